Background: an optimization exercise with open tools, aiming at small area, a short achievable clock period and few clock cycles per item. Do not read the settings as production practice. At most, simulation tests tie the RTL to the original design; equivalence was not proved. Order is by start time. A run may have started before the one above it ended, and the first run may already hold edits. The series may have gaps, and a smaller design here may also do less where the tests do not look. Only the layout flow was run in run 2; the RTL was not checked for function there. No activity file was given, so power comes from the tool's default toggle rates.

--- config.mk ---
export PLATFORM = sky130hd
export DESIGN_NAME = hxi_alu
export DESIGN_NICKNAME = hxi_alu
export VERILOG_FILES = /design/flow/design.v
export SDC_FILE = /design/flow/constraint.sdc
export NUM_CORES = 4
export LEC_CHECK = 0
export CAP_MARGIN = 40
export CORE_MARGIN = 2
export CORE_UTILIZATION = 20
export SLEW_MARGIN = 40
--- constraint.sdc ---
create_clock -name core_clock -period 11.0 [get_ports {clk}]
set_input_delay 2.2000 -clock core_clock [delete_from_list [all_inputs] [get_ports {clk}]]
set_output_delay 2.2000 -clock core_clock [all_outputs]
set_load 0.01 [all_outputs]
--- design.v ---
module hxi_alu (
    input  wire        clk,
    input  wire        rst,
    input  wire        start,
    output wire        ready,
    input  wire [4:0]  fn,
    input  wire [2:0]  ty,
    input  wire [2:0]  ty2,
    input  wire        d,
    input  wire [63:0] wa_in,
    input  wire [63:0] wb_in,
    input  wire [4:0]  flags_in,
    output reg         done,
    output reg  [63:0] wa_out,
    output reg  [63:0] wb_out,
    output reg  [4:0]  flags_out,
    output reg  [1:0]  fault
);
    localparam FN_ADD = 5'h00, FN_SUB = 5'h01, FN_MUL = 5'h02, FN_DIV = 5'h03,
               FN_MOD = 5'h04, FN_NEG = 5'h05, FN_ABS = 5'h06, FN_MIN = 5'h07,
               FN_MAX = 5'h08, FN_SQRT = 5'h09, FN_AND = 5'h0A, FN_OR = 5'h0B,
               FN_XOR = 5'h0C, FN_NOT = 5'h0D, FN_SHL = 5'h0E, FN_SHR = 5'h0F,
               FN_SAR = 5'h10, FN_ROL = 5'h11, FN_CVT = 5'h12, FN_TRUNC = 5'h13,
               FN_MOV = 5'h14, FN_SWP = 5'h15, FN_CLRW = 5'h16, FN_SEXTB = 5'h17,
               FN_SEXTH = 5'h18;
    localparam T_I32 = 3'd3, T_U32 = 3'd4, T_I64 = 3'd5;
    localparam F_NONE = 2'd0, F_ILLEGAL = 2'd1, F_DIVZERO = 2'd2;
    localparam S_IDLE = 3'd0, S_EXEC = 3'd1, S_MUL = 3'd2, S_DIV = 3'd3, S_POST = 3'd4;
    reg  [2:0]  state;
    reg  [4:0]  r_fn;
    reg  [2:0]  r_ty, r_ty2;
    reg         r_d;
    reg  [63:0] r_wa, r_wb;
    reg  [4:0]  r_flags;
    assign ready = (state == S_IDLE);
    wire [63:0] dst = r_d ? r_wb : r_wa;
    wire [63:0] oth = r_d ? r_wa : r_wb;
    wire        is32   = (r_ty != T_I64);
    wire        signd  = (r_ty != T_U32);
    wire [63:0] a_m    = is32 ? {32'd0, dst[31:0]} : dst;             
    wire [63:0] b_m    = is32 ? {32'd0, oth[31:0]} : oth;             
    wire [63:0] a_sx   = is32 ? {{32{dst[31]}}, dst[31:0]} : dst;     
    wire [63:0] b_sx   = is32 ? {{32{oth[31]}}, oth[31:0]} : oth;
    wire [63:0] a_val  = signd ? a_sx : a_m;                         
    wire [63:0] b_val  = signd ? b_sx : b_m;
    wire        a_neg  = signd & a_sx[63];
    wire        b_neg  = signd & b_sx[63];
    wire [63:0] a_mag  = a_neg ? (~a_sx + 64'd1) : a_m;
    wire [63:0] b_mag  = b_neg ? (~b_sx + 64'd1) : b_m;
    wire ty_int  = (r_ty == T_I32) || (r_ty == T_U32) || (r_ty == T_I64);
    wire ty2_int = (r_ty2 == T_I32) || (r_ty2 == T_U32) || (r_ty2 == T_I64);
    wire illegal = (r_fn > FN_SEXTH) || !ty_int || (r_fn == FN_SQRT) || (r_fn == FN_TRUNC) ||
                   ((r_fn == FN_CVT) ? !ty2_int : (r_ty2 != 3'd0));
    wire is_div  = (r_fn == FN_DIV) || (r_fn == FN_MOD);
    wire divzero = is_div && (b_m == 64'd0);
    wire [64:0] sum   = {1'b0, a_m} + {1'b0, b_m};
    wire [64:0] diff  = {1'b0, a_m} - {1'b0, b_m};
    wire [64:0] ndiff = 65'd0 - {1'b0, a_m};
    wire [5:0]  sh    = oth[5:0];
    wire [127:0] shl_w = {64'd0, a_m} << sh;
    wire [127:0] shr_w = {a_m, 64'd0} >> sh;
    wire [127:0] sar_w = $signed({a_sx, 64'd0}) >>> sh;
    wire [127:0] rol64 = {a_m, a_m} << sh;
    wire [63:0]  rol32 = {a_m[31:0], a_m[31:0]} << sh[4:0];
    wire a_lt_b = signd ? ($signed(a_val) < $signed(b_val)) : (a_m < b_m);
    wire [64:0] cvt_src = {a_val[63] & signd, a_val};
    wire        cvt_lo  = (r_ty2 == T_I32) ? ($signed(cvt_src) < -65'sd2147483648) :
                          (r_ty2 == T_U32) ? cvt_src[64] : 1'b0;
    wire        cvt_hi  = (r_ty2 == T_I32) ? ($signed(cvt_src) > 65'sd2147483647) :
                          (r_ty2 == T_U32) ? ($signed(cvt_src) > 65'sd4294967295) :
                          ($signed(cvt_src) > 65'sd9223372036854775807);
    wire [63:0] cvt_val = cvt_lo ? ((r_ty2 == T_I32) ? 64'hFFFF_FFFF_8000_0000 : 64'd0) :
                          cvt_hi ? ((r_ty2 == T_I32) ? 64'h0000_0000_7FFF_FFFF :
                                    (r_ty2 == T_U32) ? 64'h0000_0000_FFFF_FFFF :
                                                       64'h7FFF_FFFF_FFFF_FFFF) :
                          cvt_src[63:0];
    reg  [63:0] s_res;     
    reg  [2:0]  s_rty;     
    reg         s_v, s_c;
    reg  [63:0] s_oth;     
    always @(*) begin
        s_res = 64'd0;
        s_rty = r_ty;
        s_v   = 1'b0;
        s_c   = 1'b0;
        s_oth = oth;
        case (r_fn)
            FN_ADD: begin
                s_res = sum[63:0];
                s_c   = is32 ? sum[32] : sum[64];
                s_v   = is32 ? ((a_m[31] ^ sum[31]) & (b_m[31] ^ sum[31]))
                             : ((a_m[63] ^ sum[63]) & (b_m[63] ^ sum[63]));
            end
            FN_SUB: begin
                s_res = diff[63:0];
                s_c   = diff[64];
                s_v   = is32 ? ((a_m[31] ^ b_m[31]) & (a_m[31] ^ diff[31]))
                             : ((a_m[63] ^ b_m[63]) & (a_m[63] ^ diff[63]));
            end
            FN_NEG: begin
                s_res = ndiff[63:0];
                s_c   = (a_m != 64'd0);
                s_v   = is32 ? (a_m[31] & ndiff[31]) : (a_m[63] & ndiff[63]);
            end
            FN_ABS: begin
                s_res = a_mag;
                s_v   = a_neg & (is32 ? a_mag[31] : a_mag[63]);
            end
            FN_MIN:   s_res = a_lt_b ? a_m : b_m;
            FN_MAX:   s_res = a_lt_b ? b_m : a_m;
            FN_AND:   s_res = a_m & b_m;
            FN_OR:    s_res = a_m | b_m;
            FN_XOR:   s_res = a_m ^ b_m;
            FN_NOT:   s_res = ~a_m;
            FN_SHL: begin
                s_res = shl_w[63:0];
                s_c   = is32 ? shl_w[32] : shl_w[64];
            end
            FN_SHR: begin
                s_res = shr_w[127:64];
                s_c   = shr_w[63];
            end
            FN_SAR: begin
                s_res = sar_w[127:64];
                s_c   = sar_w[63];
            end
            FN_ROL: begin
                s_res = is32 ? {32'd0, rol32[63:32]} : rol64[127:64];
                s_c   = (sh != 6'd0) & (is32 ? rol32[32] : rol64[64]);
            end
            FN_CVT: begin
                s_res = cvt_val;
                s_rty = r_ty2;
                s_v   = cvt_lo | cvt_hi;
            end
            FN_MOV:   s_res = oth;
            FN_SWP: begin
                s_res = oth;
                s_oth = dst;
            end
            FN_CLRW:  s_res = 64'd0;
            FN_SEXTB: s_res = {{56{dst[7]}}, dst[7:0]};
            FN_SEXTH: s_res = {{48{dst[15]}}, dst[15:0]};
            default:  s_res = 64'd0;
        endcase
    end
    reg  [63:0]  it_a;      
    reg  [64:0]  it_hi;     
    reg  [63:0]  it_lo;     
    reg  [6:0]   it_cnt;
    reg          it_neg;    
    reg          it_rneg;   
    wire [64:0] mul_add  = it_hi + (it_lo[0] ? {1'b0, it_a} : 65'd0);
    wire [64:0] div_sh   = {it_hi[63:0], it_lo[63]};
    wire [65:0] div_try  = {1'b0, div_sh} - {2'b0, it_a};
    wire        div_ok   = !div_try[65];
    wire [127:0] prod_mag = is32 ? {32'd0, it_hi[63:0], it_lo[63:32]} : {it_hi[63:0], it_lo};
    wire [127:0] prod_sgn = it_neg ? (~prod_mag + 128'd1) : prod_mag;
    wire [63:0]  quo_mag  = is32 ? {32'd0, it_lo[31:0]} : it_lo;
    wire [63:0]  rem_mag  = it_hi[63:0];
    wire [63:0]  quo_sgn  = it_neg ? (~quo_mag + 64'd1) : quo_mag;
    wire [63:0]  rem_sgn  = it_rneg ? (~rem_mag + 64'd1) : rem_mag;
    reg  [63:0] p_res;
    reg         p_v;
    always @(*) begin
        p_res = 64'd0;
        p_v   = 1'b0;
        if (r_fn == FN_MUL) begin
            p_res = prod_sgn[63:0];
            if (!signd)
                p_v = (prod_mag[127:32] != 96'd0);
            else if (is32)
                p_v = it_neg ? (prod_mag > 128'h8000_0000) : (prod_mag >= 128'h8000_0000);
            else
                p_v = it_neg ? (prod_mag > 128'h8000_0000_0000_0000)
                             : (prod_mag >= 128'h8000_0000_0000_0000);
        end else if (r_fn == FN_DIV) begin
            p_res = quo_sgn;
            p_v   = signd && !it_neg && (is32 ? quo_mag[31] : quo_mag[63]);
        end else begin
            p_res = rem_sgn;
        end
    end
    function [63:0] extend;
        input [63:0] v;
        input [2:0]  t;
        begin
            case (t)
                T_I32:   extend = {{32{v[31]}}, v[31:0]};
                T_U32:   extend = {32'd0, v[31:0]};
                default: extend = v;
            endcase
        end
    endfunction
    function [4:0] iflags;        
        input [63:0] v;
        input [2:0]  t;
        input        fv;
        input        fc;
        reg          z, n;
        begin
            if (t == T_I64) begin
                z = (v == 64'd0);
                n = v[63];
            end else begin
                z = (v[31:0] == 32'd0);
                n = v[31];
            end
            iflags = {1'b0, fc, fv, n, z};
        end
    endfunction
    task finish;
        input [63:0] new_dst;
        input [63:0] new_oth;
        input [4:0]  new_flags;
        input [1:0]  flt;
        begin
            done      <= 1'b1;
            fault     <= flt;
            flags_out <= new_flags;
            if (r_d) begin
                wa_out <= new_oth;
                wb_out <= new_dst;
            end else begin
                wa_out <= new_dst;
                wb_out <= new_oth;
            end
        end
    endtask
    always @(posedge clk) begin
        if (rst) begin
            state <= S_IDLE;
            done  <= 1'b0;
        end else begin
            done <= 1'b0;
            case (state)
                S_IDLE: begin
                    if (start) begin
                        r_fn    <= fn;
                        r_ty    <= ty;
                        r_ty2   <= ty2;
                        r_d     <= d;
                        r_wa    <= wa_in;
                        r_wb    <= wb_in;
                        r_flags <= flags_in;
                        state   <= S_EXEC;
                    end
                end
                S_EXEC: begin
                    if (illegal) begin
                        finish(dst, oth, r_flags, F_ILLEGAL);
                        state <= S_IDLE;
                    end else if (divzero) begin
                        finish(dst, oth, r_flags, F_DIVZERO);
                        state <= S_IDLE;
                    end else if (r_fn == FN_MUL) begin
                        it_a   <= a_mag;
                        it_hi  <= 65'd0;
                        it_lo  <= b_mag;
                        it_cnt <= is32 ? 7'd32 : 7'd64;
                        it_neg <= a_neg ^ b_neg;
                        state  <= S_MUL;
                    end else if (is_div) begin
                        it_a    <= b_mag;
                        it_hi   <= 65'd0;
                        it_lo   <= is32 ? {a_mag[31:0], 32'd0} : a_mag;
                        it_cnt  <= is32 ? 7'd32 : 7'd64;
                        it_neg  <= a_neg ^ b_neg;
                        it_rneg <= a_neg;
                        state   <= S_DIV;
                    end else begin
                        finish((r_fn == FN_SWP) ? s_res : extend(s_res, s_rty), s_oth,
                               iflags(s_res, s_rty, s_v, s_c), F_NONE);
                        state <= S_IDLE;
                    end
                end
                S_MUL: begin
                    {it_hi, it_lo} <= {1'b0, mul_add, it_lo[63:1]};
                    it_cnt <= it_cnt - 7'd1;
                    if (it_cnt == 7'd1)
                        state <= S_POST;
                end
                S_DIV: begin
                    it_hi  <= div_ok ? div_try[64:0] : div_sh;
                    it_lo  <= {it_lo[62:0], div_ok};
                    it_cnt <= it_cnt - 7'd1;
                    if (it_cnt == 7'd1)
                        state <= S_POST;
                end
                S_POST: begin
                    finish(extend(p_res, r_ty), oth,
                           iflags(p_res, r_ty, p_v, 1'b0), F_NONE);
                    state <= S_IDLE;
                end
                default: state <= S_IDLE;
            endcase
        end
    end
endmodule
--- run.sh ---
#!/bin/bash
# synth_recipe.tcl (not shown) runs the flow's synth.tcl, then flattens the netlist and writes it again
# the make line also repeats each setting of config.mk as NAME=value (left out here)
make -C /OpenROAD-flow-scripts/flow DESIGN_CONFIG=/design/flow/config.mk WORK_HOME=/design/flow/orfs CLKGATE_MAP_FILE= SYNTH_SCRIPT=/design/flow/synth_recipe.tcl finish
==> notes.md, run 1 <==
clk_skew 0.0964 ns; Seq/Total Area, Yosys 20.0%; RSZ-0062 raised after global routing no; final hold vios 0; Post-Route Utilization 25.6%; Max Buffers Root-to-Sink 4; Worst Setup Path Type register to register; # clock sinks 486; max cap viols 0; CTS tree done; synthesis-stage register bit count 486; Syn Nets 10436; non-filler cells, final 15578; DR vias 98962; crit-path max FO 29; WHS 0.572 ns; drc violations 0; total power 8.66 mW; Worst-Skew Late Latency 0.84 ns; Min-Delay Path Class register to register; Row Count 221; initial antenna violation count 173; Max Clk Rate 101 MHz; Area contributors post-synth edfxtp_1 20%, ha_1 6.2%, a21oi_1 6.0%; number of global-route vias before repair 91894; postcts setup bufs 0; Setup crit start r_d; Slew headroom 25.1%; most numerous cell in the Yosys netlist nand2_1; final slew viol count 0; Ports 285; Layout area overhead 27.8%; H-tree levels 3; port buffer count 284; Place WS 1.70 ns; Max IR drop VDD 0.119 mV; Reg2Reg Setup Slack 1.09 ns; Die Y 607 um; R2R depth 25; crit end category register; Setup TNS Final 0 ns; Die Wd 607 um; # hold bufs at CTS 0; count of final setup violators 0; Lkg Pwr 34.7 nW; final HPWL from detailed placement 722000 um; Async SR Flop Fraction 0%; total wire length 874000 um; top cell type's share of synthesized area 19.9%; P per Cell Area 93.3 mW/mm^2; Top FF cell, synth edfxtp_1; final worst path period share 90.1%; worst-margin pin slew 1.11 ns; synth unique cells 121; crit path time final 9.91 ns; DRT Pass-1 Iters 6; Fillers 40267; Synth Instances 9922; Ys Warns 1; Avg Synthesized Cell Area 7.32 sq um; setup ws final 1.09 ns; reg-to-reg endpoint flags_out[0]; Detailed Route Iter0 Violations 14248; Die ar. 0.368 sq mm; Core Area 0.362 sq mm; CTS buffer count 74; GP Congestion 1.14; Initial Utilization 20.1%; DP Area 0.0900 sq mm; number of placed instances, taps included 15336; Final Cell Area 0.0928 sq mm; mapped cell area 0.0726 sq mm; nets 11138; Post-DRT Antenna Nets 0; CTS Root Cell clkbuf_16; Worst Path Required 11.47 ns; DR vias/cell 6.35; wire per inst 56.1 um; EDFF count, synth 482; share of cells above drive strength 1 18.2%; CTS clk-pin slew, worst paths 0.08 ns; PostCTS Resize Cnt 0; cell taking the most area after synthesis edfxtp_1; Post-synth top cells 1056 x nand2_1, 994 x nor2_1, 867 x a21oi_1; global-route wire length before repair 1090000 um; GRT overflow 0; largest net degree at the start of global routing 108; critical path launch point type register; outcome timing/DRC/antenna clean; CP arrival 10.38 ns; Critical R2R Launch r_d; total global-route track usage 45.8%; critical path endpoint flags_out[0]
==> sequential cells by signal, summed over array words and instances (netlist names), 7 cells and up <==
name    flops
it_hi      65
r_wb       64
it_lo      64
r_wa       64
wb_out     64
it_a       64
wa_out     64
it_cnt      7
==> how the worst min path moves through the flow <==
stage                     cells past startpoint       start            to  slack (ns)
final                                         1  r_flags[4]  flags_out[4]        0.57
after CTS                                     1  r_flags[4]  flags_out[4]        0.57
after detailed placement                      1  r_flags[4]  flags_out[4]        0.55
after floorplan                               1  r_flags[4]  flags_out[4]        0.52
after global placement                        1  r_flags[4]  flags_out[4]        0.53
after global routing                          1  r_flags[4]  flags_out[4]        0.60
==> worst max-delay path, stage by stage (launching register included) <==
cell and delay, ns:
edfxtp_1 0.88, buf_4 0.64, mux2i_1 0.50, inv_1 0.27
ha_1 0.63, nor2b_1 0.12, o21ai_0 0.59, a21oi_1 0.19
o41ai_1 0.50, o211a_1 0.45, buf_4 0.33, o211ai_2 0.27
a221o_1 0.56, buf_4 0.21, a211o_1 0.42, a21oi_1 0.32
nor3_2 0.15, buf_12 0.21, a21oi_1 0.80, buf_4 0.23
a211o_1 0.13, nor4b_1 0.07, buf_4 0.16, and3_1 0.21
a21boi_1 0.51, a31oi_1 0.10
==> routing by layer <==
layer  global-route usage, %  up-vias  wire length, um
met4                    42.6       56            99200
met5                   0.261        -              494
li1                        -    39084                -
met1                    55.0    50992           342000
met2                    66.4     6842           358000
met3                    12.0     1988            74600
==> cell usage in the layout, fill, tap and decap left out, drive strengths merged, types with 44 or more instances in the layout <==
cell type	count
a2111oi	44
a211oi	159
a21o	156
a21oi	871
a221o	51
a221oi	113
a22oi	98
a31oi	161
and2	47
and3	64
buf	1174
clkbuf	87
clkdlybuf4s50	283
diode	106
edfxtp	482
ha	362
inv	347
mux2	50
mux2i	361
nand2	1059
nand2b	94
nand3	259
nand4	123
nor2	1001
nor2b	50
nor3	251
nor4	157
o2111ai	45
o211ai	192
o21a	46
o21ai	799
o21bai	76
o221ai	129
o22ai	191
o31ai	93
or3	70
or4	58
xnor2	318
xor2	147
==> where the power goes <==
group	internal (mW)	total [mW]	switching [mW]
logic	1.03	3.97	2.94
clock network	1.43	2.51	1.08
registers	2.09	2.17	0.0802
==> cell families after synthesis <==
kind of cell	share of synthesized area, %
xor gates and xnor gates	5.61
buffers and inverters	6.91
AOI/OAI and AO/OA	32.7
and+or+nand+nor	21.7
DFF	20.0
adders and majority gates	6.35
muxes	6.67
==> final cells by class <==
type                            count  area, sq um  area share, %
Tap cell                         4794         6000           6.47
Timing Repair Buffer             1459        12600           13.6
Clock buffer                       86         1940           2.09
Clock inverter                     44          445          0.480
Inverter                          356         1350           1.46
Multi-Input combinational cell   8247        55600           60.0
Sequential cell                   486        14600           15.7
Antenna cell                      106          265          0.286
Testbench counts, summed over its fixed seeds: cycles 125,897, ops 6,000.
==> inputs of run 2 (changes only) <==
==> design.v (replaced) <==
module hxi_alu (
    input  wire        clk,
    input  wire        rst,
    input  wire        start,
    output wire        ready,
    input  wire [4:0]  fn,
    input  wire [2:0]  ty,
    input  wire [2:0]  ty2,
    input  wire        d,
    input  wire [63:0] wa_in,
    input  wire [63:0] wb_in,
    input  wire [4:0]  flags_in,
    output reg         done,
    output reg  [63:0] wa_out,
    output reg  [63:0] wb_out,
    output reg  [4:0]  flags_out,
    output reg  [1:0]  fault
);
    localparam FN_ADD = 5'h00, FN_SUB = 5'h01, FN_MUL = 5'h02, FN_DIV = 5'h03,
               FN_MOD = 5'h04, FN_NEG = 5'h05, FN_ABS = 5'h06, FN_MIN = 5'h07,
               FN_MAX = 5'h08, FN_SQRT = 5'h09, FN_AND = 5'h0A, FN_OR = 5'h0B,
               FN_XOR = 5'h0C, FN_NOT = 5'h0D, FN_SHL = 5'h0E, FN_SHR = 5'h0F,
               FN_SAR = 5'h10, FN_ROL = 5'h11, FN_CVT = 5'h12, FN_TRUNC = 5'h13,
               FN_MOV = 5'h14, FN_SWP = 5'h15, FN_CLRW = 5'h16, FN_SEXTB = 5'h17,
               FN_SEXTH = 5'h18;
    localparam T_I32 = 3'd3, T_U32 = 3'd4, T_I64 = 3'd5;
    localparam F_NONE = 2'd0, F_ILLEGAL = 2'd1, F_DIVZERO = 2'd2;
    localparam S_RUN  = 3'd0,   
               S_EMUL = 3'd1,   
               S_MUL  = 3'd2,   
               S_EDIV = 3'd3,   
               S_DIV  = 3'd4,   
               S_FIN  = 3'd5;   
    reg  [2:0]  state;
    reg         rdy;
    reg         v1;         
    reg  [4:0]  r_fn;
    reg  [2:0]  r_ty, r_ty2;
    reg         r_d;
    reg  [4:0]  r_flags;
    reg         r_ill, r_dz;
    reg  [63:0] X, Y;       
    reg  [66:0] acc;        
    reg  [11:0] benc;       
    reg  [5:0]  cnt;
    reg  [3:0]  r_n;        
    reg         r_xoth;     
    reg         sa, sb;     
    assign ready = rdy;
    wire [63:0] in_dst = d ? wb_in : wa_in;
    wire [63:0] in_oth = d ? wa_in : wb_in;
    wire in_ty_int  = (ty == T_I32) || (ty == T_U32) || (ty == T_I64);
    wire in_ty2_int = (ty2 == T_I32) || (ty2 == T_U32) || (ty2 == T_I64);
    wire in_ill = (fn > FN_SEXTH) || !in_ty_int || (fn == FN_SQRT) || (fn == FN_TRUNC) ||
                  ((fn == FN_CVT) ? !in_ty2_int : (ty2 != 3'd0));
    wire in_isdiv = (fn == FN_DIV) || (fn == FN_MOD);
    wire in_dz  = in_isdiv && (in_oth[31:0] == 32'd0) && ((ty != T_I64) || (in_oth[63:32] == 32'd0));
    wire in_mul = !in_ill && (fn == FN_MUL);
    wire in_div = !in_ill && in_isdiv && !in_dz;
    wire accept = start && rdy;
    function [3:0] sigbytes;
        input [63:0] v;
        input [2:0]  t;
        reg   [63:0] e;
        reg   [62:0] df;      
        reg   [7:0]  seg;     
        reg          up;
        integer k;
        begin
            e  = (t == T_I32) ? {{32{v[31]}}, v[31:0]} :
                 (t == T_U32) ? {32'd0, v[31:0]} : v;
            df = e[62:0] ^ e[63:1];
            for (k = 1; k <= 7; k = k + 1)
                seg[k] = |df[8 * k - 1 +: 8];
            seg[0] = 1'b0;
            sigbytes = 4'd8;
            up = 1'b0;
            for (k = 7; k >= 1; k = k - 1) begin
                up = up | seg[k];
                if (!up) sigbytes = k;
            end
        end
    endfunction
    wire [3:0] in_nwa  = sigbytes(wa_in, ty);
    wire [3:0] in_nwb  = sigbytes(wb_in, ty);
    wire       in_wale = (in_nwa <= in_nwb);             
    wire       x_is_wb = in_mul ? in_wale : d;
    wire [63:0] in_x   = x_is_wb ? wb_in : wa_in;
    wire [63:0] in_y   = x_is_wb ? wa_in : wb_in;
    wire        fin    = (state == S_FIN);
    reg         is32, signd;    
    wire [63:0] wmask  = is32 ? 64'h0000_0000_FFFF_FFFF : 64'hFFFF_FFFF_FFFF_FFFF;
    wire [63:0] a_m    = X & wmask;                                   
    wire [63:0] b_m    = Y & wmask;                                   
    wire [63:0] a_sx   = is32 ? {{32{X[31]}}, X[31:0]} : X;           
    wire [63:0] b_sx   = is32 ? {{32{Y[31]}}, Y[31:0]} : Y;
    wire [63:0] a_val  = signd ? a_sx : a_m;                         
    wire [63:0] b_val  = signd ? b_sx : b_m;
    wire        a_neg  = signd & a_sx[63];
    wire        b_neg  = signd & b_sx[63];
    wire        a_top  = is32 ? X[31] : X[63];                       
    wire        b_top  = is32 ? Y[31] : Y[63];
    wire [63:0] q_abs  = (r_fn == FN_DIV) ? X : Y;
    wire        q_neg  = (r_fn == FN_DIV) ? (sa ^ sb) : sa;
    wire        ad_neg = fin || (r_fn == FN_NEG) || (r_fn == FN_ABS) ||
                         (r_fn == FN_DIV) || (r_fn == FN_MOD);       
    wire        ad_sub = fin || (r_fn != FN_ADD);
    wire [63:0] ad_op1 = ad_neg ? 64'd0 : a_m;
    wire [63:0] ad_op2 = fin ? q_abs : ad_neg ? a_m : b_m;
    wire [64:0] ad     = {1'b0, ad_op1} + {ad_sub, ad_sub ? ~ad_op2 : ad_op2} + {64'd0, ad_sub};
    wire        ad_top = is32 ? ad[31] : ad[63];
    wire        v_add  = (a_top ^ ad_top) & (b_top ^ ad_top);
    wire        v_sub  = (a_top ^ b_top) & (a_top ^ ad_top);
    wire        a_lt_b = signd ? (ad_top ^ v_sub) : ad[64];
    wire [5:0]  sh     = Y[5:0];
    wire        sh_l   = (r_fn == FN_SHL) || (r_fn == FN_ROL);
    wire [5:0]  ramt   = sh_l ? sh : (6'd0 - sh);
    wire [63:0] rin    = is32 ? {X[31:0], X[31:0]} : X;
    reg  [63:0] rot;
    integer ri;
    always @(*) begin
        rot = rin;
        for (ri = 0; ri < 6; ri = ri + 1)
            if (ramt[ri]) rot = (rot << (1 << ri)) | (rot >> (64 - (1 << ri)));
    end
    reg  [63:0] m_l;       
    reg  [63:0] m_r;       
    integer mi;
    always @(*) begin
        for (mi = 0; mi < 64; mi = mi + 1)
            m_l[mi] = (sh <= mi);
        for (mi = 0; mi < 64; mi = mi + 1)
            m_r[mi] = is32 ? ((mi < 32) ? m_l[31 - mi] : 1'b0) : m_l[63 - mi];
    end
    wire        sh_nz  = (sh != 6'd0);
    wire        sh_inw = !is32 || (sh <= 6'd32);
    wire        rot_top = is32 ? rot[31] : rot[63];
    wire [64:0] cvt_src = {a_val[63] & signd, a_val};
    wire        cvt_lo  = (r_ty2 == T_I32) ? ($signed(cvt_src) < -65'sd2147483648) :
                          (r_ty2 == T_U32) ? cvt_src[64] : 1'b0;
    wire        cvt_hi  = (r_ty2 == T_I32) ? ($signed(cvt_src) > 65'sd2147483647) :
                          (r_ty2 == T_U32) ? ($signed(cvt_src) > 65'sd4294967295) :
                          ($signed(cvt_src) > 65'sd9223372036854775807);
    wire [63:0] cvt_val = cvt_lo ? ((r_ty2 == T_I32) ? 64'hFFFF_FFFF_8000_0000 : 64'd0) :
                          cvt_hi ? ((r_ty2 == T_I32) ? 64'h0000_0000_7FFF_FFFF :
                                    (r_ty2 == T_U32) ? 64'h0000_0000_FFFF_FFFF :
                                                       64'h7FFF_FFFF_FFFF_FFFF) :
                          cvt_src[63:0];
    reg  [63:0] s_res;     
    reg  [2:0]  s_rty;     
    reg         s_v, s_c;
    reg  [63:0] s_oth;     
    always @(*) begin
        s_res = 64'd0;
        s_rty = r_ty;
        s_v   = 1'b0;
        s_c   = 1'b0;
        s_oth = r_xoth ? X : Y;
        case (r_fn)
            FN_ADD: begin
                s_res = ad[63:0];
                s_c   = is32 ? ad[32] : ad[64];
                s_v   = v_add;
            end
            FN_SUB: begin
                s_res = ad[63:0];
                s_c   = ad[64];
                s_v   = v_sub;
            end
            FN_NEG: begin
                s_res = ad[63:0];
                s_c   = ad[64];
                s_v   = a_top & ad_top;
            end
            FN_ABS: begin
                s_res = a_neg ? ad[63:0] : a_m;
                s_v   = a_neg & ad_top;
            end
            FN_MIN:   s_res = a_lt_b ? a_m : b_m;
            FN_MAX:   s_res = a_lt_b ? b_m : a_m;
            FN_AND:   s_res = X & Y;
            FN_OR:    s_res = X | Y;
            FN_XOR:   s_res = X ^ Y;
            FN_NOT:   s_res = ~X;
            FN_SHL: begin
                s_res = rot & m_l;
                s_c   = sh_nz & sh_inw & rot[0];
            end
            FN_SHR: begin
                s_res = rot & m_r;
                s_c   = sh_nz & sh_inw & rot_top;
            end
            FN_SAR: begin
                s_res = (rot & m_r) | (~m_r & {64{a_sx[63]}});
                s_c   = sh_nz & (sh_inw ? rot_top : a_sx[63]);
            end
            FN_ROL: begin
                s_res = rot;
                s_c   = sh_nz & rot[0];
            end
            FN_CVT: begin
                s_res = cvt_val;
                s_rty = r_ty2;
                s_v   = cvt_lo | cvt_hi;
            end
            FN_MOV:   s_res = Y;
            FN_SWP: begin
                s_res = Y;
                s_oth = X;
            end
            FN_CLRW:  s_res = 64'd0;
            FN_SEXTB: s_res = {{56{X[7]}}, X[7:0]};
            FN_SEXTH: s_res = {{48{X[15]}}, X[15:0]};
            default:  s_res = 64'd0;
        endcase
    end
    wire        m_first = (state == S_EMUL);
    wire [63:0] m_y     = m_first ? b_val : Y;      
    wire [64:0] m_acc   = acc[64:0];
    function [11:0] booth_enc;
        input [8:0] bb;
        integer j;
        begin
            for (j = 0; j < 4; j = j + 1) begin
                booth_enc[3 * j]     = bb[2 * j + 1] ^ bb[2 * j];
                booth_enc[3 * j + 1] = (bb[2 * j +: 3] == 3'b100) || (bb[2 * j +: 3] == 3'b011);
                booth_enc[3 * j + 2] = bb[2 * j + 2];
            end
        end
    endfunction
    function [72:0] booth_pp;      
        input [2:0]  nto;          
        input [63:0] a;
        reg   [65:0] ax, mag;
        reg          one, two, neg;
        begin
            one = nto[0];
            two = nto[1];
            neg = nto[2];
            ax  = {{2{a[63]}}, a};
            mag = one ? ax : two ? {ax[64:0], 1'b0} : 66'd0;
            booth_pp = {{7{neg ^ mag[65]}}, (neg ? ~mag : mag)};
        end
    endfunction
    wire [72:0] m_pp0 = booth_pp(benc[2:0], a_val);
    wire [72:0] m_pp1 = booth_pp(benc[5:3], a_val);
    wire [72:0] m_pp2 = booth_pp(benc[8:6], a_val);
    wire [72:0] m_pp3 = booth_pp(benc[11:9], a_val);
    wire [72:0] m_neg = {66'd0, benc[11], 1'b0, benc[8], 1'b0, benc[5], 1'b0, benc[2]};
    function [145:0] csa;          
        input [72:0] a, b, c;
        begin
            csa = {((a & b) | (a & c) | (b & c)) << 1, a ^ b ^ c};
        end
    endfunction
    wire [72:0] m_acx = {{8{m_acc[64]}}, m_acc};
    wire [145:0] m_l1a = csa(m_acx, m_pp0, {m_pp1[70:0], 2'b0});
    wire [145:0] m_l1b = csa({m_pp2[68:0], 4'b0}, {m_pp3[66:0], 6'b0}, m_neg);
    wire [145:0] m_l2  = csa(m_l1a[72:0], m_l1a[145:73], m_l1b[72:0]);
    wire [145:0] m_l3  = csa(m_l2[72:0], m_l2[145:73], m_l1b[145:73]);
    wire [72:0] m_sum = m_l3[72:0] + m_l3[145:73];
    function [6:0] lzc64;
        input [63:0] v;
        integer i;
        reg found;
        begin
            lzc64 = 7'd64;
            found = 1'b0;
            for (i = 63; i >= 0; i = i - 1)
                if (!found && v[i]) begin
                    lzc64 = 7'd63 - i[6:0];
                    found = 1'b1;
                end
        end
    endfunction
    wire [63:0] b_mag  = b_neg ? (~b_sx + 64'd1) : b_m;
    wire [63:0] a_mag  = a_neg ? (ad[63:0] & wmask) : a_m;
    wire [6:0]  lz_n   = lzc64(a_neg ? (~X & wmask) : a_m);
    wire [6:0]  lz_d   = lzc64(b_neg ? (~Y & wmask) : b_m);
    wire [7:0]  d_k    = {1'b0, lz_d} - {1'b0, lz_n} + {7'd0, a_neg};    
    wire [6:0]  d_sh   = d_k[6:0] | 7'd1;
    wire [66:0] d_al   = {3'd0, b_mag} << d_sh;
    wire [68:0] d_d1   = {2'd0, acc};                 
    wire [68:0] d_d2   = {3'd0, acc[66:1]};           
    wire [68:0] d_ry   = {5'd0, Y};                   
    wire [68:0] d_t1   = d_ry - d_d1;
    wire [68:0] d_t2   = d_ry - d_d2;
    wire [68:0] d_cs   = d_ry ^ ~d_d1 ^ ~d_d2;       
    wire [68:0] d_cc   = ((d_ry & ~d_d1) | (d_ry & ~d_d2) | (~d_d1 & ~d_d2)) << 1;
    wire [68:0] d_t3   = d_cs + d_cc + 69'd2;         
    wire        d_ok1  = !d_t1[68];
    wire        d_ok2  = d_ok1 ? !d_t3[68] : !d_t2[68];
    wire [63:0] d_r2   = d_ok1 ? (d_ok2 ? d_t3[63:0] : d_t1[63:0])
                               : (d_ok2 ? d_t2[63:0] : Y);
    wire [127:0] m_cat = {acc[63:0], Y} >> {(4'd8 - r_n), 3'd0};
    wire [63:0]  m_p   = m_cat[63:0];
    wire [130:0] m_c   = {acc, Y};
    wire [66:0]  m_df  = m_c[129:63] ^ m_c[130:64];    
    reg  [8:1]   m_seg;
    reg          m_hfit, m_up;
    integer      hk;
    always @(*) begin
        for (hk = 1; hk <= 8; hk = hk + 1)
            m_seg[hk] = |m_df[64 - 8 * hk +: 8];
        m_hfit = 1'b0;
        m_up   = |m_df[66:64];
        for (hk = 1; hk <= 8; hk = hk + 1) begin
            m_up = m_up | m_seg[hk];
            if (r_n == hk) m_hfit = !m_up;
        end
    end
    reg  [63:0] p_res;
    reg         p_v;
    always @(*) begin
        if (r_fn == FN_MUL) begin
            p_res = m_p;
            case (r_ty)
                T_I32:   p_v = !((m_p[63:31] == 33'd0) || (m_p[63:31] == {33{1'b1}}));
                T_U32:   p_v = (m_p[63:32] != 32'd0);
                default: p_v = !m_hfit;
            endcase
        end else begin
            p_res = q_neg ? ad[63:0] : q_abs;
            p_v   = (r_fn == FN_DIV) && signd && !(sa ^ sb) && (is32 ? X[31] : X[63]);
        end
    end
    function [63:0] extend;
        input [63:0] v;
        input [2:0]  t;
        begin
            case (t)
                T_I32:   extend = {{32{v[31]}}, v[31:0]};
                T_U32:   extend = {32'd0, v[31:0]};
                default: extend = v;
            endcase
        end
    endfunction
    function [4:0] iflags;        
        input [63:0] v;
        input [2:0]  t;
        input        fv;
        input        fc;
        reg          z, n;
        begin
            if (t == T_I64) begin
                z = (v == 64'd0);
                n = v[63];
            end else begin
                z = (v[31:0] == 32'd0);
                n = v[31];
            end
            iflags = {1'b0, fc, fv, n, z};
        end
    endfunction
    reg  [63:0] e_dst, e_oth;
    reg  [4:0]  e_flags;
    reg  [1:0]  e_fault;
    always @(*) begin
        if (r_ill) begin
            e_dst = X; e_oth = Y; e_flags = r_flags; e_fault = F_ILLEGAL;
        end else if (r_dz) begin
            e_dst = X; e_oth = Y; e_flags = r_flags; e_fault = F_DIVZERO;
        end else begin
            e_dst   = (r_fn == FN_SWP) ? s_res : extend(s_res, s_rty);
            e_oth   = s_oth;
            e_flags = iflags(s_res, s_rty, s_v, s_c);
            e_fault = F_NONE;
        end
    end
    wire [63:0] f_dst   = extend(p_res, r_ty);
    wire [4:0]  f_flags = iflags(p_res, r_ty, p_v, 1'b0);
    always @(posedge clk) begin
        if (rst) begin
            state <= S_RUN;
            rdy   <= 1'b1;
            v1    <= 1'b0;
            done  <= 1'b0;
        end else begin
            done <= 1'b0;
            v1   <= 1'b0;
            case (state)
                S_RUN: begin
                    if (v1)
                        done <= 1'b1;
                end
                S_EMUL: begin
                    cnt <= {2'd0, r_n} - 6'd1;
                    if (r_n == 4'd1) begin
                        state <= S_FIN;
                        rdy   <= 1'b1;
                    end else
                        state <= S_MUL;
                end
                S_MUL: begin
                    cnt <= cnt - 6'd1;
                    if (cnt == 6'd1) begin
                        state <= S_FIN;
                        rdy   <= 1'b1;
                    end
                end
                S_EDIV: begin
                    cnt <= d_k[6:1] + 6'd1;
                    if (d_k[7]) begin
                        state <= S_FIN;
                        rdy   <= 1'b1;
                    end else
                        state <= S_DIV;
                end
                S_DIV: begin
                    cnt <= cnt - 6'd1;
                    if (cnt == 6'd1) begin
                        state <= S_FIN;
                        rdy   <= 1'b1;
                    end
                end
                S_FIN: begin
                    done  <= 1'b1;
                    state <= S_RUN;
                end
                default: state <= S_RUN;
            endcase
            if (accept) begin
                v1    <= 1'b1;
                state <= in_mul ? S_EMUL : in_div ? S_EDIV : S_RUN;
                rdy   <= !(in_mul || in_div);
            end
        end
    end
    always @(posedge clk) begin
        if (accept) begin
            r_fn    <= fn;
            r_ty    <= ty;
            is32    <= (ty != T_I64);
            signd   <= (ty != T_U32);
            r_ty2   <= ty2;
            r_d     <= d;
            r_flags <= flags_in;
            r_ill   <= in_ill;
            r_dz    <= in_dz;
            X       <= in_x;
            Y       <= in_y;
            r_n     <= in_wale ? in_nwa : in_nwb;
            r_xoth  <= in_mul & (in_wale ^ d);
            acc     <= 67'd0;
            benc    <= booth_enc({in_y[7:0], 1'b0});
        end else begin
            case (state)
                S_EMUL, S_MUL: begin
                    Y     <= {m_sum[7:0], m_y[63:8]};
                    benc  <= booth_enc(Y[15:7]);
                    acc   <= {{2{m_sum[72]}}, m_sum[72:8]};
                end
                S_EDIV: begin
                    X   <= 64'd0;
                    Y   <= a_mag;
                    acc <= d_al;
                    sa  <= a_neg;
                    sb  <= b_neg;
                end
                S_DIV: begin
                    X   <= {X[61:0], d_ok1, d_ok2};
                    Y   <= d_r2;
                    acc <= {2'b0, acc[66:2]};
                end
                default: ;
            endcase
        end
    end
    always @(posedge clk) begin
        if (fin) begin
            fault     <= F_NONE;
            flags_out <= f_flags;
            if (r_d) wb_out <= f_dst;
            else     wa_out <= f_dst;
        end else if (state == S_RUN || state == S_EMUL || state == S_EDIV) begin
            fault     <= e_fault;
            flags_out <= e_flags;
            wa_out    <= r_d ? e_oth : e_dst;
            wb_out    <= r_d ? e_dst : e_oth;
        end
    end
endmodule
--- a/config.mk
+++ b/config.mk
@@ -7,5 +7,6 @@
 export LEC_CHECK = 0
 export CAP_MARGIN = 40
 export CORE_MARGIN = 2
-export CORE_UTILIZATION = 20
+export CORE_UTILIZATION = 40
+export SETUP_SLACK_MARGIN = 3.5
 export SLEW_MARGIN = 40
==> run 2 against run 1 <==
  * The run now fails in global routing (5_1_grt)
  * Synthesized cell count increased by 18%
  * Synthesized area increased by 19%
==> notes.md, run 2 <==
Place WS 1.78 ns; GRT overflow 7; total global-route track usage 65.5%; Max Buffers Root-to-Sink 3; Async SR Flop Fraction 0%; CTS Root Cell clkbuf_16; Ys Warns 1; Ports 285; GP Congestion 1.29; Syn Nets 12786; top cell type's share of synthesized area 10.6%; synth unique cells 106; EDFF count, synth 305; Die Y 469 um; final HPWL from detailed placement 551000 um; Error [ERROR GRT-0116] Global routing finished with congestion. Check the congestion regions in the DRC Viewer.; Die Wd 469 um; Row Count 170; mapped cell area 0.0865 sq mm; Top FF cell, synth edfxtp_1; cell taking the most area after synthesis edfxtp_1; Seq/Total Area, Yosys 12.4%; number of global-route vias before repair 109262; H-tree levels 2; CTS buffer count 57; outcome did not finish; Synth Instances 11667; largest net degree at the start of global routing 126; Post-synth top cells 1230 x nand2_1, 1037 x a21oi_1, 945 x nor2_1; Initial Utilization 40.3%; # clock sinks 382; Area contributors post-synth edfxtp_1 11%, ha_1 10%, fa_1 6.2%; port buffer count 284; global-route wire length before repair 991000 um; synthesis-stage register bit count 382; most numerous cell in the Yosys netlist nand2_1; Failed at global routing (5_1_grt); Avg Synthesized Cell Area 7.42 sq um
run 2: cell types whose count changed after synthesis, moves of 138 or more:
cell | previous run | this run
buf_2 | 169 | 31
xnor2_1 | 318 | 480
a21oi_1 | 867 | 1037
a22oi_1 | 98 | 288
nand2_1 | 1056 | 1230
mux2i_1 | 334 | 524
fa_1 | 4 | 269
inv_1 | 317 | 578
clkbuf_1 | 524 | 787
edfxtp_1 | 482 | 305
ha_1 | 362 | 702
run 2: layer usage:
layer,global-route usage (%),overflow
met5,14.9,0
met4,65.7,7
met3,46.8,0
met2,84.1,0
met1,66.0,0
run 2: worst min-delay path by stage:
stage                         from  endpoint  slack [ns]  cells past startpoint
after detailed placement  fault[0]  fault[0]        0.53                      2
after global placement    fault[0]  fault[0]        0.50                      2
after CTS                 fault[1]  fault[1]        0.55                      2
after floorplan                 v1      done        0.42                      2
run 2: cells by family after synthesis:
family                   share of synthesized area [%]
AO/OA/AOI/OAI                                     30.4
AND/OR/NAND/NOR                                   17.1
buffers and inverters                             7.00
adder cells (fa/ha/maj)                           16.4
multiplexers                                      10.0
XOR/XNOR                                          6.70
flip-flops                                        12.4
run 2: per-stage QoR:
step | cell area [sq um] | hold WS [ns] | cells | utilization, %
2_1_floorplan | 86600 | 0.422 | 11667 | -
4_1_cts | 102000 | 0.549 | 14910 | 47.4
3_5_place_dp | 97200 | 0.531 | 14688 | 45.3
3_3_place_gp | 96500 | 0.503 | 14664 | 44.9
run 2: repair_timing:
item,4_1_cts
resized for setup,344
endpoints found under the setup margin,289
gates cloned,14
setup buffers,101
hold buffers,0
pin swaps,45
==> inputs of run 3 (changes only) <==
--- a/design.v
+++ b/design.v
@@ -13,7 +13,7 @@
     output reg         done,
     output reg  [63:0] wa_out,
     output reg  [63:0] wb_out,
-    output reg  [4:0]  flags_out,
+    output wire [4:0]  flags_out,
     output reg  [1:0]  fault
 );
     localparam FN_ADD = 5'h00, FN_SUB = 5'h01, FN_MUL = 5'h02, FN_DIV = 5'h03,
@@ -25,13 +25,15 @@
                FN_SEXTH = 5'h18;
     localparam T_I32 = 3'd3, T_U32 = 3'd4, T_I64 = 3'd5;
     localparam F_NONE = 2'd0, F_ILLEGAL = 2'd1, F_DIVZERO = 2'd2;
-    localparam S_RUN  = 3'd0,   
-               S_EMUL = 3'd1,   
-               S_MUL  = 3'd2,   
-               S_EDIV = 3'd3,   
-               S_DIV  = 3'd4,   
-               S_FIN  = 3'd5;   
-    reg  [2:0]  state;
+    localparam I_RUN  = 0,      
+               I_EMUL = 1,      
+               I_MUL  = 2,      
+               I_EDIV = 3,      
+               I_DIV  = 4,      
+               I_FIN  = 5;      
+    localparam S_RUN = 6'b000001, S_EMUL = 6'b000010, S_MUL = 6'b000100,
+               S_EDIV = 6'b001000, S_DIV = 6'b010000, S_FIN = 6'b100000;
+    reg  [5:0]  state;
     reg         rdy;
     reg         v1;         
     reg  [4:0]  r_fn;
@@ -41,10 +43,22 @@
     reg         r_ill, r_dz;
     reg  [63:0] X, Y;       
     reg  [66:0] acc;        
+    wire [11:0] in_enc;
+    wire        in_bsel;
     reg  [11:0] benc;       
+    reg  [7:0]  bencb;      
     reg  [5:0]  cnt;
     reg  [3:0]  r_n;        
-    reg         r_xoth;     
+    reg         r_swap;     
+    reg         r_msel;     
+    reg  [6:0]  r_lzn, r_lzd;   
+    reg         c_neg, c_sub;   
+    reg         c_div, c_mul, c_swp;
+    reg  [5:0]  r_ramt;         
+    localparam R_AD = 0, R_AM = 1, R_MIN = 2, R_MAX = 3, R_AND = 4, R_OR = 5,
+               R_XOR = 6, R_NOT = 7, R_SHL = 8, R_SHR = 9, R_SAR = 10, R_ROL = 11,
+               R_CVT = 12, R_Y = 13, R_SXB = 14, R_SXH = 15;
+    reg  [15:0] sel;
     reg         sa, sb;     
     assign ready = rdy;
     wire [63:0] in_dst = d ? wb_in : wa_in;
@@ -83,11 +97,18 @@
     endfunction
     wire [3:0] in_nwa  = sigbytes(wa_in, ty);
     wire [3:0] in_nwb  = sigbytes(wb_in, ty);
-    wire       in_wale = (in_nwa <= in_nwb);             
-    wire       x_is_wb = in_mul ? in_wale : d;
-    wire [63:0] in_x   = x_is_wb ? wb_in : wa_in;
-    wire [63:0] in_y   = x_is_wb ? wa_in : wb_in;
-    wire        fin    = (state == S_FIN);
+    wire [3:0] in_ndst = d ? in_nwb : in_nwa;
+    wire [3:0] in_noth = d ? in_nwa : in_nwb;
+    wire       in_swap = (in_ndst < in_noth);           
+    wire [63:0] in_wm  = (ty == T_I64) ? 64'hFFFF_FFFF_FFFF_FFFF : 64'h0000_0000_FFFF_FFFF;
+    wire       in_nega = (ty != T_U32) && ((ty == T_I64) ? wa_in[63] : wa_in[31]);
+    wire       in_negb = (ty != T_U32) && ((ty == T_I64) ? wb_in[63] : wb_in[31]);
+    wire [6:0] in_lza  = lzc64((in_nega ? ~wa_in : wa_in) & in_wm);
+    wire [6:0] in_lzb  = lzc64((in_negb ? ~wb_in : wb_in) & in_wm);
+    wire       in_dneg = d ? in_negb : in_nega;
+    wire [6:0] in_lzn  = d ? in_lzb : in_lza;
+    wire [6:0] in_lzd  = d ? in_lza : in_lzb;
+    wire        fin    = state[I_FIN];
     reg         is32, signd;    
     wire [63:0] wmask  = is32 ? 64'h0000_0000_FFFF_FFFF : 64'hFFFF_FFFF_FFFF_FFFF;
     wire [63:0] a_m    = X & wmask;                                   
@@ -100,11 +121,10 @@
     wire        b_neg  = signd & b_sx[63];
     wire        a_top  = is32 ? X[31] : X[63];                       
     wire        b_top  = is32 ? Y[31] : Y[63];
-    wire [63:0] q_abs  = (r_fn == FN_DIV) ? X : Y;
-    wire        q_neg  = (r_fn == FN_DIV) ? (sa ^ sb) : sa;
-    wire        ad_neg = fin || (r_fn == FN_NEG) || (r_fn == FN_ABS) ||
-                         (r_fn == FN_DIV) || (r_fn == FN_MOD);       
-    wire        ad_sub = fin || (r_fn != FN_ADD);
+    wire [63:0] q_abs  = c_div ? X : Y;
+    wire        q_neg  = c_div ? (sa ^ sb) : sa;
+    wire        ad_neg = fin || c_neg;                            
+    wire        ad_sub = fin || c_sub;
     wire [63:0] ad_op1 = ad_neg ? 64'd0 : a_m;
     wire [63:0] ad_op2 = fin ? q_abs : ad_neg ? a_m : b_m;
     wire [64:0] ad     = {1'b0, ad_op1} + {ad_sub, ad_sub ? ~ad_op2 : ad_op2} + {64'd0, ad_sub};
@@ -113,8 +133,7 @@
     wire        v_sub  = (a_top ^ b_top) & (a_top ^ ad_top);
     wire        a_lt_b = signd ? (ad_top ^ v_sub) : ad[64];
     wire [5:0]  sh     = Y[5:0];
-    wire        sh_l   = (r_fn == FN_SHL) || (r_fn == FN_ROL);
-    wire [5:0]  ramt   = sh_l ? sh : (6'd0 - sh);
+    wire [5:0]  ramt   = r_ramt;       
     wire [63:0] rin    = is32 ? {X[31:0], X[31:0]} : X;
     reg  [63:0] rot;
     integer ri;
@@ -146,76 +165,62 @@
                                     (r_ty2 == T_U32) ? 64'h0000_0000_FFFF_FFFF :
                                                        64'h7FFF_FFFF_FFFF_FFFF) :
                           cvt_src[63:0];
-    reg  [63:0] s_res;     
     reg  [2:0]  s_rty;     
     reg         s_v, s_c;
     reg  [63:0] s_oth;     
     always @(*) begin
-        s_res = 64'd0;
         s_rty = r_ty;
         s_v   = 1'b0;
         s_c   = 1'b0;
-        s_oth = r_xoth ? X : Y;
+        s_oth = c_swp ? X : Y;
         case (r_fn)
             FN_ADD: begin
-                s_res = ad[63:0];
                 s_c   = is32 ? ad[32] : ad[64];
                 s_v   = v_add;
             end
             FN_SUB: begin
-                s_res = ad[63:0];
                 s_c   = ad[64];
                 s_v   = v_sub;
             end
             FN_NEG: begin
-                s_res = ad[63:0];
                 s_c   = ad[64];
                 s_v   = a_top & ad_top;
             end
-            FN_ABS: begin
-                s_res = a_neg ? ad[63:0] : a_m;
-                s_v   = a_neg & ad_top;
-            end
-            FN_MIN:   s_res = a_lt_b ? a_m : b_m;
-            FN_MAX:   s_res = a_lt_b ? b_m : a_m;
-            FN_AND:   s_res = X & Y;
-            FN_OR:    s_res = X | Y;
-            FN_XOR:   s_res = X ^ Y;
-            FN_NOT:   s_res = ~X;
-            FN_SHL: begin
-                s_res = rot & m_l;
-                s_c   = sh_nz & sh_inw & rot[0];
-            end
-            FN_SHR: begin
-                s_res = rot & m_r;
-                s_c   = sh_nz & sh_inw & rot_top;
-            end
-            FN_SAR: begin
-                s_res = (rot & m_r) | (~m_r & {64{a_sx[63]}});
-                s_c   = sh_nz & (sh_inw ? rot_top : a_sx[63]);
-            end
-            FN_ROL: begin
-                s_res = rot;
-                s_c   = sh_nz & rot[0];
-            end
+            FN_ABS:   s_v   = a_neg & ad_top;
+            FN_SHL:   s_c   = sh_nz & sh_inw & rot[0];
+            FN_SHR:   s_c   = sh_nz & sh_inw & rot_top;
+            FN_SAR:   s_c   = sh_nz & (sh_inw ? rot_top : a_sx[63]);
+            FN_ROL:   s_c   = sh_nz & rot[0];
             FN_CVT: begin
-                s_res = cvt_val;
                 s_rty = r_ty2;
                 s_v   = cvt_lo | cvt_hi;
             end
-            FN_MOV:   s_res = Y;
-            FN_SWP: begin
-                s_res = Y;
-                s_oth = X;
-            end
-            FN_CLRW:  s_res = 64'd0;
-            FN_SEXTB: s_res = {{56{X[7]}}, X[7:0]};
-            FN_SEXTH: s_res = {{48{X[15]}}, X[15:0]};
-            default:  s_res = 64'd0;
+            default: ;
         endcase
     end
-    wire        m_first = (state == S_EMUL);
-    wire [63:0] m_y     = m_first ? b_val : Y;      
+    wire        pick_a = (sel[R_MIN] & a_lt_b) | (sel[R_MAX] & ~a_lt_b) | sel[R_AM];
+    wire        pick_b = (sel[R_MIN] & ~a_lt_b) | (sel[R_MAX] & a_lt_b);
+    wire [63:0] s_res  = ({64{sel[R_AD]}}  & ad[63:0]) |
+                         ({64{pick_a}}      & a_m) |
+                         ({64{pick_b}}      & b_m) |
+                         ({64{sel[R_AND]}} & (X & Y)) |
+                         ({64{sel[R_OR]}}  & (X | Y)) |
+                         ({64{sel[R_XOR]}} & (X ^ Y)) |
+                         ({64{sel[R_NOT]}} & ~X) |
+                         ({64{sel[R_SHL]}} & (rot & m_l)) |
+                         ({64{sel[R_SHR]}} & (rot & m_r)) |
+                         ({64{sel[R_SAR]}} & ((rot & m_r) | (~m_r & {64{a_sx[63]}}))) |
+                         ({64{sel[R_ROL]}} & rot) |
+                         ({64{sel[R_CVT]}} & cvt_val) |
+                         ({64{sel[R_Y]}}   & Y) |
+                         ({64{sel[R_SXB]}} & {{56{X[7]}}, X[7:0]}) |
+                         ({64{sel[R_SXH]}} & {{48{X[15]}}, X[15:0]});
+    wire        m_first = state[I_EMUL];
+    wire [11:0] in_encd = booth_enc({in_dst[7:0], 1'b0});
+    assign in_enc  = booth_enc({in_oth[7:0], 1'b0});
+    assign in_bsel = in_mul && in_swap;
+    wire [63:0] m_a     = r_msel ? b_val : a_val;               
+    wire [63:0] m_y     = m_first ? (r_swap ? a_val : b_val) : Y;  
     wire [64:0] m_acc   = acc[64:0];
     function [11:0] booth_enc;
         input [8:0] bb;
@@ -230,22 +235,24 @@
     endfunction
     function [72:0] booth_pp;      
         input [2:0]  nto;          
+        input [1:0]  tob;          
         input [63:0] a;
-        reg   [65:0] ax, mag;
-        reg          one, two, neg;
+        input [63:0] b;
+        reg   [65:0] ax, bx, mag;
+        reg          neg;
         begin
-            one = nto[0];
-            two = nto[1];
             neg = nto[2];
             ax  = {{2{a[63]}}, a};
-            mag = one ? ax : two ? {ax[64:0], 1'b0} : 66'd0;
+            bx  = {{2{b[63]}}, b};
+            mag = ({66{nto[0]}} & ax) | ({66{nto[1]}} & {ax[64:0], 1'b0}) |
+                  ({66{tob[0]}} & bx) | ({66{tob[1]}} & {bx[64:0], 1'b0});
             booth_pp = {{7{neg ^ mag[65]}}, (neg ? ~mag : mag)};
         end
     endfunction
-    wire [72:0] m_pp0 = booth_pp(benc[2:0], a_val);
-    wire [72:0] m_pp1 = booth_pp(benc[5:3], a_val);
-    wire [72:0] m_pp2 = booth_pp(benc[8:6], a_val);
-    wire [72:0] m_pp3 = booth_pp(benc[11:9], a_val);
+    wire [72:0] m_pp0 = booth_pp(benc[2:0], bencb[1:0], a_val, b_val);
+    wire [72:0] m_pp1 = booth_pp(benc[5:3], bencb[3:2], a_val, b_val);
+    wire [72:0] m_pp2 = booth_pp(benc[8:6], bencb[5:4], a_val, b_val);
+    wire [72:0] m_pp3 = booth_pp(benc[11:9], bencb[7:6], a_val, b_val);
     wire [72:0] m_neg = {66'd0, benc[11], 1'b0, benc[8], 1'b0, benc[5], 1'b0, benc[2]};
     function [145:0] csa;          
         input [72:0] a, b, c;
@@ -259,25 +266,44 @@
     wire [145:0] m_l2  = csa(m_l1a[72:0], m_l1a[145:73], m_l1b[72:0]);
     wire [145:0] m_l3  = csa(m_l2[72:0], m_l2[145:73], m_l1b[145:73]);
     wire [72:0] m_sum = m_l3[72:0] + m_l3[145:73];
-    function [6:0] lzc64;
+    function [6:0] lzc64;          
         input [63:0] v;
+        reg [31:0] z1; reg [31:0] c1;
+        reg [15:0] z2; reg [31:0] c2;
+        reg [7:0]  z3; reg [23:0] c3;
+        reg [3:0]  z4; reg [15:0] c4;
+        reg [1:0]  z5; reg [9:0]  c5;
+        reg        z6; reg [5:0]  c6;
         integer i;
-        reg found;
         begin
-            lzc64 = 7'd64;
-            found = 1'b0;
-            for (i = 63; i >= 0; i = i - 1)
-                if (!found && v[i]) begin
-                    lzc64 = 7'd63 - i[6:0];
-                    found = 1'b1;
-                end
+            for (i = 0; i < 32; i = i + 1) begin
+                z1[i] = ~(v[2 * i + 1] | v[2 * i]);
+                c1[i] = ~v[2 * i + 1];
+            end
+            for (i = 0; i < 16; i = i + 1) begin
+                z2[i] = z1[2 * i + 1] & z1[2 * i];
+                c2[2 * i +: 2] = z1[2 * i + 1] ? {1'b1, c1[2 * i]} : {1'b0, c1[2 * i + 1]};
+            end
+            for (i = 0; i < 8; i = i + 1) begin
+                z3[i] = z2[2 * i + 1] & z2[2 * i];
+                c3[3 * i +: 3] = z2[2 * i + 1] ? {1'b1, c2[4 * i +: 2]} : {1'b0, c2[4 * i + 2 +: 2]};
+            end
+            for (i = 0; i < 4; i = i + 1) begin
+                z4[i] = z3[2 * i + 1] & z3[2 * i];
+                c4[4 * i +: 4] = z3[2 * i + 1] ? {1'b1, c3[6 * i +: 3]} : {1'b0, c3[6 * i + 3 +: 3]};
+            end
+            for (i = 0; i < 2; i = i + 1) begin
+                z5[i] = z4[2 * i + 1] & z4[2 * i];
+                c5[5 * i +: 5] = z4[2 * i + 1] ? {1'b1, c4[8 * i +: 4]} : {1'b0, c4[8 * i + 4 +: 4]};
+            end
+            z6 = z5[1] & z5[0];
+            c6 = z5[1] ? {1'b1, c5[0 +: 5]} : {1'b0, c5[5 +: 5]};
+            lzc64 = z6 ? 7'd64 : {1'b0, c6};
         end
     endfunction
     wire [63:0] b_mag  = b_neg ? (~b_sx + 64'd1) : b_m;
     wire [63:0] a_mag  = a_neg ? (ad[63:0] & wmask) : a_m;
-    wire [6:0]  lz_n   = lzc64(a_neg ? (~X & wmask) : a_m);
-    wire [6:0]  lz_d   = lzc64(b_neg ? (~Y & wmask) : b_m);
-    wire [7:0]  d_k    = {1'b0, lz_d} - {1'b0, lz_n} + {7'd0, a_neg};    
+    wire [7:0]  d_k    = {1'b0, r_lzd} - {1'b0, r_lzn};    
     wire [6:0]  d_sh   = d_k[6:0] | 7'd1;
     wire [66:0] d_al   = {3'd0, b_mag} << d_sh;
     wire [68:0] d_d1   = {2'd0, acc};                 
@@ -287,7 +313,7 @@
     wire [68:0] d_t2   = d_ry - d_d2;
     wire [68:0] d_cs   = d_ry ^ ~d_d1 ^ ~d_d2;       
     wire [68:0] d_cc   = ((d_ry & ~d_d1) | (d_ry & ~d_d2) | (~d_d1 & ~d_d2)) << 1;
-    wire [68:0] d_t3   = d_cs + d_cc + 69'd2;         
+    wire [68:0] d_t3   = d_cs - ~{d_cc[68:1], 1'b1};  
     wire        d_ok1  = !d_t1[68];
     wire        d_ok2  = d_ok1 ? !d_t3[68] : !d_t2[68];
     wire [63:0] d_r2   = d_ok1 ? (d_ok2 ? d_t3[63:0] : d_t1[63:0])
@@ -312,7 +338,7 @@
     reg  [63:0] p_res;
     reg         p_v;
     always @(*) begin
-        if (r_fn == FN_MUL) begin
+        if (c_mul) begin
             p_res = m_p;
             case (r_ty)
                 T_I32:   p_v = !((m_p[63:31] == 33'd0) || (m_p[63:31] == {33{1'b1}}));
@@ -321,7 +347,7 @@
             endcase
         end else begin
             p_res = q_neg ? ad[63:0] : q_abs;
-            p_v   = (r_fn == FN_DIV) && signd && !(sa ^ sb) && (is32 ? X[31] : X[63]);
+            p_v   = c_div && signd && !(sa ^ sb) && (is32 ? X[31] : X[63]);
         end
     end
     function [63:0] extend;
@@ -335,40 +361,26 @@
             endcase
         end
     endfunction
-    function [4:0] iflags;        
-        input [63:0] v;
-        input [2:0]  t;
-        input        fv;
-        input        fc;
-        reg          z, n;
-        begin
-            if (t == T_I64) begin
-                z = (v == 64'd0);
-                n = v[63];
-            end else begin
-                z = (v[31:0] == 32'd0);
-                n = v[31];
-            end
-            iflags = {1'b0, fc, fv, n, z};
-        end
-    endfunction
     reg  [63:0] e_dst, e_oth;
-    reg  [4:0]  e_flags;
     reg  [1:0]  e_fault;
     always @(*) begin
         if (r_ill) begin
-            e_dst = X; e_oth = Y; e_flags = r_flags; e_fault = F_ILLEGAL;
+            e_dst = X; e_oth = Y; e_fault = F_ILLEGAL;
         end else if (r_dz) begin
-            e_dst = X; e_oth = Y; e_flags = r_flags; e_fault = F_DIVZERO;
+            e_dst = X; e_oth = Y; e_fault = F_DIVZERO;
         end else begin
-            e_dst   = (r_fn == FN_SWP) ? s_res : extend(s_res, s_rty);
+            e_dst   = c_swp ? s_res : extend(s_res, s_rty);
             e_oth   = s_oth;
-            e_flags = iflags(s_res, s_rty, s_v, s_c);
             e_fault = F_NONE;
         end
     end
     wire [63:0] f_dst   = extend(p_res, r_ty);
-    wire [4:0]  f_flags = iflags(p_res, r_ty, p_v, 1'b0);
+    reg         o_pass, o_side, o_w64;
+    reg  [4:0]  o_flags;
+    wire [63:0] o_dst = o_side ? wb_out : wa_out;
+    wire        o_z   = o_w64 ? (o_dst == 64'd0) : (o_dst[31:0] == 32'd0);
+    wire        o_n   = o_w64 ? o_dst[63] : o_dst[31];
+    assign flags_out = o_pass ? o_flags : {o_flags[4:2], o_n, o_z};
     always @(posedge clk) begin
         if (rst) begin
             state <= S_RUN;
@@ -378,12 +390,12 @@
         end else begin
             done <= 1'b0;
             v1   <= 1'b0;
-            case (state)
-                S_RUN: begin
+            case (1'b1)
+                state[I_RUN]: begin
                     if (v1)
                         done <= 1'b1;
                 end
-                S_EMUL: begin
+                state[I_EMUL]: begin
                     cnt <= {2'd0, r_n} - 6'd1;
                     if (r_n == 4'd1) begin
                         state <= S_FIN;
@@ -391,14 +403,14 @@
                     end else
                         state <= S_MUL;
                 end
-                S_MUL: begin
+                state[I_MUL]: begin
                     cnt <= cnt - 6'd1;
                     if (cnt == 6'd1) begin
                         state <= S_FIN;
                         rdy   <= 1'b1;
                     end
                 end
-                S_EDIV: begin
+                state[I_EDIV]: begin
                     cnt <= d_k[6:1] + 6'd1;
                     if (d_k[7]) begin
                         state <= S_FIN;
@@ -406,18 +418,17 @@
                     end else
                         state <= S_DIV;
                 end
-                S_DIV: begin
+                state[I_DIV]: begin
                     cnt <= cnt - 6'd1;
                     if (cnt == 6'd1) begin
                         state <= S_FIN;
                         rdy   <= 1'b1;
                     end
                 end
-                S_FIN: begin
+                state[I_FIN]: begin
                     done  <= 1'b1;
                     state <= S_RUN;
                 end
-                default: state <= S_RUN;
             endcase
             if (accept) begin
                 v1    <= 1'b1;
@@ -437,27 +448,56 @@
             r_flags <= flags_in;
             r_ill   <= in_ill;
             r_dz    <= in_dz;
-            X       <= in_x;
-            Y       <= in_y;
-            r_n     <= in_wale ? in_nwa : in_nwb;
-            r_xoth  <= in_mul & (in_wale ^ d);
+            X       <= in_dst;
+            Y       <= in_oth;
+            r_n     <= in_swap ? in_ndst : in_noth;
+            r_swap  <= in_swap;
+            r_msel  <= in_mul && in_swap;
+            r_lzn   <= in_lzn - {6'd0, in_dneg};    
+            r_lzd   <= in_lzd;
+            c_neg   <= (fn == FN_NEG) || (fn == FN_ABS) || (fn == FN_DIV) || (fn == FN_MOD);
+            c_sub   <= (fn != FN_ADD);
+            c_div   <= (fn == FN_DIV);
+            c_mul   <= (fn == FN_MUL);
+            c_swp   <= (fn == FN_SWP);
+            r_ramt  <= ((fn == FN_SHL) || (fn == FN_ROL)) ? in_oth[5:0] : (6'd0 - in_oth[5:0]);
+            sel[R_AD]  <= (fn == FN_ADD) || (fn == FN_SUB) || (fn == FN_NEG) || ((fn == FN_ABS) && in_dneg);
+            sel[R_AM]  <= (fn == FN_ABS) && !in_dneg;
+            sel[R_MIN] <= (fn == FN_MIN);
+            sel[R_MAX] <= (fn == FN_MAX);
+            sel[R_AND] <= (fn == FN_AND);
+            sel[R_OR]  <= (fn == FN_OR);
+            sel[R_XOR] <= (fn == FN_XOR);
+            sel[R_NOT] <= (fn == FN_NOT);
+            sel[R_SHL] <= (fn == FN_SHL);
+            sel[R_SHR] <= (fn == FN_SHR);
+            sel[R_SAR] <= (fn == FN_SAR);
+            sel[R_ROL] <= (fn == FN_ROL);
+            sel[R_CVT] <= (fn == FN_CVT);
+            sel[R_Y]   <= (fn == FN_MOV) || (fn == FN_SWP);
+            sel[R_SXB] <= (fn == FN_SEXTB);
+            sel[R_SXH] <= (fn == FN_SEXTH);
             acc     <= 67'd0;
-            benc    <= booth_enc({in_y[7:0], 1'b0});
+            benc    <= in_bsel ? (in_encd & 12'b100_100_100_100) : in_enc;
+            bencb   <= in_bsel ? {in_encd[10:9], in_encd[7:6], in_encd[4:3], in_encd[1:0]} : 8'd0;
         end else begin
-            case (state)
-                S_EMUL, S_MUL: begin
+            r_msel <= 1'b0;
+            case (1'b1)
+                state[I_EMUL], state[I_MUL]: begin
+                    X     <= m_a;
                     Y     <= {m_sum[7:0], m_y[63:8]};
-                    benc  <= booth_enc(Y[15:7]);
+                    benc  <= booth_enc(m_y[15:7]);
+                    bencb <= 8'd0;
                     acc   <= {{2{m_sum[72]}}, m_sum[72:8]};
                 end
-                S_EDIV: begin
+                state[I_EDIV]: begin
                     X   <= 64'd0;
                     Y   <= a_mag;
                     acc <= d_al;
                     sa  <= a_neg;
                     sb  <= b_neg;
                 end
-                S_DIV: begin
+                state[I_DIV]: begin
                     X   <= {X[61:0], d_ok1, d_ok2};
                     Y   <= d_r2;
                     acc <= {2'b0, acc[66:2]};
@@ -468,15 +508,21 @@
     end
     always @(posedge clk) begin
         if (fin) begin
-            fault     <= F_NONE;
-            flags_out <= f_flags;
+            fault   <= F_NONE;
+            o_pass  <= 1'b0;
+            o_side  <= r_d;
+            o_w64   <= !is32;
+            o_flags <= {1'b0, 1'b0, p_v, 2'b00};
             if (r_d) wb_out <= f_dst;
             else     wa_out <= f_dst;
-        end else if (state == S_RUN || state == S_EMUL || state == S_EDIV) begin
-            fault     <= e_fault;
-            flags_out <= e_flags;
-            wa_out    <= r_d ? e_oth : e_dst;
-            wb_out    <= r_d ? e_dst : e_oth;
+        end else if (state[I_RUN] || state[I_EMUL] || state[I_EDIV]) begin
+            fault   <= e_fault;
+            o_pass  <= r_ill || r_dz;
+            o_side  <= r_d;
+            o_w64   <= (s_rty == T_I64);
+            o_flags <= (r_ill || r_dz) ? r_flags : {1'b0, s_c, s_v, 2'b00};
+            wa_out  <= r_d ? e_oth : e_dst;
+            wb_out  <= r_d ? e_dst : e_oth;
         end
     end
 endmodule
--- a/config.mk
+++ b/config.mk
@@ -7,6 +7,6 @@
 export LEC_CHECK = 0
 export CAP_MARGIN = 40
 export CORE_MARGIN = 2
-export CORE_UTILIZATION = 40
-export SETUP_SLACK_MARGIN = 3.5
+export CORE_UTILIZATION = 28
+export SETUP_SLACK_MARGIN = 4.0
 export SLEW_MARGIN = 40
==> run 3 against run 2 <==
  * The run now finishes clean
  * Synthesized area increased by 11%
  * Synthesized cell count increased by 9.2%
==> notes.md, run 3 <==
outcome timing/DRC/antenna clean; crit-path max FO 14; final HPWL from detailed placement 636000 um; Post-DRT Antenna Nets 0; synth unique cells 98; Worst-Skew Late Latency 0.88 ns; max cap viols 0; Critical R2R Launch X[11]; Avg Synthesized Cell Area 7.54 sq um; Die ar. 0.348 sq mm; cell taking the most area after synthesis edfxtp_1; Post-synth top cells 1225 x nand2_1, 1093 x a21oi_1, 1005 x clkbuf_1; total wire length 812000 um; reg-to-reg endpoint wb_out[34]; Hold Path Origin r_flags[4]; initial antenna violation count 149; Slew headroom 27.8%; drc violations 0; number of flip-flops in the largest register 67; Layout area overhead 15.7%; top cell type's share of synthesized area 11.1%; Detailed Route Iter0 Violations 21566; GP Congestion 1.14; RSZ-0062 raised after global routing yes; Post-Route Utilization 32.4%; # clock sinks 438; H-tree levels 3; commonest non-fill, non-tap cells in the layout 1184 x nand2_1, 1053 x a21oi_1, 965 x nor2_1, 886 x o21ai_0, 676 x buf_4; global-route wire length before repair 1050000 um; Synth Instances 12738; crit end category register; # hold bufs at CTS 0; Max Clk Rate 139 MHz; final slew viol count 0; most common cell after layout, fill and taps aside nand2_1; final worst path period share 65.6%; setup ws final 3.78 ns; CTS Root Cell clkbuf_16; Place WS 2.88 ns; worst-margin pin slew 1.05 ns; most numerous cell in the Yosys netlist nand2_1; non-filler cells, final 17308; EDFF count, synth 354; Worst Hold Depth 1; Reg2Reg Setup Slack 3.78 ns; CTS clk-pin slew, worst paths 0.06 ns; Async SR Flop Fraction 0%; synthesis-stage register bit count 438; Seq/Total Area, Yosys 12.8%; largest net degree at the start of global routing 174; Setup TNS Final 0 ns; Fillers 36888; share of cells above drive strength 1 13.1%; Max Buffers Root-to-Sink 4; count of final setup violators 0; Die Wd 590 um; number of placed instances, taps included 16975; Min-Delay Path Class register to register; number of global-route vias before repair 108125; Initial Utilization 28.1%; R2R depth 17; GRT overflow 0; Worst Setup Path Type register to register; final hold vios 0; Core Area 0.342 sq mm; Top FF cell, synth edfxtp_1; port buffer count 284; DRT Pass-1 Iters 13; critical path launch point type register; DR vias 120372; CTS tree done; total global-route track usage 44.8%; Area contributors post-synth edfxtp_1 11%, ha_1 8.3%, a21oi_1 5.7%; CP arrival 7.76 ns; clk_skew 0.106 ns; wire per inst 46.9 um; mapped cell area 0.0960 sq mm; Reg with most FFs acc; nets 13665; Worst Path Required 11.54 ns; Die Y 590 um; CTS buffer count 71; Row Count 215; Ports 285; Worst Hold End o_flags[4]; DR vias/cell 6.95; Syn Nets 13795; Ys Warns 1; crit path time final 7.22 ns
==> run 3: timing repair <==
action | CTS | global route
pin swaps | 9 | 12
gates resized for setup | 106 | 119
setup endpoints to repair | 237 | 116
cloned | 3 | 4
setup buffers | 53 | 43
==> run 3: cell families (layout without fill, tap and decap cells) <==
family,Yosys count,count (layout),share of synthesized area [%]
buf+inv,1902,1819,7.54
fa+ha+maj,910,910,14.0
xor+xnor,712,712,6.50
flops,438,438,12.8
mux,822,822,11.2
compound gates,4521,4521,31.7
simple gates,3433,3433,16.3
other cells,0,96,0
==> run 3: through the flow <==
stage	area [sq um]	hold WS, ns
floorplan	96000	0.424
global placement	105000	0.438
detailed placement	106000	0.460
CTS	109000	0.460
global route	111000	0.483
finish	111000	0.456
==> run 3: worst max-delay path by stage <==
stage	from	end	depth (start not counted)
final	X[11]	wb_out[34]	17
after global routing	bencb[0]	acc[63]	23
after CTS	is32	acc[56]	26
after detailed placement	is32	acc[61]	22
after global placement	is32	acc[57]	24
after floorplan	is32	acc[63]	31
==> run 3: layout make-up <==
class,instances,area (sq um),share of cell area [%]
repair buffers,1042,9170,8.26
inverters,657,2520,2.27
diodes,96,240,0.216
clock buffers,89,1930,1.73
flip-flops and latches,438,12300,11.1
multi-input cells,10398,78800,70.9
well taps,4557,5700,5.14
clock inverters,31,387,0.348
==> run 3: per-layer routing <==
layer / vias up / wire length (um) / global-route usage (%)
met2: 10620 / 309000 / 60.3
met5: - / 1280 / 1.94
met1: 59438 / 295000 / 53.0
met4: 90 / 88200 / 38.9
li1: 47455 / - / -
met3: 2769 / 118000 / 20.6
==> run 3: worst max-delay path: stages (launching register included) <==
cell      delay, ns
edfxtp_1       0.75
buf_4          0.44
inv_1          0.17
nor2_1         0.66
ha_1           0.49
a21o_1         0.22
a21o_1         0.18
a221oi_1       0.57
inv_1          0.14
o211a_1        0.31
o21ai_1        0.53
o21ai_0        0.29
a21boi_0       0.37
xor2_2         0.54
o221ai_1       0.39
a21o_1         0.38
nor3b_1        0.19
o31a_1         0.29
Testbench counts for the RTL of run 3, summed over its fixed seeds: cycles 16,030, ops 6,000.
Power of run 3 is left out: the tool's default activity adds up to more than one toggle a clock period on the data nets, which glitch-free logic cannot reach.
==> inputs of run 4 (changes only) <==
--- a/design.v
+++ b/design.v
@@ -11,10 +11,10 @@
     input  wire [63:0] wb_in,
     input  wire [4:0]  flags_in,
     output reg         done,
-    output reg  [63:0] wa_out,
-    output reg  [63:0] wb_out,
+    output wire [63:0] wa_out,
+    output wire [63:0] wb_out,
     output wire [4:0]  flags_out,
-    output reg  [1:0]  fault
+    output wire [1:0]  fault
 );
     localparam FN_ADD = 5'h00, FN_SUB = 5'h01, FN_MUL = 5'h02, FN_DIV = 5'h03,
                FN_MOD = 5'h04, FN_NEG = 5'h05, FN_ABS = 5'h06, FN_MIN = 5'h07,
@@ -49,6 +49,13 @@
     reg  [7:0]  bencb;      
     reg  [5:0]  cnt;
     reg  [3:0]  r_n;        
+    reg  [63:0] L;          
+    reg         mfin;       
+    reg  [2:0]  m_ty;       
+    reg         m_d;
+    reg  [3:0]  m_n;
+    reg  [63:0] wa_r, wb_r;     
+    reg  [1:0]  fault_r;
     reg         r_swap;     
     reg         r_msel;     
     reg  [6:0]  r_lzn, r_lzd;   
@@ -220,8 +227,8 @@
     assign in_enc  = booth_enc({in_oth[7:0], 1'b0});
     assign in_bsel = in_mul && in_swap;
     wire [63:0] m_a     = r_msel ? b_val : a_val;               
-    wire [63:0] m_y     = m_first ? (r_swap ? a_val : b_val) : Y;  
-    wire [64:0] m_acc   = acc[64:0];
+    wire [63:0] m_y     = m_first ? (r_swap ? a_val : b_val) : L;  
+    wire [64:0] m_acc   = m_first ? 65'd0 : acc[64:0];
     function [11:0] booth_enc;
         input [8:0] bb;
         integer j;
@@ -318,9 +325,9 @@
     wire        d_ok2  = d_ok1 ? !d_t3[68] : !d_t2[68];
     wire [63:0] d_r2   = d_ok1 ? (d_ok2 ? d_t3[63:0] : d_t1[63:0])
                                : (d_ok2 ? d_t2[63:0] : Y);
-    wire [127:0] m_cat = {acc[63:0], Y} >> {(4'd8 - r_n), 3'd0};
+    wire [127:0] m_cat = {acc[63:0], L} >> {(4'd8 - m_n), 3'd0};
     wire [63:0]  m_p   = m_cat[63:0];
-    wire [130:0] m_c   = {acc, Y};
+    wire [130:0] m_c   = {acc, L};
     wire [66:0]  m_df  = m_c[129:63] ^ m_c[130:64];    
     reg  [8:1]   m_seg;
     reg          m_hfit, m_up;
@@ -332,23 +339,14 @@
         m_up   = |m_df[66:64];
         for (hk = 1; hk <= 8; hk = hk + 1) begin
             m_up = m_up | m_seg[hk];
-            if (r_n == hk) m_hfit = !m_up;
+            if (m_n == hk) m_hfit = !m_up;
         end
     end
     reg  [63:0] p_res;
     reg         p_v;
     always @(*) begin
-        if (c_mul) begin
-            p_res = m_p;
-            case (r_ty)
-                T_I32:   p_v = !((m_p[63:31] == 33'd0) || (m_p[63:31] == {33{1'b1}}));
-                T_U32:   p_v = (m_p[63:32] != 32'd0);
-                default: p_v = !m_hfit;
-            endcase
-        end else begin
-            p_res = q_neg ? ad[63:0] : q_abs;
-            p_v   = c_div && signd && !(sa ^ sb) && (is32 ? X[31] : X[63]);
-        end
+        p_res = q_neg ? ad[63:0] : q_abs;
+        p_v   = c_div && signd && !(sa ^ sb) && (is32 ? X[31] : X[63]);
     end
     function [63:0] extend;
         input [63:0] v;
@@ -375,21 +373,38 @@
         end
     end
     wire [63:0] f_dst   = extend(p_res, r_ty);
+    reg         mf_v;
+    always @(*) begin
+        case (m_ty)
+            T_I32:   mf_v = !((m_p[63:31] == 33'd0) || (m_p[63:31] == {33{1'b1}}));
+            T_U32:   mf_v = (m_p[63:32] != 32'd0);
+            default: mf_v = !m_hfit;
+        endcase
+    end
+    wire [63:0] mf_dst = extend(m_p, m_ty);
+    wire        mf_z   = (m_ty == T_I64) ? (m_p == 64'd0) : (m_p[31:0] == 32'd0);
+    wire        mf_n   = (m_ty == T_I64) ? m_p[63] : m_p[31];
     reg         o_pass, o_side, o_w64;
     reg  [4:0]  o_flags;
-    wire [63:0] o_dst = o_side ? wb_out : wa_out;
+    wire [63:0] o_dst = o_side ? wb_r : wa_r;
     wire        o_z   = o_w64 ? (o_dst == 64'd0) : (o_dst[31:0] == 32'd0);
     wire        o_n   = o_w64 ? o_dst[63] : o_dst[31];
-    assign flags_out = o_pass ? o_flags : {o_flags[4:2], o_n, o_z};
+    assign flags_out = mfin ? {2'b00, mf_v, mf_n, mf_z} :
+                       o_pass ? o_flags : {o_flags[4:2], o_n, o_z};
+    assign wa_out    = (mfin && !m_d) ? mf_dst : wa_r;
+    assign wb_out    = (mfin && m_d) ? mf_dst : wb_r;
+    assign fault     = mfin ? F_NONE : fault_r;
     always @(posedge clk) begin
         if (rst) begin
             state <= S_RUN;
             rdy   <= 1'b1;
             v1    <= 1'b0;
             done  <= 1'b0;
+            mfin  <= 1'b0;
         end else begin
             done <= 1'b0;
             v1   <= 1'b0;
+            mfin <= 1'b0;
             case (1'b1)
                 state[I_RUN]: begin
                     if (v1)
@@ -398,17 +413,22 @@
                 state[I_EMUL]: begin
                     cnt <= {2'd0, r_n} - 6'd1;
                     if (r_n == 4'd1) begin
-                        state <= S_FIN;
-                        rdy   <= 1'b1;
-                    end else
+                        state <= S_RUN;
+                        done  <= 1'b1;
+                        mfin  <= 1'b1;
+                    end else begin
                         state <= S_MUL;
+                        rdy   <= (r_n == 4'd2);
+                    end
                 end
                 state[I_MUL]: begin
                     cnt <= cnt - 6'd1;
                     if (cnt == 6'd1) begin
-                        state <= S_FIN;
-                        rdy   <= 1'b1;
-                    end
+                        state <= S_RUN;
+                        done  <= 1'b1;
+                        mfin  <= 1'b1;
+                    end else
+                        rdy   <= (cnt == 6'd2);
                 end
                 state[I_EDIV]: begin
                     cnt <= d_k[6:1] + 6'd1;
@@ -433,11 +453,39 @@
             if (accept) begin
                 v1    <= 1'b1;
                 state <= in_mul ? S_EMUL : in_div ? S_EDIV : S_RUN;
-                rdy   <= !(in_mul || in_div);
+                rdy   <= !((in_mul && (in_swap ? in_ndst : in_noth) != 4'd1) || in_div);
             end
         end
     end
     always @(posedge clk) begin
+        r_msel <= 1'b0;
+        case (1'b1)
+            state[I_EMUL], state[I_MUL]: begin
+                X     <= m_a;
+                L     <= {m_sum[7:0], m_y[63:8]};
+                benc  <= booth_enc(m_y[15:7]);
+                bencb <= 8'd0;
+                acc   <= {{2{m_sum[72]}}, m_sum[72:8]};
+                if (m_first) begin
+                    m_ty <= r_ty;
+                    m_d  <= r_d;
+                    m_n  <= r_n;
+                end
+            end
+            state[I_EDIV]: begin
+                X   <= 64'd0;
+                Y   <= a_mag;
+                acc <= d_al;
+                sa  <= a_neg;
+                sb  <= b_neg;
+            end
+            state[I_DIV]: begin
+                X   <= {X[61:0], d_ok1, d_ok2};
+                Y   <= d_r2;
+                acc <= {2'b0, acc[66:2]};
+            end
+            default: ;
+        endcase
         if (accept) begin
             r_fn    <= fn;
             r_ty    <= ty;
@@ -477,52 +525,27 @@
             sel[R_Y]   <= (fn == FN_MOV) || (fn == FN_SWP);
             sel[R_SXB] <= (fn == FN_SEXTB);
             sel[R_SXH] <= (fn == FN_SEXTH);
-            acc     <= 67'd0;
             benc    <= in_bsel ? (in_encd & 12'b100_100_100_100) : in_enc;
             bencb   <= in_bsel ? {in_encd[10:9], in_encd[7:6], in_encd[4:3], in_encd[1:0]} : 8'd0;
-        end else begin
-            r_msel <= 1'b0;
-            case (1'b1)
-                state[I_EMUL], state[I_MUL]: begin
-                    X     <= m_a;
-                    Y     <= {m_sum[7:0], m_y[63:8]};
-                    benc  <= booth_enc(m_y[15:7]);
-                    bencb <= 8'd0;
-                    acc   <= {{2{m_sum[72]}}, m_sum[72:8]};
-                end
-                state[I_EDIV]: begin
-                    X   <= 64'd0;
-                    Y   <= a_mag;
-                    acc <= d_al;
-                    sa  <= a_neg;
-                    sb  <= b_neg;
-                end
-                state[I_DIV]: begin
-                    X   <= {X[61:0], d_ok1, d_ok2};
-                    Y   <= d_r2;
-                    acc <= {2'b0, acc[66:2]};
-                end
-                default: ;
-            endcase
         end
     end
     always @(posedge clk) begin
         if (fin) begin
-            fault   <= F_NONE;
+            fault_r <= F_NONE;
             o_pass  <= 1'b0;
             o_side  <= r_d;
             o_w64   <= !is32;
             o_flags <= {1'b0, 1'b0, p_v, 2'b00};
-            if (r_d) wb_out <= f_dst;
-            else     wa_out <= f_dst;
+            if (r_d) wb_r <= f_dst;
+            else     wa_r <= f_dst;
         end else if (state[I_RUN] || state[I_EMUL] || state[I_EDIV]) begin
-            fault   <= e_fault;
+            fault_r <= e_fault;
             o_pass  <= r_ill || r_dz;
             o_side  <= r_d;
             o_w64   <= (s_rty == T_I64);
             o_flags <= (r_ill || r_dz) ? r_flags : {1'b0, s_c, s_v, 2'b00};
-            wa_out  <= r_d ? e_oth : e_dst;
-            wb_out  <= r_d ? e_dst : e_oth;
+            wa_r    <= r_d ? e_oth : e_dst;
+            wb_r    <= r_d ? e_dst : e_oth;
         end
     end
 endmodule
--- a/config.mk
+++ b/config.mk
@@ -7,6 +7,6 @@
 export LEC_CHECK = 0
 export CAP_MARGIN = 40
 export CORE_MARGIN = 2
-export CORE_UTILIZATION = 28
+export CORE_UTILIZATION = 25
 export SETUP_SLACK_MARGIN = 4.0
 export SLEW_MARGIN = 40
==> run 4 against run 3 <==
  * Still clean on timing, DRC and antenna
  * Synthesized area is 0.74% higher
  * Critical endpoint is now wa_r[38]
  * Synthesized cell count rose by 0.66%
  * Hold slack worse by 0.013 ns
  * Count of clock-buffer cells in the layout increased by 8
  * Fmax down 0.98%
==> notes.md, run 4 <==
Ports 285; setup ws final 3.71 ns; WHS 0.443 ns; initial antenna violation count 136; Clk pwr share 11.8%; top cell type's share of synthesized area 15.3%; nets 13903; Seq/Total Area, Yosys 15.7%; crit-path max FO 9; P per Cell Area 210 mW/mm^2; CTS tree done; mapped cell area 0.0967 sq mm; DR vias/cell 6.64; Worst Hold End o_flags[3]; Detailed Route Iter0 Violations 22438; EDFF count, synth 492; Worst Hold Depth 2; max cap viols 0; final worst path period share 66.3%; cell taking the most area after synthesis edfxtp_1; Sequential Power Share 10.4%; Critical R2R Launch X[3]; outcome timing/DRC/antenna clean; total global-route track usage 37.5%; Int Power 10.3 mW; Max IR drop VDD 0.379 mV; Max Buffers Root-to-Sink 4; Lkg Pwr 46.1 nW; DP Area 0.108 sq mm; Max Clk Rate 137 MHz; Reg area 0.0151 sq mm; Hold Path Origin o_flags[3]; Slew headroom 27.5%; global-route wire length before repair 1000000 um; # clock sinks 510; Area contributors post-synth edfxtp_1 15%, ha_1 8.3%, mux2i_1 6.4%; number of global-route vias before repair 106688; synth unique cells 98; Setup TNS Final 0 ns; DRT Pass-1 Iters 9; Switching Share 57.7%; Avg Synthesized Cell Area 7.54 sq um; final slew viol count 0; most common cell after layout, fill and taps aside nand2_1; DR vias 120619; H-tree levels 3; crit path time final 7.29 ns; Fillers 41690; Top FF cell, synth edfxtp_1; CTS buffer count 81; Place WS 2.54 ns; crit end category register; GRT overflow 0; # hold bufs at CTS 0; commonest non-fill, non-tap cells in the layout 1272 x nand2_1, 1077 x a21oi_1, 948 x o21ai_0, 931 x nor2_1, 718 x buf_4; wire per inst 42.6 um; combinational power share 77.8%; Min-Delay Path Class register to register; Die Wd 626 um; area of the multi-input gates 0.0773 sq mm; R2R depth 19; Worst Path Required 11.54 ns; RSZ-0062 raised after global routing yes; Die Y 626 um; port buffer count 284; share of cells above drive strength 1 13.5%; Final Cell Area 0.115 sq mm; CTS clk-pin slew, worst paths 0.06 ns; Die ar. 0.392 sq mm; Initial Utilization 25.1%; Core Area 0.385 sq mm; final hold vios 0; reg-to-reg endpoint wa_r[38]; CTS Root Cell clkbuf_16; Psw 14.0 mW; most numerous cell in the Yosys netlist nand2_1; Worst Setup Path Type register to register; clk_skew 0.101 ns; Post-DRT Antenna Nets 0; final HPWL from detailed placement 600000 um; synthesis-stage register bit count 510; Post-synth top cells 1308 x nand2_1, 1127 x a21oi_1, 1087 x o21ai_0; Worst-Skew Late Latency 0.88 ns; number of flip-flops in the largest register 67; Reg with most FFs acc; largest net degree at the start of global routing 161; critical path launch point type register; drc violations 0; Synth Instances 12822; worst-margin pin slew 1.08 ns; total wire length 774000 um; CP arrival 7.83 ns; Row Count 228; GP Congestion 1.15; Ys Warns 1; Syn Nets 13883; Layout area overhead 19.3%; count of final setup violators 0; Async SR Flop Fraction 0%; Reg2Reg Setup Slack 3.71 ns
run 4: logic make-up after synthesis:
| logic type | after synthesis | synth area share, % |
|---|---|---|
| mux | 795 | 9.45 |
| simple gates | 3464 | 16.2 |
| flops | 510 | 15.7 |
| buf+inv | 1909 | 7.46 |
| xor+xnor | 706 | 6.39 |
| fa+ha+maj | 914 | 13.9 |
| compound gates | 4524 | 30.9 |
run 4: power groups by stage:
stage	clock network, mW	registers [mW]	logic [mW]
global route	2.90	2.53	19.4
global placement	0	2.64	16.6
detailed placement	0	2.61	16.4
finish	2.86	2.53	18.9
CTS	2.84	2.54	17.3
floorplan	0	2.48	9.95
run 4: metrics by stage:
| step | utilization, % | std cells | power, mW |
|---|---|---|---|
| 3_3_place_gp | 27.7 | 17663 | 19.2 |
| 6_report | 29.9 | 18178 | 24.3 |
| 4_1_cts | 29.3 | 17973 | 22.6 |
| 5_1_grt | 29.9 | 18088 | 24.8 |
| 2_1_floorplan | - | 12822 | 12.4 |
| 3_5_place_dp | 28.0 | 17703 | 19.1 |
run 4: area by class of cell:
cell class / instances / share of cell area [%]
diodes: 100 / 0.217
clock inverters: 47 / 0.429
flip-flops and latches: 510 / 13.1
inverters: 683 / 2.29
well taps: 5175 / 5.61
clock buffers: 97 / 1.92
multi-input cells: 10406 / 67.0
repair buffers: 1160 / 9.44
run 4: worst max-delay path, stage by stage, from the launching register on:
cell	delay [ns]
edfxtp_1	0.92
buf_4	0.48
mux2i_1	0.15
xor2_1	0.16
o21ai_0	0.27
ha_1	0.36
o211ai_1	0.20
a21o_1	0.16
a31o_2	0.22
a211o_1	0.28
nand3_1	0.30
a311o_1	0.42
buf_4	0.23
a21oi_1	0.26
o21ai_0	0.19
xnor2_1	0.63
nor2_1	0.12
a21oi_1	0.80
o21ai_0	0.54
o21a_1	0.24
run 4: worst max path at each step:
stage                      start            to  cells after the start
final                       X[3]      wa_r[38]                     19
after global routing      m_n[0]  flags_out[2]                     17
after global placement     Y[10]       acc[34]                     23
after detailed placement    is32       acc[63]                     26
after CTS                 m_n[0]  flags_out[2]                     16
after floorplan             Y[0]          Y[0]                     17
run 4: what timing repair did:
action | 4_1_cts | 5_1_grt
pin swaps | 35 | 85
cloned | 12 | 9
setup buffers | 114 | 85
setup endpoints to repair | 305 | 189
gates resized for setup | 275 | 197
run 4: routing by layer:
layer	global-route usage [%]	up-vias	share of wire [%]
li1	-	47697	-
met1	44.7	59065	37
met5	1.64	-	0.21
met2	49.3	10948	37
met4	28.0	90	9.5
met3	20.9	2819	17
Testbench counts for the RTL of run 4, summed over its fixed seeds: cycles 14,416, ops 6,000.
==> inputs of run 5 (changes only) <==
--- a/design.v
+++ b/design.v
@@ -54,18 +54,21 @@
     reg  [2:0]  m_ty;       
     reg         m_d;
     reg  [3:0]  m_n;
-    reg  [63:0] wa_r, wb_r;     
+    reg  [63:0] dst_r, oth_r;   
+    reg  [1:0]  o_xs;           
     reg  [1:0]  fault_r;
     reg         r_swap;     
     reg         r_msel;     
     reg  [6:0]  r_lzn, r_lzd;   
+    reg         r_dneg;         
     reg         c_neg, c_sub;   
     reg         c_div, c_mul, c_swp;
     reg  [5:0]  r_ramt;         
     localparam R_AD = 0, R_AM = 1, R_MIN = 2, R_MAX = 3, R_AND = 4, R_OR = 5,
                R_XOR = 6, R_NOT = 7, R_SHL = 8, R_SHR = 9, R_SAR = 10, R_ROL = 11,
-               R_CVT = 12, R_Y = 13, R_SXB = 14, R_SXH = 15;
-    reg  [15:0] sel;
+               R_CVT = 12, R_Y = 13, R_SXB = 14, R_SXH = 15, R_X = 16;
+    reg  [16:0] sel;
+    reg  [15:0] in_sel;
     reg         sa, sb;     
     assign ready = rdy;
     wire [63:0] in_dst = d ? wb_in : wa_in;
@@ -79,34 +82,6 @@
     wire in_mul = !in_ill && (fn == FN_MUL);
     wire in_div = !in_ill && in_isdiv && !in_dz;
     wire accept = start && rdy;
-    function [3:0] sigbytes;
-        input [63:0] v;
-        input [2:0]  t;
-        reg   [63:0] e;
-        reg   [62:0] df;      
-        reg   [7:0]  seg;     
-        reg          up;
-        integer k;
-        begin
-            e  = (t == T_I32) ? {{32{v[31]}}, v[31:0]} :
-                 (t == T_U32) ? {32'd0, v[31:0]} : v;
-            df = e[62:0] ^ e[63:1];
-            for (k = 1; k <= 7; k = k + 1)
-                seg[k] = |df[8 * k - 1 +: 8];
-            seg[0] = 1'b0;
-            sigbytes = 4'd8;
-            up = 1'b0;
-            for (k = 7; k >= 1; k = k - 1) begin
-                up = up | seg[k];
-                if (!up) sigbytes = k;
-            end
-        end
-    endfunction
-    wire [3:0] in_nwa  = sigbytes(wa_in, ty);
-    wire [3:0] in_nwb  = sigbytes(wb_in, ty);
-    wire [3:0] in_ndst = d ? in_nwb : in_nwa;
-    wire [3:0] in_noth = d ? in_nwa : in_nwb;
-    wire       in_swap = (in_ndst < in_noth);           
     wire [63:0] in_wm  = (ty == T_I64) ? 64'hFFFF_FFFF_FFFF_FFFF : 64'h0000_0000_FFFF_FFFF;
     wire       in_nega = (ty != T_U32) && ((ty == T_I64) ? wa_in[63] : wa_in[31]);
     wire       in_negb = (ty != T_U32) && ((ty == T_I64) ? wb_in[63] : wb_in[31]);
@@ -115,6 +90,13 @@
     wire       in_dneg = d ? in_negb : in_nega;
     wire [6:0] in_lzn  = d ? in_lzb : in_lza;
     wire [6:0] in_lzd  = d ? in_lza : in_lzb;
+    wire [6:0] in_sba  = 7'd72 - in_lza;
+    wire [6:0] in_sbb  = 7'd72 - in_lzb;
+    wire [3:0] in_nwa  = in_sba[6:3];
+    wire [3:0] in_nwb  = in_sbb[6:3];
+    wire [3:0] in_ndst = d ? in_nwb : in_nwa;
+    wire [3:0] in_noth = d ? in_nwa : in_nwb;
+    wire       in_swap = (in_ndst < in_noth);           
     wire        fin    = state[I_FIN];
     reg         is32, signd;    
     wire [63:0] wmask  = is32 ? 64'h0000_0000_FFFF_FFFF : 64'hFFFF_FFFF_FFFF_FFFF;
@@ -221,7 +203,8 @@
                          ({64{sel[R_CVT]}} & cvt_val) |
                          ({64{sel[R_Y]}}   & Y) |
                          ({64{sel[R_SXB]}} & {{56{X[7]}}, X[7:0]}) |
-                         ({64{sel[R_SXH]}} & {{48{X[15]}}, X[15:0]});
+                         ({64{sel[R_SXH]}} & {{48{X[15]}}, X[15:0]}) |
+                         ({64{sel[R_X]}}   & X);
     wire        m_first = state[I_EMUL];
     wire [11:0] in_encd = booth_enc({in_dst[7:0], 1'b0});
     assign in_enc  = booth_enc({in_oth[7:0], 1'b0});
@@ -310,7 +293,7 @@
     endfunction
     wire [63:0] b_mag  = b_neg ? (~b_sx + 64'd1) : b_m;
     wire [63:0] a_mag  = a_neg ? (ad[63:0] & wmask) : a_m;
-    wire [7:0]  d_k    = {1'b0, r_lzd} - {1'b0, r_lzn};    
+    wire [7:0]  d_k    = {1'b0, r_lzd} - {1'b0, r_lzn} + {7'd0, r_dneg};    
     wire [6:0]  d_sh   = d_k[6:0] | 7'd1;
     wire [66:0] d_al   = {3'd0, b_mag} << d_sh;
     wire [68:0] d_d1   = {2'd0, acc};                 
@@ -359,20 +342,21 @@
             endcase
         end
     endfunction
-    reg  [63:0] e_dst, e_oth;
-    reg  [1:0]  e_fault;
-    always @(*) begin
-        if (r_ill) begin
-            e_dst = X; e_oth = Y; e_fault = F_ILLEGAL;
-        end else if (r_dz) begin
-            e_dst = X; e_oth = Y; e_fault = F_DIVZERO;
-        end else begin
-            e_dst   = c_swp ? s_res : extend(s_res, s_rty);
-            e_oth   = s_oth;
-            e_fault = F_NONE;
+    wire [1:0]  e_fault = r_ill ? F_ILLEGAL : r_dz ? F_DIVZERO : F_NONE;
+    function [1:0] xcode;
+        input [2:0] t;
+        begin
+            xcode = (t == T_I32) ? 2'd1 : (t == T_U32) ? 2'd2 : 2'd0;
         end
-    end
-    wire [63:0] f_dst   = extend(p_res, r_ty);
+    endfunction
+    function [63:0] xapply;
+        input [63:0] v;
+        input [1:0]  x;
+        begin
+            xapply = (x == 2'd1) ? {{32{v[31]}}, v[31:0]} :
+                     (x == 2'd2) ? {32'd0, v[31:0]} : v;
+        end
+    endfunction
     reg         mf_v;
     always @(*) begin
         case (m_ty)
@@ -386,14 +370,34 @@
     wire        mf_n   = (m_ty == T_I64) ? m_p[63] : m_p[31];
     reg         o_pass, o_side, o_w64;
     reg  [4:0]  o_flags;
-    wire [63:0] o_dst = o_side ? wb_r : wa_r;
+    wire [63:0] o_dst = dst_r;
     wire        o_z   = o_w64 ? (o_dst == 64'd0) : (o_dst[31:0] == 32'd0);
     wire        o_n   = o_w64 ? o_dst[63] : o_dst[31];
     assign flags_out = mfin ? {2'b00, mf_v, mf_n, mf_z} :
                        o_pass ? o_flags : {o_flags[4:2], o_n, o_z};
-    assign wa_out    = (mfin && !m_d) ? mf_dst : wa_r;
-    assign wb_out    = (mfin && m_d) ? mf_dst : wb_r;
+    wire [63:0] p_dst = mfin ? mf_dst : xapply(dst_r, o_xs);
+    wire        p_sd  = mfin ? m_d : o_side;
+    assign wa_out    = p_sd ? oth_r : p_dst;
+    assign wb_out    = p_sd ? p_dst : oth_r;
     assign fault     = mfin ? F_NONE : fault_r;
+    always @(*) begin
+        in_sel[R_AD]  = (fn == FN_ADD) || (fn == FN_SUB) || (fn == FN_NEG) || ((fn == FN_ABS) && in_dneg);
+        in_sel[R_AM]  = (fn == FN_ABS) && !in_dneg;
+        in_sel[R_MIN] = (fn == FN_MIN);
+        in_sel[R_MAX] = (fn == FN_MAX);
+        in_sel[R_AND] = (fn == FN_AND);
+        in_sel[R_OR]  = (fn == FN_OR);
+        in_sel[R_XOR] = (fn == FN_XOR);
+        in_sel[R_NOT] = (fn == FN_NOT);
+        in_sel[R_SHL] = (fn == FN_SHL);
+        in_sel[R_SHR] = (fn == FN_SHR);
+        in_sel[R_SAR] = (fn == FN_SAR);
+        in_sel[R_ROL] = (fn == FN_ROL);
+        in_sel[R_CVT] = (fn == FN_CVT);
+        in_sel[R_Y]   = (fn == FN_MOV) || (fn == FN_SWP);
+        in_sel[R_SXB] = (fn == FN_SEXTB);
+        in_sel[R_SXH] = (fn == FN_SEXTH);
+    end
     always @(posedge clk) begin
         if (rst) begin
             state <= S_RUN;
@@ -501,30 +505,16 @@
             r_n     <= in_swap ? in_ndst : in_noth;
             r_swap  <= in_swap;
             r_msel  <= in_mul && in_swap;
-            r_lzn   <= in_lzn - {6'd0, in_dneg};    
+            r_lzn   <= in_lzn;
+            r_dneg  <= in_dneg;             
             r_lzd   <= in_lzd;
             c_neg   <= (fn == FN_NEG) || (fn == FN_ABS) || (fn == FN_DIV) || (fn == FN_MOD);
             c_sub   <= (fn != FN_ADD);
             c_div   <= (fn == FN_DIV);
             c_mul   <= (fn == FN_MUL);
-            c_swp   <= (fn == FN_SWP);
+            c_swp   <= (fn == FN_SWP) && !in_ill;
             r_ramt  <= ((fn == FN_SHL) || (fn == FN_ROL)) ? in_oth[5:0] : (6'd0 - in_oth[5:0]);
-            sel[R_AD]  <= (fn == FN_ADD) || (fn == FN_SUB) || (fn == FN_NEG) || ((fn == FN_ABS) && in_dneg);
-            sel[R_AM]  <= (fn == FN_ABS) && !in_dneg;
-            sel[R_MIN] <= (fn == FN_MIN);
-            sel[R_MAX] <= (fn == FN_MAX);
-            sel[R_AND] <= (fn == FN_AND);
-            sel[R_OR]  <= (fn == FN_OR);
-            sel[R_XOR] <= (fn == FN_XOR);
-            sel[R_NOT] <= (fn == FN_NOT);
-            sel[R_SHL] <= (fn == FN_SHL);
-            sel[R_SHR] <= (fn == FN_SHR);
-            sel[R_SAR] <= (fn == FN_SAR);
-            sel[R_ROL] <= (fn == FN_ROL);
-            sel[R_CVT] <= (fn == FN_CVT);
-            sel[R_Y]   <= (fn == FN_MOV) || (fn == FN_SWP);
-            sel[R_SXB] <= (fn == FN_SEXTB);
-            sel[R_SXH] <= (fn == FN_SEXTH);
+            sel     <= (in_ill || in_dz) ? (17'd1 << R_X) : {1'b0, in_sel};
             benc    <= in_bsel ? (in_encd & 12'b100_100_100_100) : in_enc;
             bencb   <= in_bsel ? {in_encd[10:9], in_encd[7:6], in_encd[4:3], in_encd[1:0]} : 8'd0;
         end
@@ -535,17 +525,18 @@
             o_pass  <= 1'b0;
             o_side  <= r_d;
             o_w64   <= !is32;
+            o_xs    <= xcode(r_ty);
             o_flags <= {1'b0, 1'b0, p_v, 2'b00};
-            if (r_d) wb_r <= f_dst;
-            else     wa_r <= f_dst;
+            dst_r   <= p_res;
         end else if (state[I_RUN] || state[I_EMUL] || state[I_EDIV]) begin
             fault_r <= e_fault;
             o_pass  <= r_ill || r_dz;
             o_side  <= r_d;
             o_w64   <= (s_rty == T_I64);
+            o_xs    <= (r_ill || r_dz || c_swp) ? 2'd0 : xcode(s_rty);
             o_flags <= (r_ill || r_dz) ? r_flags : {1'b0, s_c, s_v, 2'b00};
-            wa_r    <= r_d ? e_oth : e_dst;
-            wb_r    <= r_d ? e_dst : e_oth;
+            dst_r   <= s_res;
+            oth_r   <= s_oth;
         end
     end
 endmodule
--- a/config.mk
+++ b/config.mk
@@ -7,6 +7,6 @@
 export LEC_CHECK = 0
 export CAP_MARGIN = 40
 export CORE_MARGIN = 2
-export CORE_UTILIZATION = 25
+export CORE_UTILIZATION = 27
 export SETUP_SLACK_MARGIN = 4.0
 export SLEW_MARGIN = 40
==> run 5 against run 4 <==
  * Critical endpoint is now dst_r[49]
  * Via count is 5.0% lower
  * Count of clock-buffer cells in the layout is 11 lower
  * Sequential share of layout area is 0.40 points higher
  * Utilization is 2.1 points higher
  * Synthesized area is 1.5% lower
  * Worst setup slack better by 0.20 ns
  * Fmax is 2.8% higher
  * Global-route usage is 0.74 points higher
==> notes.md, run 5 <==
drc violations 0; Worst Hold End o_flags[4]; Synth Instances 12437; Syn Nets 13503; Post-DRT Antenna Nets 0; DRT Pass-1 Iters 10; Final Cell Area 0.113 sq mm; Sequential Power Share 11.0%; cell taking the most area after synthesis edfxtp_1; CTS buffer count 76; CTS tree done; Row Count 218; setup ws final 3.91 ns; DP Area 0.105 sq mm; crit path time final 7.09 ns; Max IR drop VDD 0.222 mV; total wire length 716000 um; Reg with most FFs acc; port buffer count 284; Avg Synthesized Cell Area 7.66 sq um; final slew viol count 0; CTS clk-pin slew, worst paths 0.07 ns; Max Clk Rate 141 MHz; Critical R2R Launch c_neg; initial antenna violation count 130; Worst Hold Depth 1; count of final setup violators 0; grt met3 use 17.4%; CTS Root Cell clkbuf_16; outcome timing/DRC/antenna clean; H-tree levels 3; grt peak-use layer met2; Core Area 0.352 sq mm; met2 GRT Util 52.3%; Ports 285; combinational power share 76.7%; Int Power 9.69 mW; EDFF count, synth 496; # clock sinks 514; nets 13573; most numerous cell in the Yosys netlist nand2_1; Layout area overhead 18.5%; Psw 12.7 mW; Detailed Route Iter0 Violations 19851; Hold Path Origin r_flags[4]; Min-Delay Path Class register to register; worst-margin pin slew 1.08 ns; GP Congestion 1.11; synthesis-stage register bit count 514; reg-to-reg endpoint dst_r[49]; Switching Share 56.7%; final worst path period share 64.5%; wire per inst 41.5 um; mapped cell area 0.0952 sq mm; commonest non-fill, non-tap cells in the layout 1411 x nand2_1, 918 x a21oi_1, 892 x o21ai_0, 802 x nor2_1, 685 x buf_4; Place WS 1.67 ns; Top FF cell, synth edfxtp_1; share of cells above drive strength 1 13.6%; Worst Path Required 11.36 ns; M1 GR Usage 45.6%; number of global-route vias before repair 103378; # hold bufs at CTS 0; Worst-Skew Late Latency 0.82 ns; Async SR Flop Fraction 0%; final hold vios 0; synth unique cells 105; number of flip-flops in the largest register 67; DR vias/cell 6.64; RSZ-0062 raised after global routing yes; Slew headroom 25.8%; Worst Setup Path Type register to register; R2R depth 17; Reg2Reg Setup Slack 3.91 ns; max cap viols 0; total global-route track usage 38.3%; P per Cell Area 198 mW/mm^2; Initial Utilization 27.1%; top cell type's share of synthesized area 15.6%; Post-Route Utilization 32.1%; crit-path max FO 66; Post-synth top cells 1438 x nand2_1, 1003 x o21ai_0, 964 x a21oi_1; most common cell after layout, fill and taps aside nand2_1; Max Buffers Root-to-Sink 3; GRT overflow 0; largest net degree at the start of global routing 117; clk_skew 0.104 ns; Die ar. 0.357 sq mm; Ys Warns 1; CP arrival 7.45 ns; Area contributors post-synth edfxtp_1 16%, ha_1 8.5%, mux2i_1 7.3%; DR vias 114620; global-route wire length before repair 940000 um; Clk pwr share 12.3%; crit end category register; Seq/Total Area, Yosys 16.0%; Setup TNS Final 0 ns; final HPWL from detailed placement 552000 um; Lkg Pwr 45.4 nW; Die Y 598 um; Die Wd 598 um; critical path launch point type register
run 5: routing by layer:
layer / vias to the layer above / share of wire (%)
met2: 9582 / 38
met3: 2531 / 15
met5: - / 0.10
met4: 72 / 10
li1: 46272 / -
met1: 56163 / 37
run 5: critical path, stage by stage, from the launching register on:
cell and delay, ns:
edfxtp_1 0.43, buf_12 0.44, mux2i_1 0.28, xor2_1 0.08, o21ai_0 0.56, ha_2 0.46
nand4_1 0.26, nor4_4 0.45, a22o_1 0.51, o21ai_0 0.14, o211ai_1 0.13, buf_4 0.23
o221ai_1 0.13, or2_1 0.28, a211oi_2 0.45, mux2_8 0.53, a221oi_1 0.17, a211oi_2 0.93
run 5: worst max path at each step:
stage,from,to,slack (ns),cells past startpoint
2_1_floorplan,Y[0],Y[0],2.85,18
4_1_cts,acc[21],flags_out[2],3.76,13
3_5_place_dp,wa_in[63],benc[11],1.67,23
3_3_place_gp,ty[0],benc[11],1.45,24
5_1_grt,Y[31],acc[62],3.86,20
6_report,c_neg,dst_r[49],3.91,17
run 5: power groups by stage:
stage / sequential, mW / combinational [mW] / clock, mW
2_1_floorplan: 2.44 / 10.0 / 0
3_3_place_gp: 2.52 / 15.5 / 0
3_5_place_dp: 2.51 / 15.6 / 0
4_1_cts: 2.46 / 16.1 / 2.75
5_1_grt: 2.46 / 18.0 / 2.80
6_report: 2.45 / 17.2 / 2.75
run 5: repair_timing:
item,in CTS,in global routing
resized for setup,309,205
cloned,18,6
endpoints found under the setup margin,258,206
setup buffers,164,81
pin swaps,38,49
run 5: cell families (layout without fill, tap and decap cells):
logic type / Yosys count / in the layout / synth area share (%)
AO/OA/AOI/OAI: 4151 / 4152 / 29.1
adder cells (fa/ha/maj): 918 / 918 / 14.2
flip-flops: 514 / 514 / 16.0
other: 0 / 78 / 0
multiplexers: 898 / 898 / 10.7
AND/OR/NAND/NOR: 3452 / 3452 / 16.4
XOR/XNOR: 692 / 692 / 6.36
buffers and inverters: 1812 / 1944 / 7.24
run 5: final cells by class:
type	count	area, sq um
Tap cell	4620	5780
Fill cell	37662	239000
Inverter	677	2740
Multi-Input combinational cell	10112	75600
Clock inverter	55	669
Clock buffer	86	1950
Timing Repair Buffer	1126	10700
Antenna cell	78	195
Sequential cell	514	15300
run 5: metrics by stage:
step	hold WS [ns]	instances	power, mW
after floorplan	0.421	12437	12.5
after global placement	0.446	16751	18.1
after detailed placement	0.450	16774	18.1
after CTS	0.471	17097	21.3
after global routing	0.492	17205	23.3
final	0.464	17268	22.4
Testbench counts for the RTL of run 5, summed over its fixed seeds: cycles 14,416, ops 6,000.
==> inputs of run 6 (changes only) <==
==> config.mk (replaced) <==
export PLATFORM = sky130hd
export DESIGN_NAME = hxi_alu
export DESIGN_NICKNAME = hxi_alu
export VERILOG_FILES = /design/flow/design.v
export SDC_FILE = /design/flow/constraint.sdc
export NUM_CORES = 4
export LEC_CHECK = 0
export CAP_MARGIN = 35
export CORE_MARGIN = 2
export CORE_UTILIZATION = 28
export SETUP_SLACK_MARGIN = 4.6
export SLEW_MARGIN = 35
==> run 6 against run 5 <==
  * Critical path type unchanged
  * Still clean on timing, DRC and antenna
  * Final area up 2.8%
  * Worst setup slack better by 0.19 ns
  * Sequential share of layout area down 0.36 points
  * Die area down 3.5%
  * Synthesized cell count unchanged
  * Largest power group unchanged
==> notes.md, run 6 <==
Min-Delay Path Class register to register; count of final setup violators 0; post-synthesis compound-gate area fraction 29.1%; mapped cell area 0.0952 sq mm; # clock sinks 514; Post-Route Utilization 34.2%; worst-path cell chain buf_6 > a22o_1 > a221oi_2 > xnor2_1 > ha_1 > inv_1 > fa_1 > fa_1 > inv_1 > ha_4 > o21a_1 > o21a_1 > o32ai_2 > or4b_4 > a211o_4 > a31o_4 > a31o_4 > o31ai_4 > a21o_4 > nand4_1 > mux2_4 > or4_4; Avg Synthesized Cell Area 7.66 sq um; Core Area 0.339 sq mm; Die Y 587 um; Layout area overhead 21.8%; critical path launch point type register; Initial Utilization 28.1%; Detailed Route Iter0 Violations 20784; final worst path period share 62.7%; initial antenna violation count 101; Simple-Gate Fraction of Synth Area 16.4%; most numerous cell in the Yosys netlist nand2_1; Post-synth top cells 1438 x nand2_1, 1003 x o21ai_0, 964 x a21oi_1; Max Buffers Root-to-Sink 3; post-synthesis mux area share 10.7%; Slew headroom 21.9%; Max IR drop VDD 0.286 mV; CTS buffer count 77; DRT Pass-1 Iters 13; Setup TNS Final 0 ns; Ports 285; total wire length 753000 um; CP max stage delay 0.72 ns; wire per inst 43.5 um; Worst Path Required 11.49 ns; crit-path max FO 38; Max Clk Rate 145 MHz; Seq/Total Area, Yosys 16.0%; max cap viols 0; DR vias/cell 6.77; GP Congestion 1.16; Buf/Inv on CP 3; Lkg Pwr 46.6 nW; RSZ-0062 raised after global routing yes; DR vias 117261; Die Wd 587 um; largest net degree at the start of global routing 125; H-tree levels 3; Async SR Flop Fraction 0%; top cell type's share of synthesized area 15.6%; final slew viol count 0; CP arrival 7.39 ns; CTS clk-pin slew, worst paths 0.06 ns; clk_skew 0.0545 ns; Reg with most FFs acc; setup ws final 4.10 ns; adder-cell area share of the yosys netlist 14.2%; final hold vios 0; global-route wire length before repair 978000 um; Post-DRT Antenna Nets 0; number of flip-flops in the largest register 67; final HPWL from detailed placement 574000 um; largest family of logic cells by synthesized area compound AO/OA/AOI/OAI gates; crit path time final 6.90 ns; Worst-Skew Late Latency 0.78 ns; Syn Nets 13503; Ys Warns 1; Area contributors post-synth edfxtp_1 16%, ha_1 8.5%, mux2i_1 7.3%; P per Cell Area 209 mW/mm^2; delay-heaviest family, CP compound AO/OA/AOI/OAI gates; synthesis-stage register bit count 514; total global-route track usage 41.5%; synth unique cells 105; Crit-path slowest cell edfxtp_1; port buffer count 284; post-synthesis xor/xnor area fraction 6.36%; Reg2Reg Setup Slack 4.10 ns; crit end category register; Die ar. 0.345 sq mm; share of cells above drive strength 1 16.9%; CTS Root Cell clkbuf_16; cell taking the most area after synthesis edfxtp_1; Place WS 1.59 ns; EDFF count, synth 496; Row Count 214; commonest non-fill, non-tap cells in the layout 1396 x nand2_1, 867 x a21oi_1, 861 x o21ai_0, 797 x nor2_1, 751 x buf_4; outcome timing/DRC/antenna clean; number of global-route vias before repair 104818; GRT overflow 0; CTS tree done; DP Area 0.105 sq mm; Synth Instances 12437; worst-margin pin slew 1.16 ns; most common cell after layout, fill and taps aside nand2_1; Top FF cell, synth edfxtp_1; Final Cell Area 0.116 sq mm; Worst Setup Path Type register to register; nets 13700; drc violations 0
[run 6: cell counts after synthesis]
No cell type changed its count.
[run 6: cells by family (layout without fill, tap and decap cells)]
family | after synthesis | count (layout)
buffers and inverters | 1812 | 2061
AO/OA/AOI/OAI | 4151 | 4152
AND/OR/NAND/NOR | 3452 | 3457
flip-flops | 514 | 514
multiplexers | 898 | 898
XOR/XNOR | 692 | 692
other | 0 | 105
adder cells (fa/ha/maj) | 918 | 918
[run 6: report_power, final]
part	total, mW	internal (mW)	leakage [nW]	switching [mW]
registers	2.46	2.31	4.88	0.155
clock network	2.64	1.44	1.17	1.20
logic	19.1	6.84	40.5	12.3
[run 6: metrics by stage]
stage / hold slack (ns) / power (mW) / cells
after detailed placement: 0.441 / 18.6 / 16698
after global routing: 0.459 / 24.9 / 17252
final: 0.455 / 24.2 / 17333
after CTS: 0.453 / 22.7 / 17180
after global placement: 0.434 / 18.5 / 16677
after floorplan: 0.421 / 12.7 / 12437
[run 6: worst paths after layout]
kind	from	to	cells after the start
max	bencb[5]	acc[62]	22
min	r_d	m_d	0
max reg2reg	bencb[5]	acc[62]	22
min reg2reg	r_d	m_d	0
[run 6: metal layers]
metal	wire [um]	GRT usage (%)
met2	281000	55.1
met4	76300	32.8
met3	120000	21.8
met1	273000	48.8
met5	2900	4.62
[run 6: worst register-to-register path: cells and delay by family (launching register included)]
family | cells | cell delay (ns)
AOI/OAI and AO/OA | 10 | 2.01
xor gates and xnor gates | 1 | 0.18
muxes | 1 | 0.36
adders and majority gates | 4 | 1.69
DFF | 1 | 0.72
and+or+nand+nor | 3 | 1.09
buffers and inverters | 3 | 0.60
[run 6: area by class of cell]
type | instances | area, sq um
fill | 35961 | 223000
timing repair buffer | 1247 | 12100
clock buffer | 95 | 2050
tap | 4536 | 5680
antenna | 105 | 263
clock inverter | 42 | 380
multi-input combinational | 10117 | 77500
sequential | 514 | 15300
inverter | 677 | 2730
[run 6: what timing repair did]
action                     CTS  global route
gates cloned                31             6
pin swaps                  188            67
gates resized for setup    966           271
setup endpoints to repair  358           230
setup buffers              314            36
hold buffers                 0             0
==> inputs of run 7 (changes only) <==
--- a/config.mk
+++ b/config.mk
@@ -8,5 +8,5 @@
 export CAP_MARGIN = 35
 export CORE_MARGIN = 2
 export CORE_UTILIZATION = 28
-export SETUP_SLACK_MARGIN = 4.6
+export SETUP_SLACK_MARGIN = 5.0
 export SLEW_MARGIN = 35
==> run 7 against run 6 <==
  * Count of clock-buffer cells in the layout down 2
  * Clock skew grew 0.060 ns
  * Hold slack got worse by 0.00059 ns
  * Utilization is 0.92 points higher
  * Non-clock buffer count is 198 higher
  * Critical path type unchanged
  * Combinational power grew 3%
  * Sequential share of layout area decreased by 0.34 points
  * Sequential cell count did not move
==> notes.md, run 7 <==
outcome timing/DRC/antenna clean; Reg with most FFs acc; worst-margin pin slew 1.41 ns; crit-path max FO 13; CTS Root Cell clkbuf_16; Worst Hold Depth 0; Row Count 214; Die ar. 0.345 sq mm; cell taking the most area after synthesis edfxtp_1; Worst Path Required 11.52 ns; EDFF count, synth 496; non-filler cells, final 17517; post-synthesis xor/xnor area fraction 6.36%; Layout area overhead 25.1%; drc violations 0; top cell type's share of synthesized area 15.6%; Die Y 587 um; Worst Hold End m_d; total global-route track usage 40.7%; Psw 13.9 mW; most numerous cell in the Yosys netlist nand2_1; Seq/Total Area, Yosys 16.0%; reg-to-reg endpoint acc[62]; CTS clk-pin slew, worst paths 0.06 ns; number of placed instances, taps included 16668; GP Congestion 1.13; Max Buffers Root-to-Sink 4; Lkg Pwr 47.9 nW; Worst-Skew Late Latency 0.89 ns; count of final setup violators 0; Min-Delay Path Class register to register; share of cells above drive strength 1 20.1%; clk_skew 0.114 ns; H-tree levels 3; final HPWL from detailed placement 561000 um; RSZ-0062 raised after global routing yes; DR vias/cell 6.69; mapped cell area 0.0952 sq mm; Hold Path Origin r_d; Core Area 0.339 sq mm; Die Wd 587 um; Post-DRT Antenna Nets 0; crit end category register; Detailed Route Iter0 Violations 20116; final slew viol count 0; number of flip-flops in the largest register 67; Synth Instances 12437; Sequential Power Share 10.0%; Ports 285; initial antenna violation count 91; post-synthesis mux area share 10.7%; nets 13897; number of global-route vias before repair 105009; Fillers 35740; Area contributors post-synth edfxtp_1 16%, ha_1 8.5%, mux2i_1 7.3%; crit path time final 7.06 ns; Setup TNS Final 0 ns; # hold bufs at CTS 0; Clk pwr share 11.2%; R2R depth 23; P per Cell Area 208 mW/mm^2; commonest non-fill, non-tap cells in the layout 1366 x nand2_1, 852 x buf_4, 817 x o21ai_0, 803 x a21oi_1, 784 x nor2_1; combinational power share 78.9%; Critical R2R Launch X[33]; Async SR Flop Fraction 0%; total power 24.8 mW; synth unique cells 105; global-route wire length before repair 964000 um; Avg Synthesized Cell Area 7.66 sq um; synthesis-stage register bit count 514; DR vias 117184; port buffer count 284; Post-synth top cells 1438 x nand2_1, 1003 x o21ai_0, 964 x a21oi_1; # clock sinks 514; Reg area 0.0153 sq mm; most common cell after layout, fill and taps aside nand2_1; DRT Pass-1 Iters 13; Syn Nets 13503; Int Power 10.9 mW; Reg2Reg Setup Slack 3.94 ns; Top FF cell, synth edfxtp_1; critical path launch point type register; area of the multi-input gates 0.0788 sq mm; post-synthesis compound-gate area fraction 29.1%; Slew headroom 6.33%; Max IR drop VDD 0.229 mV; final hold vios 0; largest net degree at the start of global routing 117; CTS tree done; CP arrival 7.58 ns; Simple-Gate Fraction of Synth Area 16.4%; CTS buffer count 80; wire per inst 42.4 um; max cap viols 0; Switching Share 55.9%; WHS 0.455 ns; total wire length 743000 um; largest family of logic cells by synthesized area compound AO/OA/AOI/OAI gates; adder-cell area share of the yosys netlist 14.2%; Ys Warns 1; Max Clk Rate 142 MHz; Initial Utilization 28.1%; Worst Setup Path Type register to register; GRT overflow 0; final worst path period share 64.2%
run 7: changes by cell type in the layout (fill, tap and decap cells not counted), moves of 23 or more:
cell,delta
o21ai_1,+35
dlymetal6s2s_1,-23
nand2_1,-30
a21oi_4,+52
o21ai_0,-44
a21oi_1,-64
buf_2,+58
clkdlybuf4s50_1,-57
buf_6,+108
buf_4,+101
nand2_2,+27
run 7: power by group through the flow:
stage / Sequential, mW / Combinational, mW / Clock (mW)
final: 2.47 / 19.6 / 2.77
after global routing: 2.47 / 20.3 / 2.81
after detailed placement: 2.56 / 16.2 / 0
after global placement: 2.59 / 16.1 / 0
after floorplan: 2.44 / 10.4 / 0
after CTS: 2.46 / 17.9 / 2.76
run 7: kinds of logic (layout without fill, tap and decap cells):
family	after synthesis	after routing
XOR/XNOR	692	693
flip-flops	514	514
AO/OA/AOI/OAI	4151	4151
buffers and inverters	1812	2260
other	0	94
AND/OR/NAND/NOR	3452	3452
adder cells (fa/ha/maj)	918	918
multiplexers	898	899
run 7: layout make-up:
cell class	instances	area share, %
diodes	94	0.197
clock buffers	93	1.77
clock inverters	45	0.383
inverters	677	2.30
multi-input cells	10113	66.2
flip-flops and latches	514	12.8
well taps	4536	4.77
repair buffers	1445	11.6
run 7: worst max-delay path, stage by stage (launching register included):
cell and delay, ns:
edfxtp_1 0.32, buf_4 0.34, inv_1 0.34, o21ai_4 0.53
buf_4 0.20, buf_4 0.14, a221oi_4 0.08, xor2_1 0.20
fa_1 0.60, fa_2 0.49, fa_1 0.52, inv_2 0.05
ha_4 0.30, a21oi_2 0.07, o221ai_2 0.20, a41oi_2 0.15
or3_1 0.34, a31o_4 0.25, a31o_4 0.24, o31ai_4 0.26
a21o_1 0.24, nand4_1 0.14, mux2_4 0.31, or4_1 0.38
run 7: metrics by stage:
stage / utilization, % / instance area (sq um) / worst slack, ns
finish: 35.1 / 119000 / 3.94
CTS: 34.0 / 115000 / 4.12
global route: 35.1 / 119000 / 3.96
detailed placement: 31.0 / 105000 / 1.59
global placement: 30.8 / 104000 / 1.54
floorplan: - / 96200 / 2.85
run 7: per-layer routing:
layer / global-route usage, % / part of all wire (%) / up-vias
met2: 53.8 / 37 / 10117
met1: 47.8 / 36 / 57356
li1: - / - / 46973
met5: 2.71 / 0.34 / -
met3: 21.6 / 16 / 2664
met4: 32.9 / 10 / 74
run 7: worst max path at each step:
stage                   start  endpoint  cells past startpoint
floorplan                Y[0]      Y[0]                     18
global placement    wb_in[63]   benc[8]                     21
detailed placement  wb_in[63]   benc[2]                     21
CTS                     signd   acc[62]                     25
global route             is32   acc[62]                     27
finish                  X[33]   acc[62]                     23
run 7: timing repair:
item | 4_1_cts | 5_1_grt
setup buffers | 402 | 175
cloned | 31 | 7
resized for setup | 1436 | 529
setup endpoints to repair | 342 | 278
pin swaps | 233 | 188

[static timing again, ports no longer ideal]
The flow's constraints put no driver on any port. The routed layouts listed below were extracted and timed again, unchanged, in two steps. Step 1 assumes that a clkbuf_16 drives the clock port and a buf_2 every other input. Step 2 adds t to the input delays and takes it off the output delays; t is the mean of the earliest and latest rising clock arrival at the registers after step 1. Input paths then give back, and output paths get back, about the clock's delay inside the block. a / b / c = ideal / step 1 / step 2; a / b = the first two.
run | shift t [ns] | setup slack, ns | slew at the worst register clock pin (ns)
run 1 | 0.887 | 1.093 / 1.093 / 1.093 | 0.09 / 0.09
run 3 | 0.930 | 3.782 / 3.782 / 3.378 | 0.08 / 0.08
run 4 | 0.940 | 3.711 / 3.685 / 3.305 | 0.07 / 0.07
run 5 | 0.866 | 3.910 / 3.853 / 3.361 | 0.08 / 0.08
run 6 | 0.874 | 4.101 / 4.101 / 3.662 | 0.09 / 0.09
run 7 | 0.948 | 3.938 / 3.938 / 3.546 | 0.09 / 0.09
After both steps every run listed still meets setup and hold. For run 5, which loses most, drivers alone change the setup slack by -0.057 ns; drivers and shift together by -0.549 ns.
